Background: an optimization exercise with open tools, aiming at a short achievable clock period and few clock cycles. Do not read the settings as production practice. Where RTL was checked, it was by simulation tests only, not by an equivalence proof against the original. The runs stand in the order in which they began. Some may have run side by side, so a run need not build on the results above it, and the first need not be the original design. Not every run is shown, and edits may drop behaviour that the tests do not exercise. Only the layout flow was run in runs 2 and 3; the RTL was not checked for function there. Power is estimated from default activity; no workload was simulated.

`design/flow/design.v`:
```
module chk_crc_ctx (
    input  wire        clk,
    input  wire        rst,
    input  wire        in_valid,
    output wire        in_ready,
    input  wire [1:0]  in_op,
    input  wire [63:0] in_data,
    input  wire [3:0]  in_nbytes,
    input  wire        in_last,
    input  wire [5:0]  cfg_width_m1,
    input  wire        cfg_refin,
    input  wire        cfg_refout,
    input  wire        cfg_compare_en,
    input  wire [63:0] cfg_poly,
    input  wire [63:0] cfg_init,
    input  wire [63:0] cfg_xorout,
    input  wire [63:0] cfg_expect,
    output reg         res_valid,
    output reg  [63:0] res_value,
    output reg         res_mismatch,
    output reg         res_param_err,
    output reg  [31:0] res_bytes,
    output reg  [15:0] res_mismatches
);
    localparam OP_DATA  = 2'd0;
    localparam OP_INIT  = 2'd1;
    localparam OP_CLOSE = 2'd2;
    reg [5:0]  width_m1;
    reg        refin;
    reg        refout;
    reg        compare_en;
    reg [63:0] poly_al;      
    reg [63:0] xorout;
    reg [63:0] expect_v;
    reg        param_err;
    reg [63:0] run_al;       
    reg [30:0] bytes_cnt;
    reg        bytes_sat;
    reg [14:0] mism_cnt;
    reg        close_pend;
    assign in_ready = 1'b1;
    wire take      = in_valid && in_ready;
    wire take_data = take && (in_op == OP_DATA);
    wire take_init = take && (in_op == OP_INIT);
    wire take_close = take && ((in_op == OP_CLOSE) || (in_op == OP_DATA && in_last));
    wire [6:0]  cfg_width = {1'b0, cfg_width_m1} + 7'd1;
    wire [63:0] cfg_over_mask = (cfg_width == 7'd64) ? 64'd0 : (~64'd0 << cfg_width);
    wire        cfg_bad = (cfg_width_m1 < 6'd7) ||
                          (|(cfg_poly & cfg_over_mask)) ||
                          (|(cfg_init & cfg_over_mask)) ||
                          (|(cfg_xorout & cfg_over_mask));
    wire [5:0]  cfg_shift = 6'd63 - cfg_width_m1;
    reg [63:0] crc_beat;
    reg        dbit;
    reg        fb;
    integer    i, j;
    always @* begin
        crc_beat = run_al;
        for (i = 0; i < 8; i = i + 1) begin
            if (i < in_nbytes) begin
                for (j = 0; j < 8; j = j + 1) begin
                    dbit = refin ? in_data[8*i + j] : in_data[8*i + 7 - j];
                    fb = crc_beat[63] ^ dbit;
                    crc_beat = {crc_beat[62:0], 1'b0} ^ (fb ? poly_al : 64'd0);
                end
            end
        end
    end
    reg [63:0] run_r;        
    reg [63:0] run_rev;      
    reg [63:0] value;
    reg [63:0] width_mask;
    integer    k;
    always @* begin
        run_r = run_al >> (6'd63 - width_m1);
        for (k = 0; k < 64; k = k + 1)
            run_rev[k] = run_al[63 - k];
        value = (refout ? run_rev : run_r) ^ xorout;
        width_mask = ~64'd0 >> (6'd63 - width_m1);
    end
    wire result_mismatch = compare_en && !param_err &&
                           (((value ^ expect_v) & width_mask) != 64'd0);
    always @(posedge clk) begin
        if (rst) begin
            width_m1   <= 6'd0;
            refin      <= 1'b0;
            refout     <= 1'b0;
            compare_en <= 1'b0;
            poly_al    <= 64'd0;
            xorout     <= 64'd0;
            expect_v   <= 64'd0;
            param_err  <= 1'b1;
            run_al     <= 64'd0;
            bytes_cnt  <= 31'd0;
            bytes_sat  <= 1'b0;
            mism_cnt   <= 15'd0;
            close_pend <= 1'b0;
            res_valid  <= 1'b0;
            res_value  <= 64'd0;
            res_mismatch  <= 1'b0;
            res_param_err <= 1'b0;
            res_bytes     <= 32'd0;
            res_mismatches <= 16'd0;
        end else begin
            res_valid <= close_pend;
            if (close_pend) begin
                res_value     <= param_err ? 64'd0 : value;
                res_mismatch  <= result_mismatch;
                res_param_err <= param_err;
                res_bytes     <= {bytes_sat, bytes_cnt};
                if (result_mismatch && mism_cnt != 15'h7fff) begin
                    res_mismatches <= {(mism_cnt + 15'd1) == 15'h7fff, mism_cnt + 15'd1};
                    mism_cnt <= mism_cnt + 15'd1;
                end else begin
                    res_mismatches <= {mism_cnt == 15'h7fff, mism_cnt};
                end
            end
            close_pend <= take_close;
            if (take_init) begin
                width_m1   <= cfg_width_m1;
                refin      <= cfg_refin;
                refout     <= cfg_refout;
                compare_en <= cfg_compare_en;
                poly_al    <= cfg_poly << cfg_shift;
                xorout     <= cfg_xorout;
                expect_v   <= cfg_expect;
                param_err  <= cfg_bad;
                run_al     <= cfg_init << cfg_shift;
                bytes_cnt  <= 31'd0;
                bytes_sat  <= 1'b0;
            end else if (take_data) begin
                if (!param_err)
                    run_al <= crc_beat;
                if (!bytes_sat) begin
                    if ({1'b0, bytes_cnt} + {28'd0, in_nbytes} >= 32'h7fff_ffff) begin
                        bytes_cnt <= 31'h7fff_ffff;
                        bytes_sat <= 1'b1;
                    end else begin
                        bytes_cnt <= bytes_cnt + {27'd0, in_nbytes};
                    end
                end
            end
        end
    end
endmodule
```
`design/flow/run.sh`:
```
#!/bin/bash
# synth_recipe.tcl (not shown) runs the flow's synth.tcl, then flattens the netlist and writes it again
# the make line also repeats each setting of config.mk as NAME=value (left out here)
make -C /OpenROAD-flow-scripts/flow DESIGN_CONFIG=/design/flow/config.mk WORK_HOME=/design/flow/orfs CLKGATE_MAP_FILE= SYNTH_SCRIPT=/design/flow/synth_recipe.tcl finish
```
`design/flow/config.mk`:
```
export PLATFORM = sky130hd
export DESIGN_NAME = chk_crc_ctx
export DESIGN_NICKNAME = chk_crc_ctx
export VERILOG_FILES = /design/flow/design.v
export SDC_FILE = /design/flow/constraint.sdc
export NUM_CORES = 4
export LEC_CHECK = 0
export CAP_MARGIN = 20
export CORE_MARGIN = 2
export CORE_UTILIZATION = 30
export SETUP_SLACK_MARGIN = 0.5
export SLEW_MARGIN = 20
```
`design/flow/constraint.sdc`:
```
create_clock -name core_clock -period 44.0 [get_ports {clk}]
set_input_delay 8.8000 -clock core_clock [delete_from_list [all_inputs] [get_ports {clk}]]
set_output_delay 8.8000 -clock core_clock [all_outputs]
set_load 0.01 [all_outputs]
```
==> qor.csv, run 1 <==
stage,metric,value,unit
outcome,status,"complete, no violations",
floorplanning,number of top-level pins,455,
sta,Slew @ Worst Pin,1.29,ns
synth,post-synthesis cell count,15400,
layout,share of cells above drive strength 1,0.0657,
global_route,largest net degree at the start of global routing,138,
layout,synth-to-layout area growth,9.83,%
routing,"antenna viol nets, final",0,
pwr,pwr dens,80.0,nW/um2
place,post-DP HPWL,378000,um
synth,Synth area leaders,"xnor2_1 (31%), nand2_1 (18%), dfxtp_1 (8.6%)",
clocking,H-tree depth,2,
synth,share of the synthesized area in the top cell type,0.308,
setup_path,Slowest cell on crit path,o311ai_4,
layout,Nets,15200,
sta,max_slew headroom,0.128,
sta,Setup TNS,0,ns
setup_path,critical path arrival,42.23,ns
global_route,vias in the first global route,96500,
setup_path,Setup crit end kind,flop,
floorplanning,Die Span X,582,um
clocking,clock buffer count from CTS,48,
global_route,first-pass GRT wire length,731000,um
sta,fmax,24.0,MHz
routing,Via density,5.63,
sta,crit path time final,41.66,ns
pwr,clock power share,0.050,
job,Max-Cap Viols,0,
sta,Tcrit/Tclk final,0.947,
setup_path,CP Launch Type,input port,
clocking,clk slew on worst S/H paths,0.07,ns
synth,Yosys cell types,137,
pwr,maximum vdd drop,0.000169,V
synth,yosys warns,1,
place,Final Wtd Congestion,1.02,
sta,endpoints failing setup,0,
place,port bufs,453,
synth,most frequent cell after synthesis,nand2_1,
pwr,switching share of power,0.638,
setup_path,WP data required,44.57,ns
setup_path,worst setup path category,input port to flop,
floorplanning,Starting Density,0.301,
sta,final hold viol count,0,
sta,Max Slew Vio Count,0,
layout,"non-filler cells, final",19300,
hold_path,worst hold-check path type,flop to flop,
floorplanning,Die H,582,um
synth,syn nets,15800,
routing,per-cell routed wire length,26.9,um
synth,Post-synth EDFFs,0,
routing,vias,109000,
routing,total length of routed wires,519000,um
global_route,overall routing resource usage,0.290,
synth,Synth top cells by count,"nand2_1 (4,693), xnor2_1 (3,532), clkbuf_1 (896)",
pwr,switching pwr,5630,uW
floorplanning,full die area,339000,um2
clocking,Root Driver,clkbuf_16,
synth,Mapped Area,100000,um2
clocking,worst skew pair latency,0.66,ns
clocking,CTS tree,built,
synth,Synth Register Bits,429,
routing,Pre-antenna DRT Iters,9,
floorplanning,core area,333000,um2
floorplanning,row count,212,
setup_path,crit-path max FO,58,
sta,clock skew,0.0622,ns
clocking,TritonCTS sink count,429,
pwr,Pint,3190,uW
global_route,initial antenna violation count,27,
pwr,Comb pwr share,0.903,
synth,ys flop type,dfxtp_1,
pwr,P_leak,0.0333,uW
clocking,Clock Tree Buf Depth,3,
routing,1st-iter DRT viols,15100,
synth,register area share after synthesis,0.0856,
sta,Hold Slack,0.467,ns
pwr,sequential share of power,0.048,
sta,RSZ-0062 raised after global routing,yes,
synth,"area leader, netlist",xnor2_1,
routing,DR DRC count,0,
clocking,hold buffers post-CTS,0,
layout,Finished Cell Area,110000,um2
synth,Async SR Flop Fraction,0,
global_route,gr ovfl total,0,
place,post-placement cell count,19200,
synth,Mapped Avg Cell Area,6.51,um2
setup_path,CP max stage delay,0.73,ns
place,"Cell Area, Placed",108000,um2
[sequential cells by signal, indices dropped and copies added, names as in the netlist, 6 cells and up]
signal	cells
mism_cnt	15
run_al	64
poly_al	64
res_value	64
bytes_cnt	31
width_m1	6
expect_v	64
xorout	64
res_mismatches	16
res_bytes	32
[area by class of cell]
| type | count | area [um2] |
|---|---|---|
| Antenna cell | 20 | 50.0 |
| Clock buffer | 61 | 1320 |
| Clock inverter | 26 | 322 |
| Fill cell | 36000 | 223000 |
| Inverter | 54 | 208 |
| Multi-Input combinational cell | 13500 | 86600 |
| Sequential cell | 429 | 8710 |
| Tap cell | 4387 | 5490 |
| Timing Repair Buffer | 840 | 7530 |
[through the flow]
step                 util  power [uW]  setup slack (ns)
floorplan               -        5990              8.75
global placement    0.325        8130              1.38
detailed placement  0.325        8140              1.27
CTS                 0.330        8590              1.89
global route        0.331        9210             0.397
finish              0.331        8820              2.34
[cell usage in the layout, fill, tap and decap left out, types with 137 or more instances in the layout]
cell             count
nor2b_1            137
dfxtp_1            356
buf_4              380
nor2_1             802
xor2_1             446
mux2i_1            343
o211ai_1           146
a21oi_1            734
xnor2_1           3511
nor3_1             176
clkdlybuf4s50_1    445
nand3_1            150
o21ai_0            614
nand2_1           4680
[kinds of logic after synthesis]
kind of cell    synth area share
simple gates               0.259
xor+xnor                   0.366
compound gates             0.161
buf+inv                   0.0583
mux                       0.0690
flops                     0.0856
fa+ha+maj                0.00142
other cells            0.0000374
[path summary, 6_finish.rpt]
path / cells past startpoint / slack, ns / endpoint / start
setup / recovery: 96 / 2.34 / run_al[27]$_SDFFE_PP0P_ / in_data[6]
hold / removal: 2 / 0.47 / xorout[56]$_SDFFE_PP0P_ / xorout[56]$_SDFFE_PP0P_
setup reg to reg: 96 / 9.92 / run_al[27]$_SDFFE_PP0P_ / poly_al[61]$_SDFFE_PP0P_
hold reg to reg: 2 / 0.47 / xorout[56]$_SDFFE_PP0P_ / xorout[56]$_SDFFE_PP0P_
[critical path: cells and delay by family]
family | cells | cell delay, ns
XOR/XNOR | 16 | 5.70
multiplexers | 9 | 3.48
AO/OA/AOI/OAI | 42 | 14.29
AND/OR/NAND/NOR | 25 | 8.23
buffers and inverters | 4 | 1.56
[power groups by stage]
stage	sequential [uW]	clock (uW)	combinational [uW]
CTS	420	440	7730
floorplan	418	0	5570
detailed placement	428	0	7710
global placement	428	0	7700
finish	422	437	7960
global route	421	453	8330
[layer usage]
| layer | wire length (um) | GRT usage |
|---|---|---|
| met3 | 56000 | 0.0591 |
| met1 | 211000 | 0.387 |
| met2 | 214000 | 0.424 |
| met4 | 38100 | 0.178 |
| met5 | 63 | 0.000567 |
[timing repair]
| item | 4_1_cts | 5_1_grt |
|---|---|---|
| endpoints found under the setup margin | 0 | 64 |
| setup buffers | 0 | 2 |
| gates resized for setup | 0 | 17 |
Testbench counts, summed over its fixed seeds: cycles 8,246.
==> run 2: changes to the inputs <==
==> design/flow/design.v (replaced) <==
module chk_crc_ctx (
    input  wire        clk,
    input  wire        rst,
    input  wire        in_valid,
    output wire        in_ready,
    input  wire [1:0]  in_op,
    input  wire [63:0] in_data,
    input  wire [3:0]  in_nbytes,
    input  wire        in_last,
    input  wire [5:0]  cfg_width_m1,
    input  wire        cfg_refin,
    input  wire        cfg_refout,
    input  wire        cfg_compare_en,
    input  wire [63:0] cfg_poly,
    input  wire [63:0] cfg_init,
    input  wire [63:0] cfg_xorout,
    input  wire [63:0] cfg_expect,
    output reg         res_valid,
    output reg  [63:0] res_value,
    output reg         res_mismatch,
    output reg         res_param_err,
    output reg  [31:0] res_bytes,
    output reg  [15:0] res_mismatches
);
    localparam OP_DATA  = 2'd0;
    localparam OP_INIT  = 2'd1;
    localparam OP_CLOSE = 2'd2;
    assign in_ready = 1'b1;
    reg        rst0;
    reg        v0;
    reg [1:0]  op0;
    reg [63:0] data0;
    reg [3:0]  nb0;
    reg        last0;
    reg [5:0]  wm10;
    reg        refin0, refout0, cmp0;
    reg [63:0] poly0, init0, xo0, ex0;
    always @(posedge clk) begin
        rst0   <= rst;
        v0     <= in_valid;
        op0    <= in_op;
        data0  <= in_data;
        nb0    <= in_nbytes;
        last0  <= in_last;
        wm10   <= cfg_width_m1;
        refin0 <= cfg_refin;
        refout0 <= cfg_refout;
        cmp0   <= cfg_compare_en;
        poly0  <= cfg_poly;
        init0  <= cfg_init;
        xo0    <= cfg_xorout;
        ex0    <= cfg_expect;
    end
    wire t0       = v0 && !rst0;
    wire t0_data  = t0 && (op0 == OP_DATA);
    wire t0_init  = t0 && (op0 == OP_INIT);
    wire t0_close = t0 && ((op0 == OP_CLOSE) || (op0 == OP_DATA && last0));
    reg trk_refin;
    always @(posedge clk) begin
        if (rst0)
            trk_refin <= 1'b0;
        else if (t0_init)
            trk_refin <= refin0;
    end
    wire [6:0]  c_width = {1'b0, wm10} + 7'd1;
    wire [63:0] c_over  = (c_width == 7'd64) ? 64'd0 : (~64'd0 << c_width);
    wire        c_bad   = (wm10 < 6'd7) || (|(poly0 & c_over)) ||
                          (|(init0 & c_over)) || (|(xo0 & c_over));
    wire [5:0]  c_shift = 6'd63 - wm10;
    wire [63:0] c_poly_al = poly0 << c_shift;
    wire [63:0] c_init_al = init0 << c_shift;
    reg [63:0] c_dbot;
    reg [8:0]  c_sel;
    reg [7:0]  c_byte;
    integer    b, bb;
    always @* begin
        c_dbot = 64'd0;
        for (b = 0; b < 8; b = b + 1) begin
            for (bb = 0; bb < 8; bb = bb + 1)
                c_byte[bb] = trk_refin ? data0[8*b + 7 - bb] : data0[8*b + bb];
            if (b < nb0)
                c_dbot = c_dbot | ({56'd0, c_byte} << (8 * (nb0 - 1 - b)));
        end
        c_sel = 9'd0;
        for (b = 0; b < 9; b = b + 1)
            c_sel[b] = (nb0 == b);
    end
    function [64:0] gpoly(input [63:0] p);
        integer n;
        begin
            gpoly[0] = 1'b1;
            for (n = 1; n <= 64; n = n + 1)
                gpoly[n] = p[64 - n];
        end
    endfunction
    reg [64:0] c_g;
    reg [15:0] c_a, c_an;
    integer    kk, jj, ii;
    always @* begin
        c_g = gpoly(c_poly_al);
        c_a = 16'd1;
        for (kk = 1; kk < 16; kk = kk * 2) begin
            c_an = 16'd0;
            for (jj = 0; jj < 2 * kk; jj = jj + 1)
                for (ii = 0; ii < kk; ii = ii + 1)
                    if (2 * ii <= jj)
                        c_an[jj] = c_an[jj] ^ (c_a[ii] & c_g[jj - 2 * ii]);
            c_a = c_an;
        end
    end
    reg        p1_v, p1_data, p1_init, p1_close, p1_refout, p1_cmp, p1_bad;
    reg [3:0]  p1_nb;
    reg [8:0]  p1_sel;
    reg [5:0]  p1_wm1;
    reg [63:0] p1_w64a, p1_poly, p1_xo, p1_ex;
    reg [15:0] p1_a;
    always @(posedge clk) begin
        if (rst0) p1_v <= 1'b0;
        else      p1_v <= t0;
        p1_data   <= t0_data;
        p1_init   <= t0_init;
        p1_close  <= t0_close;
        p1_refout <= refout0;
        p1_cmp    <= cmp0;
        p1_bad    <= c_bad;
        p1_nb     <= nb0;
        p1_sel    <= c_sel;
        p1_wm1    <= wm10;
        p1_w64a   <= (op0 == OP_INIT) ? c_init_al : c_dbot;
        p1_poly   <= c_poly_al;
        p1_xo     <= xo0;
        p1_ex     <= ex0;
        p1_a      <= c_a;
    end
    reg [64:0] d_g;
    reg [32:0] d_a;
    reg [64:0] d_an;
    always @* begin
        d_g = gpoly(p1_poly);
        d_a = 33'd0;
        for (jj = 0; jj < 32; jj = jj + 1)
            for (ii = 0; ii < 16; ii = ii + 1)
                if (2 * ii <= jj)
                    d_a[jj] = d_a[jj] ^ (p1_a[ii] & d_g[jj - 2 * ii]);
        for (ii = 0; ii <= 16; ii = ii + 1)
            d_a[32] = d_a[32] ^ (d_a[ii] & d_g[32 - 2 * ii]);
        d_an = 65'd0;
        for (jj = 0; jj <= 64; jj = jj + 1)
            for (ii = 0; ii <= 32; ii = ii + 1)
                if (2 * ii <= jj)
                    d_an[jj] = d_an[jj] ^ (d_a[ii] & d_g[jj - 2 * ii]);
    end
    reg [63:0] d_mu;
    always @* begin
        for (jj = 0; jj < 64; jj = jj + 1)
            d_mu[jj] = d_an[64 - jj];
    end
    reg        p2_v, p2_data, p2_init, p2_close, p2_refout, p2_cmp, p2_bad;
    reg [3:0]  p2_nb;
    reg [8:0]  p2_sel;
    reg [5:0]  p2_wm1;
    reg [63:0] p2_w64a, p2_poly, p2_xo, p2_ex, p2_mu;
    always @(posedge clk) begin
        if (rst0) p2_v <= 1'b0;
        else      p2_v <= p1_v;
        p2_data   <= p1_data;
        p2_init   <= p1_init;
        p2_close  <= p1_close;
        p2_refout <= p1_refout;
        p2_cmp    <= p1_cmp;
        p2_bad    <= p1_bad;
        p2_nb     <= p1_nb;
        p2_sel    <= p1_sel;
        p2_wm1    <= p1_wm1;
        p2_w64a   <= p1_w64a;
        p2_poly   <= p1_poly;
        p2_xo     <= p1_xo;
        p2_ex     <= p1_ex;
        p2_mu     <= d_mu;
    end
    wire        c_v      = p2_v;
    wire        q_data   = p2_data;
    wire        q_init   = p2_init;
    wire        q_close  = p2_close;
    wire        q_refout = p2_refout;
    wire        q_cmp    = p2_cmp;
    wire        q_bad    = p2_bad;
    wire [3:0]  q_nb     = p2_nb;
    wire [8:0]  q_sel    = p2_sel;
    wire [5:0]  q_wm1    = p2_wm1;
    wire [63:0] q_w64a   = p2_w64a;
    wire [63:0] q_poly   = p2_poly;
    wire [63:0] q_xo     = p2_xo;
    wire [63:0] q_ex     = p2_ex;
    wire [63:0] q_mu     = p2_mu;
    reg [5:0]  width_m1;
    reg        refout;
    reg        compare_en;
    reg [63:0] poly_al;
    reg [63:0] mu;
    reg [63:0] xorout;
    reg [63:0] expect_v;
    reg        param_err;
    reg [63:0] run_al;
    reg [30:0] bytes_cnt;
    reg        bytes_sat;
    reg [63:0] h, lo, q, hm, run_n, pm;
    integer    i, j;
    always @* begin
        h  = 64'd0;
        lo = 64'd0;
        for (i = 0; i <= 8; i = i + 1) begin
            if (q_sel[i]) begin
                h  = h  | ((i == 0) ? 64'd0 : (run_al >> (64 - 8*i)));
                lo = lo | ((i == 8) ? 64'd0 : (run_al << (8*i)));
            end
        end
        h = h ^ q_w64a;
        hm = 64'd0;
        for (j = 0; j < 64; j = j + 1)
            for (i = 0; i < 64; i = i + 1)
                if (i + j >= 64)
                    hm[i + j - 64] = hm[i + j - 64] ^ (h[i] & mu[j]);
        q = h ^ hm;
        pm = 64'd0;
        for (j = 0; j < 64; j = j + 1)
            for (i = 0; i < 64; i = i + 1)
                if (i + j < 64)
                    pm[i + j] = pm[i + j] ^ (q[i] & poly_al[j]);
        run_n = lo ^ pm;
    end
    wire [31:0] bytes_sum = {1'b0, bytes_cnt} + {28'd0, q_nb};
    reg  [30:0] bytes_n;
    reg         bytes_sat_n;
    always @* begin
        bytes_n     = bytes_cnt;
        bytes_sat_n = bytes_sat;
        if (!bytes_sat) begin
            if (bytes_sum >= 32'h7fff_ffff) begin
                bytes_n     = 31'h7fff_ffff;
                bytes_sat_n = 1'b1;
            end else begin
                bytes_n = bytes_sum[30:0];
            end
        end
    end
    wire c_init = c_v && q_init;
    wire c_data = c_v && q_data;
    wire c_cls  = c_v && q_close;
    wire [63:0] run_after   = (c_data && !param_err) ? run_n : run_al;
    wire [30:0] bytes_after = c_data ? bytes_n : bytes_cnt;
    wire        bsat_after  = c_data ? bytes_sat_n : bytes_sat;
    reg        x1_v;
    reg [63:0] x1_run;
    reg [5:0]  x1_wm1;
    reg        x1_refout, x1_cmp, x1_perr;
    reg [63:0] x1_xo, x1_ex;
    reg [31:0] x1_bytes;
    always @(posedge clk) begin
        if (rst0) begin
            width_m1   <= 6'd0;
            refout     <= 1'b0;
            compare_en <= 1'b0;
            poly_al    <= 64'd0;
            mu         <= 64'd0;
            xorout     <= 64'd0;
            expect_v   <= 64'd0;
            param_err  <= 1'b1;
            run_al     <= 64'd0;
            bytes_cnt  <= 31'd0;
            bytes_sat  <= 1'b0;
            x1_v       <= 1'b0;
        end else begin
            x1_v <= c_cls;
            if (c_init) begin
                width_m1   <= q_wm1;
                refout     <= q_refout;
                compare_en <= q_cmp;
                poly_al    <= q_poly;
                mu         <= q_mu;
                xorout     <= q_xo;
                expect_v   <= q_ex;
                param_err  <= q_bad;
                run_al     <= q_w64a;
                bytes_cnt  <= 31'd0;
                bytes_sat  <= 1'b0;
            end else begin
                run_al    <= run_after;
                bytes_cnt <= bytes_after;
                bytes_sat <= bsat_after;
            end
        end
        x1_run    <= run_after;
        x1_wm1    <= width_m1;
        x1_refout <= refout;
        x1_cmp    <= compare_en;
        x1_perr   <= param_err;
        x1_xo     <= xorout;
        x1_ex     <= expect_v;
        x1_bytes  <= {bsat_after, bytes_after};
    end
    reg [63:0] x1_rev;
    integer    k;
    always @* begin
        for (k = 0; k < 64; k = k + 1)
            x1_rev[k] = x1_run[63 - k];
    end
    wire [63:0] x1_value = x1_perr ? 64'd0 :
                           ((x1_refout ? x1_rev : (x1_run >> (6'd63 - x1_wm1))) ^ x1_xo);
    wire [63:0] x1_mask  = ~64'd0 >> (6'd63 - x1_wm1);
    reg  [14:0] mism_cnt;
    wire        x1_mm  = x1_cmp && !x1_perr && (((x1_value ^ x1_ex) & x1_mask) != 64'd0);
    wire        x1_inc = x1_mm && (mism_cnt != 15'h7fff);
    wire [14:0] mism_n = x1_inc ? mism_cnt + 15'd1 : mism_cnt;
    always @(posedge clk) begin
        if (rst0)
            mism_cnt <= 15'd0;
        else if (x1_v)
            mism_cnt <= mism_n;
        res_valid      <= x1_v && !rst0 && !rst;
        res_value      <= x1_value;
        res_mismatch   <= x1_mm;
        res_param_err  <= x1_perr;
        res_bytes      <= x1_bytes;
        res_mismatches <= {mism_n == 15'h7fff, mism_n};
    end
endmodule
==> run 2 against run 1 <==
  * Core utilization rose by 0.33 points
  * Non-clock buffer count increased by 68
  * Area after synthesis grew 41%
  * Wire length up 29%
  * Synthesized cell count rose by 19%
  * Sequential cell count up 1273
  * Sequential share of layout area rose by 14 points
  * Largest cell class unchanged
==> qor.csv, run 2 <==
stage,metric,value,unit
pwr,Comb pwr share,0.595,
sta,Tcrit/Tclk final,0.240,
floorplanning,full die area,476000,um2
place,post-placement cell count,23900,
layout,synth-to-layout area growth,10.7,%
floorplanning,core area,468000,um2
floorplanning,Die H,690,um
clocking,hold buffers post-CTS,0,
synth,post-synthesis cell count,18400,
routing,DR DRC count,0,
layout,Nets,18300,
setup_path,WP data required,35.20,ns
pwr,Pint,4580,uW
synth,Mapped Avg Cell Area,7.68,um2
global_route,GR Layer Usage met2,0.390,
routing,"antenna viol nets, final",0,
clocking,H-tree depth,4,
synth,Synth Register Bits,1702,
global_route,largest net degree at the start of global routing,159,
sta,Hold Slack,0.280,ns
global_route,vias in the first global route,127000,
setup_path,"delay-heaviest family, CP",buffers and inverters,
clocking,# resized after CTS,0,
job,Max-Cap Viols,0,
setup_path,worst setup path category,flop to output pin,
setup_path,CP Launch Type,flop,
sta,Setup TNS,0,ns
global_route,gr ovfl total,0,
routing,1st-iter DRT viols,22400,
floorplanning,number of top-level pins,455,
synth,yosys warns,1,
synth,"area leader, netlist",dfxtp_1,
sta,clock skew,0.116,ns
global_route,first-pass GRT wire length,944000,um
clocking,TritonCTS sink count,1702,
setup_path,crit-path max FO,1,
hold_path,worst hold-check path type,flop to flop,
setup_path,CP Cell Sequence,clkdlybuf4s50_1,
sta,fmax,94.7,MHz
sta,RSZ-0062 raised after global routing,no,
global_route,overall routing resource usage,0.267,
pwr,total power,8180,uW
routing,Via density,5.61,
synth,Synth area leaders,"dfxtp_1 (24%), xnor2_1 (24%), nand2_1 (15%)",
routing,Pre-antenna DRT Iters,12,
global_route,met1 global-route usage,0.337,
clocking,Root Driver,clkbuf_16,
clocking,post-CTS setup buffers,0,
pwr,maximum vdd drop,0.000135,V
routing,total length of routed wires,671000,um
clocking,Clock Tree Buf Depth,4,
pwr,sequential share of power,0.222,
synth,Synth top cells by count,"nand2_1 (5,785), xnor2_1 (3,859), dfxtp_1 (1,702)",
sta,Max Slew Vio Count,0,
floorplanning,row count,251,
routing,vias,136000,
pwr,switching pwr,3610,uW
sta,crit path time final,10.56,ns
layout,"commonest non-fill, non-tap cells in the layout","nand2_1 (5,784), xnor2_1 (3,818), dfxtp_1 (1,614)",
global_route,initial antenna violation count,33,
layout,share of cells above drive strength 1,0.0688,
floorplanning,Starting Density,0.302,
global_route,GR Util met3,0.0902,
outcome,status,"complete, no violations",
setup_path,CP max stage delay,0.57,ns
layout,filler cell count,49100,
synth,share of the synthesized area in the top cell type,0.241,
pwr,P_leak,0.0507,uW
synth,register area share after synthesis,0.241,
pwr,pwr dens,52.3,nW/um2
clocking,worst skew pair latency,0.90,ns
clocking,clk slew on worst S/H paths,0.07,ns
pwr,clock power share,0.183,
setup_path,critical path arrival,1.76,ns
place,port bufs,453,
synth,most frequent cell after synthesis,nand2_1,
layout,"non-filler cells, final",24200,
setup_path,"Buf+Inv Stages, Crit Path",1,
sta,max_slew headroom,0.0268,
setup_path,Setup crit end kind,output pin,
synth,syn nets,18800,
synth,Post-synth EDFFs,0,
sta,endpoints failing setup,0,
global_route,GR peak layer,met2,
routing,per-cell routed wire length,27.7,um
clocking,CTS tree,built,
pwr,switching share of power,0.441,
synth,Mapped Area,141000,um2
setup_path,Slowest cell on crit path,clkdlybuf4s50_1,
synth,Async SR Flop Fraction,0,
sta,Slew @ Worst Pin,1.45,ns
synth,Yosys cell types,98,
layout,"most common cell after layout, fill and taps aside",nand2_1,
synth,ys flop type,dfxtp_1,
floorplanning,Die Span X,690,um
sta,final hold viol count,0,
place,Final Wtd Congestion,1.03,
place,post-DP HPWL,446000,um
clocking,clock buffer count from CTS,162,
[run 2: cell types whose count changed after synthesis, moves of 126 or more]
cell,change
a21oi_1,-195
a22oi_1,+126
nand2_1,+1092
xnor2_1,+327
nor2_1,-334
xnor3_1,+245
nand3_1,+237
dfxtp_1,+1273
xor2_1,+614
buf_2,+170
[run 2: power groups by stage]
stage	Combinational [uW]	Clock, uW	Sequential (uW)
after CTS	4770	1520	1810
after detailed placement	4760	0	1840
final	4870	1500	1820
after floorplan	3580	0	1760
after global routing	5120	1580	1820
after global placement	4690	0	1840
[run 2: path summary, 6_finish.rpt]
check | startpoint | cells past startpoint | endpoint | slack, ns
setup / recovery | res_value[20]$_DFF_P_ | 1 | res_value[20] | 33.44
hold reg to reg | p1_w64a[16]$_DFF_P_ | 0 | p2_w64a[16]$_DFF_P_ | 0.28
setup reg to reg | p2_sel[8]$_DFF_P_ | 20 | run_al[37]$_SDFF_PP0_ | 35.41
hold / removal | p1_w64a[16]$_DFF_P_ | 0 | p2_w64a[16]$_DFF_P_ | 0.28
[run 2: worst register-to-register path: stages, from the launching register on]
cell	delay (ns)
dfxtp_2	0.31
buf_4	0.68
a222oi_1	0.44
xnor2_4	0.69
buf_4	0.69
nand2_1	0.15
xnor2_1	0.21
xnor2_1	0.15
xnor3_1	0.44
xnor3_1	0.43
xnor3_2	0.90
buf_4	0.80
nand2_1	0.19
xor2_1	0.19
xnor2_1	0.14
xnor2_1	0.25
xnor2_1	0.14
xnor2_1	1.14
o21ai_1	0.34
nand2_1	0.13
a21oi_1	0.07
[run 2: final cells by class]
class	count	area [um2]	area share
timing repair buffer	908	7960	0.0509
tap	6198	7750	0.0496
clock inverter	89	1250	0.00797
inverter	80	303	0.00194
multi-input combinational	15000	100000	0.643
antenna	17	42.5	0.000272
clock buffer	199	4360	0.0279
sequential	1702	34200	0.219
[run 2: routing by layer]
layer,share of wire,vias up
li1,-,57900
met1,0.37,64300
met4,0.075,16
met3,0.14,2808
met2,0.41,10700
met5,0.00017,-
[run 2: per-stage QoR]
step | util | cell area [um2] | worst slack (ns)
6_report | 0.334 | 156000 | 33.44
5_1_grt | 0.334 | 156000 | 33.42
4_1_cts | 0.334 | 156000 | 33.39
3_5_place_dp | 0.322 | 151000 | 34.33
3_3_place_gp | 0.322 | 151000 | 34.34
2_1_floorplan | - | 141000 | 34.87
[run 2: logic make-up after synthesis]
| logic type | Yosys count | synth area share |
|---|---|---|
| AND/OR/NAND/NOR | 7187 | 0.204 |
| buffers and inverters | 1694 | 0.0523 |
| multiplexers | 481 | 0.0495 |
| flip-flops | 1702 | 0.241 |
| other | 1 | 0.0000266 |
| adder cells (fa/ha/maj) | 65 | 0.00578 |
| AO/OA/AOI/OAI | 2025 | 0.0907 |
| XOR/XNOR | 5241 | 0.356 |
==> run 3: changes to the inputs <==
==> design/flow/flow/run.sh (new file) <==
#!/bin/bash
# The standard layout, with the port buffers made of sky130_fd_sc_hd__buf_4
# cells instead of the resizer's default pick. Tool output goes to
# standard.log here and to ORFS's own logs under orfs/logs.
set -euo pipefail
bash standard.sh "BUFFER_PORTS_ARGS=-buffer_cell sky130_fd_sc_hd__buf_4" finish > standard.log 2>&1
==> design/flow/standard.sh (new file) <==
#!/bin/bash
# synth_recipe.tcl (not shown) runs the flow's synth.tcl, then flattens the netlist and writes it again
# the make line also repeats each setting of config.mk as NAME=value (left out here)
make -C /OpenROAD-flow-scripts/flow DESIGN_CONFIG=/design/flow/config.mk WORK_HOME=/design/flow/orfs CLKGATE_MAP_FILE= SYNTH_SCRIPT=/design/flow/synth_recipe.tcl "${@:-finish}"
--- a/design/flow/config.mk
+++ b/design/flow/config.mk
@@ -8,5 +8,6 @@
 export CAP_MARGIN = 20
 export CORE_MARGIN = 2
 export CORE_UTILIZATION = 30
+export PLACE_DENSITY = 0.38
 export SETUP_SLACK_MARGIN = 0.5
 export SLEW_MARGIN = 20
removed: design/flow/run.sh
==> run 3 against run 2 <==
  * Still clean
  * Worst hold slack lost 0.013 ns
  * Power up 4.2%
  * Sequential cell count unchanged
  * Critical path depth stayed put
  * Count of clock-buffer cells in the layout increased by 43
  * Maximum frequency rose by 4.2%
  * Sequential power hardly changed
  * First-iteration DRC count shrank 25%
  * Core utilization about the same
  * Register-to-register slack worse by 0.10 ns
  * Synthesized cell count stayed put
  * Critical endpoint is now res_value[14]
==> qor.csv, run 3 <==
stage,metric,value,unit
pwr,P_leak,0.0518,uW
routing,Pre-antenna DRT Iters,14,
setup_path,CP max stage delay,0.30,ns
synth,XOR/XNOR share of the synthesized area,0.356,
clocking,Root Driver,clkbuf_16,
place,post-DP HPWL,517000,um
global_route,gr ovfl total,0,
layout,synth-to-layout area growth,10.6,%
floorplanning,row count,251,
clocking,CTS tree,built,
layout,Nets,18300,
setup_path,crit-path max FO,1,
sta,RSZ-0062 raised after global routing,no,
pwr,switching pwr,3890,uW
setup_path,CP Cell Sequence,buf_4,
synth,yosys warns,1,
clocking,post-CTS setup buffers,0,
sta,clock skew,0.108,ns
synth,Post-synth EDFFs,0,
floorplanning,Die Span X,690,um
clocking,TritonCTS sink count,1702,
synth,Compound-Gate Fraction of Synth Area,0.0907,
sta,max_slew headroom,0.0496,
routing,per-cell routed wire length,31.7,um
clocking,worst skew pair latency,0.90,ns
clocking,clk slew on worst S/H paths,0.06,ns
synth,share of the synthesized area in the top cell type,0.241,
synth,Synth area leaders,"dfxtp_1 (24%), xnor2_1 (24%), nand2_1 (15%)",
job,Max-Cap Viols,0,
routing,total length of routed wires,770000,um
sta,final hold viol count,0,
sta,endpoints failing setup,0,
layout,Final Core Density,0.334,
synth,post-synthesis adder-cell area fraction,0.00578,
setup_path,Slowest cell on crit path,dfxtp_1,
synth,register area share after synthesis,0.241,
global_route,initial antenna violation count,39,
sta,Hold Slack,0.268,ns
synth,Async SR Flop Fraction,0,
floorplanning,Die H,690,um
routing,Via density,5.37,
sta,Slew @ Worst Pin,1.42,ns
synth,syn nets,18800,
synth,most frequent cell after synthesis,nand2_1,
synth,Mapped Avg Cell Area,7.68,um2
floorplanning,core area,468000,um2
pwr,Comb pwr share,0.604,
clocking,Clock Tree Buf Depth,4,
floorplanning,Starting Density,0.302,
sta,fmax,98.7,MHz
layout,share of cells above drive strength 1,0.0993,
place,port bufs,453,
place,Final Wtd Congestion,0.970,
synth,Synth top cells by count,"nand2_1 (5,785), xnor2_1 (3,859), dfxtp_1 (1,702)",
sta,Max Slew Vio Count,0,
floorplanning,number of top-level pins,455,
layout,"commonest non-fill, non-tap cells in the layout","nand2_1 (5,784), xnor2_1 (3,820), dfxtp_1 (1,597)",
pwr,maximum vdd drop,0.000120,V
setup_path,WP data required,35.20,ns
synth,ys flop type,dfxtp_1,
floorplanning,full die area,476000,um2
pwr,Pint,4640,uW
pwr,pwr dens,54.6,nW/um2
setup_path,"delay-heaviest family, CP",flip-flops,
routing,"antenna viol nets, final",0,
global_route,overall routing resource usage,0.309,
global_route,first-pass GRT wire length,1060000,um
setup_path,CP Launch Type,flop,
outcome,status,"complete, no violations",
hold_path,worst hold-check path type,flop to flop,
setup_path,"Buf+Inv Stages, Crit Path",1,
setup_path,worst setup path category,flop to output pin,
sta,crit path time final,10.13,ns
sta,Tcrit/Tclk final,0.230,
clocking,clock buffer count from CTS,178,
synth,simple-gate share of the synthesized area,0.204,
synth,Mapped Area,141000,um2
clocking,# resized after CTS,0,
routing,vias,131000,
synth,Synth Register Bits,1702,
pwr,switching share of power,0.456,
synth,largest family of logic cells by synthesized area,XOR/XNOR gates,
global_route,vias in the first global route,125000,
routing,1st-iter DRT viols,16900,
routing,DR DRC count,0,
pwr,sequential share of power,0.213,
synth,Yosys cell types,98,
synth,post-synthesis cell count,18400,
clocking,hold buffers post-CTS,0,
global_route,largest net degree at the start of global routing,157,
setup_path,Setup crit end kind,output pin,
pwr,clock power share,0.183,
layout,"most common cell after layout, fill and taps aside",nand2_1,
clocking,H-tree depth,4,
sta,Setup TNS,0,ns
synth,"area leader, netlist",dfxtp_1,
synth,mux share of post-synthesis cell area,0.0495,
setup_path,critical path arrival,1.33,ns
[run 3: cell counts after synthesis]
Identical to the previous run, type by type.
[run 3: path summary, 6_finish.rpt]
kind                                              end                   from  slack, ns  depth (start not counted)
worst max-delay path                    res_value[14]  res_value[14]$_DFF_P_      33.87                          1
worst min-delay path                p2_xo[38]$_DFF_P_      p1_xo[38]$_DFF_P_       0.27                          0
worst max register to register  run_al[51]$_SDFF_PP0_      p2_sel[7]$_DFF_P_      35.31                         21
worst min register to register      p2_xo[38]$_DFF_P_      p1_xo[38]$_DFF_P_       0.27                          0
[run 3: cell families after synthesis]
group | after synthesis
buffers and inverters | 1694
adders and majority gates | 65
and+or+nand+nor | 7187
DFF | 1702
muxes | 481
AOI/OAI and AO/OA | 2025
xor gates and xnor gates | 5241
other | 1
[run 3: cell type report]
cell class                 instances  area [um2]
fill                           49700      312000
multi-input combinational      15000      100000
sequential                      1702       34200
tap                             6198        7750
timing repair buffer             978        7430
clock buffer                     242        4940
clock inverter                    67         937
inverter                          80         303
antenna                           26        65.1
[run 3: power groups by stage]
stage               combinational, uW  sequential, uW  clock, uW
floorplan                        3580            1760          0
global placement                 5110            1850          0
detailed placement               5130            1850          0
CTS                              5130            1820       1600
global route                     5450            1820       1660
finish                           5150            1820       1560
[run 3: worst reg2reg max path: stages (launching register included)]
cell and delay [ns]:
dfxtp_2 0.66, buf_4 0.56, a22oi_1 0.33, xnor2_4 0.71, buf_4 0.86, nand2_1 0.23
xnor2_1 0.22, xnor2_1 0.15, xnor2_1 0.11, xnor2_1 0.29, xnor3_2 0.27, buf_4 0.48
buf_4 0.62, nand2_1 0.15, xor2_1 0.19, xnor2_1 0.14, xnor2_1 0.50, xnor3_1 0.52
xnor2_1 1.10, o21ai_1 0.19, nand2_1 0.11, a21oi_1 0.07
[run 3: stage by stage]
stage	std cells	cell area [um2]	power, uW	worst slack [ns]
floorplan	18400	141000	5340	34.87
global route	24300	156000	8930	33.81
finish	24300	156000	8530	33.87
detailed placement	24000	150000	6980	34.77
global placement	24000	150000	6960	34.78
CTS	24300	156000	8550	33.79
[run 3: routing by layer]
layer | global-route usage | vias to the layer above | share of wire | routed length (um)
met2 | 0.478 | 6883 | 0.43 | 333000
met4 | 0.132 | 20 | 0.049 | 38000
met3 | 0.0593 | 1453 | 0.087 | 66900
met5 | 0 | - | 0.00030 | 228
li1 | - | 58100 | - | -
met1 | 0.419 | 64100 | 0.43 | 332000
==> run 4: changes to the inputs <==
--- a/design/flow/design.v
+++ b/design/flow/design.v
@@ -69,6 +69,7 @@
     wire [5:0]  c_shift = 6'd63 - wm10;
     wire [63:0] c_poly_al = poly0 << c_shift;
     wire [63:0] c_init_al = init0 << c_shift;
+    wire [3:0] c_k = nb0[3] ? 4'd8 : nb0;
     reg [63:0] c_dbot;
     reg [8:0]  c_sel;
     reg [7:0]  c_byte;
@@ -78,12 +79,12 @@
         for (b = 0; b < 8; b = b + 1) begin
             for (bb = 0; bb < 8; bb = bb + 1)
                 c_byte[bb] = trk_refin ? data0[8*b + 7 - bb] : data0[8*b + bb];
-            if (b < nb0)
-                c_dbot = c_dbot | ({56'd0, c_byte} << (8 * (nb0 - 1 - b)));
+            if (b < c_k)
+                c_dbot = c_dbot | ({56'd0, c_byte} << (8 * (c_k - 1 - b)));
         end
         c_sel = 9'd0;
         for (b = 0; b < 9; b = b + 1)
-            c_sel[b] = (nb0 == b);
+            c_sel[b] = (c_k == b);
     end
     function [64:0] gpoly(input [63:0] p);
         integer n;
==> design/flow/run.sh (new file) <==
#!/bin/bash
# synth_recipe.tcl (not shown) runs the flow's synth.tcl, then flattens the netlist and writes it again
# the make line also repeats each setting of config.mk as NAME=value (left out here)
make -C /OpenROAD-flow-scripts/flow DESIGN_CONFIG=/design/flow/config.mk WORK_HOME=/design/flow/orfs CLKGATE_MAP_FILE= SYNTH_SCRIPT=/design/flow/synth_recipe.tcl finish
--- a/design/flow/config.mk
+++ b/design/flow/config.mk
@@ -8,6 +8,5 @@
 export CAP_MARGIN = 20
 export CORE_MARGIN = 2
 export CORE_UTILIZATION = 30
-export PLACE_DENSITY = 0.38
 export SETUP_SLACK_MARGIN = 0.5
 export SLEW_MARGIN = 20
removed: design/flow/flow/run.sh
removed: design/flow/standard.sh
==> run 4 against run 3 <==
  * Still clean
  * Sequential power about the same
  * Sequential cell count unchanged
  * Via count up 4.1%
  * Power decreased by 2.5%
  * Clock skew up 0.013 ns
  * Worst hold slack improved by 0.0054 ns
  * Non-clock buffer count decreased by 74
  * Cell count down 1.2%
==> qor.csv, run 4 <==
stage,metric,value,unit
clocking,H-tree depth,4,
setup_path,CP Launch Type,flop,
routing,Pre-antenna DRT Iters,11,
floorplanning,full die area,477000,um2
pwr,pwr dens,53.1,nW/um2
clocking,clock buffer count from CTS,165,
setup_path,Setup crit end kind,output pin,
job,Max-Cap Viols,0,
sta,Tcrit/Tclk final,0.240,
pwr,Pint,4580,uW
routing,"antenna viol nets, final",0,
floorplanning,number of top-level pins,455,
clocking,hold buffers post-CTS,0,
layout,"most common cell after layout, fill and taps aside",nand2_1,
floorplanning,Die Span X,691,um
clocking,Root Driver,clkbuf_16,
synth,yosys warns,1,
setup_path,"delay-heaviest family, CP",buffers and inverters,
global_route,met1 global-route usage,0.343,
clocking,TritonCTS sink count,1702,
floorplanning,Die H,691,um
sta,Slew @ Worst Pin,1.28,ns
synth,ys flop type,dfxtp_1,
synth,most frequent cell after synthesis,nand2_1,
synth,syn nets,18600,
global_route,first-pass GRT wire length,951000,um
hold_path,worst hold-check path type,flop to flop,
setup_path,CP max stage delay,0.54,ns
synth,Synth area leaders,"dfxtp_1 (24%), xnor2_1 (22%), nand2_1 (15%)",
layout,Finished Cell Area,157000,um2
floorplanning,row count,252,
pwr,sequential share of power,0.218,
layout,synth-to-layout area growth,10.7,%
routing,DR DRC count,0,
clocking,clk slew on worst S/H paths,0.08,ns
global_route,overall routing resource usage,0.268,
synth,Yosys cell types,91,
layout,Nets,18000,
pwr,total power,8320,uW
setup_path,crit-path max FO,1,
setup_path,"Buf+Inv Stages, Crit Path",1,
clocking,worst skew pair latency,0.93,ns
pwr,maximum vdd drop,0.000105,V
global_route,GR peak layer,met2,
layout,filler cell count,49200,
global_route,gr ovfl total,0,
sta,Setup TNS,0,ns
outcome,status,"complete, no violations",
pwr,switching share of power,0.449,
sta,crit path time final,10.56,ns
setup_path,CP startpoint,res_value[60]$_DFF_P_,
synth,share of the synthesized area in the top cell type,0.241,
synth,post-synthesis cell count,18200,
setup_path,WP data required,35.20,ns
synth,Post-synth EDFFs,0,
layout,"commonest non-fill, non-tap cells in the layout","nand2_1 (5,642), xnor2_1 (3,495), dfxtp_1 (1,603)",
routing,1st-iter DRT viols,22600,
routing,total length of routed wires,676000,um
floorplanning,core area,470000,um2
global_route,GR Util met3,0.0840,
synth,Synth top cells by count,"nand2_1 (5,643), xnor2_1 (3,530), dfxtp_1 (1,702)",
clocking,post-CTS setup buffers,0,
sta,Max Slew Vio Count,0,
clocking,# resized after CTS,0,
synth,register area share after synthesis,0.241,
routing,per-cell routed wire length,28.2,um
synth,Mapped Avg Cell Area,7.79,um2
pwr,Comb pwr share,0.604,
setup_path,RR Startpoint,p2_sel[8]$_DFF_P_,
synth,Mapped Area,142000,um2
place,port bufs,453,
place,"Cell Area, Placed",151000,um2
routing,Via density,5.66,
place,post-DP HPWL,437000,um
pwr,clock power share,0.178,
sta,max_slew headroom,0.144,
sta,endpoints failing setup,0,
sta,final hold viol count,0,
global_route,vias in the first global route,127000,
pwr,P_leak,0.0525,uW
setup_path,CP Cell Sequence,clkdlybuf4s50_1,
clocking,CTS tree,built,
floorplanning,Starting Density,0.301,
pwr,switching pwr,3740,uW
synth,Async SR Flop Fraction,0,
place,Final Wtd Congestion,1.02,
global_route,initial antenna violation count,31,
sta,Hold Slack,0.273,ns
synth,Synth Register Bits,1702,
sta,RSZ-0062 raised after global routing,no,
setup_path,worst setup path category,flop to output pin,
setup_path,Slowest cell on crit path,clkdlybuf4s50_1,
clocking,Clock Tree Buf Depth,4,
routing,vias,136000,
hold_path,min-delay src,p1_ex[28]$_DFF_P_,
global_route,GR Layer Usage met2,0.391,
setup_path,critical path arrival,1.76,ns
sta,fmax,94.7,MHz
layout,Final Core Density,0.333,
global_route,largest net degree at the start of global routing,162,
synth,"area leader, netlist",dfxtp_1,
layout,share of cells above drive strength 1,0.0705,
setup_path,Worst R2R Setup Slack,35.73,ns
sta,clock skew,0.121,ns
==> run 4: worst paths after layout <==
check / to / cells after the start
worst min register to register: p2_ex[28]$_DFF_P_ / 0
worst max-delay path: res_value[60] / 1
worst min-delay path: p2_ex[28]$_DFF_P_ / 0
worst max register to register: run_al[62]$_SDFF_PP0_ / 19
==> run 4: power by group through the flow <==
| stage | logic (uW) | registers (uW) | clock network [uW] |
|---|---|---|---|
| after floorplan | 3620 | 1760 | 0 |
| after global placement | 4850 | 1840 | 0 |
| after detailed placement | 4910 | 1840 | 0 |
| after CTS | 4910 | 1810 | 1500 |
| after global routing | 5270 | 1820 | 1560 |
| final | 5030 | 1820 | 1480 |
==> run 4: per-layer routing <==
| metal | vias to the layer above | part of all wire | routed length, um |
|---|---|---|---|
| met5 | - | 0.00033 | 220 |
| met4 | 16 | 0.077 | 51900 |
| met3 | 2982 | 0.14 | 96600 |
| met2 | 11400 | 0.41 | 275000 |
| met1 | 64000 | 0.37 | 252000 |
| li1 | 57400 | - | - |
==> run 4: stage by stage <==
step | instances | setup WS, ns
2_1_floorplan | 18200 | 34.87
3_3_place_gp | 23700 | 34.34
3_5_place_dp | 23700 | 34.34
4_1_cts | 24000 | 33.40
5_1_grt | 24000 | 33.40
6_report | 24000 | 33.44
==> run 4: kinds of logic after synthesis <==
| group | synth area share |
|---|---|
| fa+ha+maj | 0.00518 |
| simple gates | 0.201 |
| xor+xnor | 0.358 |
| flops | 0.241 |
| compound gates | 0.0914 |
| other cells | 0.0000265 |
| mux | 0.0526 |
| buf+inv | 0.0511 |
==> run 4: cell type report <==
| class | instances | area (um2) | share of cell area |
|---|---|---|---|
| Antenna cell | 28 | 70.1 | 0.000447 |
| Clock buffer | 207 | 4510 | 0.0287 |
| Clock inverter | 83 | 1040 | 0.00661 |
| Inverter | 64 | 243 | 0.00155 |
| Multi-Input combinational cell | 14800 | 101000 | 0.644 |
| Sequential cell | 1702 | 34200 | 0.218 |
| Tap cell | 6223 | 7790 | 0.0497 |
| Timing Repair Buffer | 904 | 7960 | 0.0507 |
Testbench counts for the RTL of run 4, summed over its fixed seeds: cycles 8,270.
==> run 5: changes to the inputs <==
==> design/flow/flow/run.sh (new file) <==
#!/bin/bash
# The standard layout, with the port buffers made of sky130_fd_sc_hd__buf_4
# cells instead of the resizer's default pick. Tool output goes to
# standard.log here and to ORFS's own logs under orfs/logs.
set -euo pipefail
bash standard.sh "BUFFER_PORTS_ARGS=-buffer_cell sky130_fd_sc_hd__buf_4" finish > standard.log 2>&1
==> design/flow/standard.sh (new file) <==
#!/bin/bash
# synth_recipe.tcl (not shown) runs the flow's synth.tcl, then flattens the netlist and writes it again
# the make line also repeats each setting of config.mk as NAME=value (left out here)
make -C /OpenROAD-flow-scripts/flow DESIGN_CONFIG=/design/flow/config.mk WORK_HOME=/design/flow/orfs CLKGATE_MAP_FILE= SYNTH_SCRIPT=/design/flow/synth_recipe.tcl "${@:-finish}"
--- a/design/flow/config.mk
+++ b/design/flow/config.mk
@@ -8,5 +8,6 @@
 export CAP_MARGIN = 20
 export CORE_MARGIN = 2
 export CORE_UTILIZATION = 30
+export PLACE_DENSITY = 0.38
 export SETUP_SLACK_MARGIN = 0.5
 export SLEW_MARGIN = 20
removed: design/flow/run.sh
==> run 5 against run 4 <==
  * Sequential share of layout area about the same
  * Non-clock buffer count up 53
  * Sequential cell count unchanged
  * Via count down 3.8%
  * Still clean on timing, DRC and antenna
  * Global-route usage up 4.3 points
  * Sequential power about the same
  * Combinational power up 7.2%
  * Critical endpoint is now res_value[62]
  * Register-to-register slack worse by 0.06 ns
  * Worst hold slack worse by 0.010 ns
  * Die area unchanged
==> qor.csv, run 5 <==
stage,metric,value,unit
routing,WL met1,338000,um
routing,DR DRC count,0,
clocking,post-CTS setup buffers,0,
layout,"most common cell after layout, fill and taps aside",nand2_1,
synth,register area share after synthesis,0.241,
synth,"area leader, netlist",dfxtp_1,
routing,routed wl met3,67700,um
routing,vias,131000,
layout,share of cells above drive strength 1,0.102,
synth,Mapped Avg Cell Area,7.79,um2
place,port bufs,453,
routing,1st-iter DRT viols,16900,
synth,Yosys cell types,91,
clocking,clock buffer count from CTS,186,
layout,footprint of the multi-input gates,101000,um2
floorplanning,full die area,477000,um2
floorplanning,core area,470000,um2
place,post-DP HPWL,516000,um
pwr,sequential share of power,0.206,
sta,crit path time final,10.16,ns
sta,Slew @ Worst Pin,1.19,ns
global_route,initial antenna violation count,52,
synth,Synth top cells by count,"nand2_1 (5,643), xnor2_1 (3,530), dfxtp_1 (1,702)",
clocking,hold buffers post-CTS,0,
synth,syn nets,18600,
setup_path,crit-path max FO,1,
synth,yosys warns,1,
sta,endpoints failing setup,0,
layout,FF+latch area,34200,um2
setup_path,Slowest cell on crit path,dfxtp_1,
setup_path,CP Launch Type,flop,
routing,"antenna viol nets, final",0,
layout,synth-to-layout area growth,10.9,%
clocking,Clock Tree Buf Depth,4,
routing,Via density,5.43,
sta,Max Slew Vio Count,0,
setup_path,"Buf+Inv Stages, Crit Path",1,
sta,clock skew,0.103,ns
layout,Nets,18100,
setup_path,CP max stage delay,0.31,ns
global_route,vias in the first global route,124000,
global_route,overall routing resource usage,0.311,
clocking,clk slew on worst S/H paths,0.07,ns
synth,Mapped Area,142000,um2
clocking,Root Driver,clkbuf_16,
place,Final Wtd Congestion,0.956,
global_route,largest net degree at the start of global routing,149,
setup_path,"delay-heaviest family, CP",flip-flops,
synth,ys flop type,dfxtp_1,
synth,share of the synthesized area in the top cell type,0.241,
hold_path,worst hold-check path type,flop to flop,
pwr,P_leak,0.0538,uW
sta,max_slew headroom,0.199,
sta,Tcrit/Tclk final,0.231,
global_route,gr ovfl total,0,
pwr,Pint,4710,uW
synth,Synth area leaders,"dfxtp_1 (24%), xnor2_1 (22%), nand2_1 (15%)",
sta,RSZ-0062 raised after global routing,no,
synth,Synth Register Bits,1702,
pwr,total power,8840,uW
setup_path,critical path arrival,1.36,ns
clocking,TritonCTS sink count,1702,
routing,total length of routed wires,777000,um
layout,"commonest non-fill, non-tap cells in the layout","nand2_1 (5,642), xnor2_1 (3,488), dfxtp_1 (1,595)",
pwr,switching pwr,4130,uW
routing,met2 WL,331000,um
pwr,pwr dens,56.3,nW/um2
sta,fmax,98.4,MHz
clocking,H-tree depth,4,
synth,most frequent cell after synthesis,nand2_1,
clocking,worst skew pair latency,0.91,ns
routing,Pre-antenna DRT Iters,10,
floorplanning,Die H,691,um
synth,post-synthesis cell count,18200,
outcome,status,"complete, no violations",
sta,final hold viol count,0,
synth,Async SR Flop Fraction,0,
pwr,Comb pwr share,0.610,
floorplanning,Starting Density,0.301,
routing,per-cell routed wire length,32.3,um
clocking,# resized after CTS,0,
clocking,CTS tree,built,
setup_path,worst setup path category,flop to output pin,
job,Max-Cap Viols,0,
synth,Post-synth EDFFs,0,
floorplanning,number of top-level pins,455,
pwr,maximum vdd drop,0.000122,V
setup_path,CP Cell Sequence,buf_4,
global_route,first-pass GRT wire length,1060000,um
pwr,clock power share,0.184,
floorplanning,row count,252,
pwr,switching share of power,0.467,
sta,Setup TNS,0,ns
setup_path,Setup crit end kind,output pin,
layout,filler cell count,49800,
routing,top layer in use,met5,
setup_path,WP data required,35.20,ns
floorplanning,Die Span X,691,um
==> run 5: cell counts after synthesis <==
Identical to the previous run, type by type.
==> run 5: final timing paths <==
check / from / endpoint / cells after the start / slack [ns]
worst max-delay path: res_value[62]$_DFF_P_ / res_value[62] / 1 / 33.84
worst min-delay path: p1_xo[63]$_DFF_P_ / p2_xo[63]$_DFF_P_ / 0 / 0.26
worst max register to register: p2_sel[8]$_DFF_P_ / run_al[53]$_SDFF_PP0_ / 21 / 35.67
worst min register to register: p1_xo[63]$_DFF_P_ / p2_xo[63]$_DFF_P_ / 0 / 0.26
==> run 5: logic make-up (layout without fill, tap and decap cells) <==
kind of cell / count (synthesis) / count (layout) / synth area share
flip-flops: 1702 / 1702 / 0.241
buffers and inverters: 1699 / 1347 / 0.0511
AO/OA/AOI/OAI: 2070 / 2070 / 0.0914
multiplexers: 532 / 532 / 0.0526
other: 1 / 23 / 0.0000265
XOR/XNOR: 5034 / 5034 / 0.358
adder cells (fa/ha/maj): 58 / 58 / 0.00518
AND/OR/NAND/NOR: 7088 / 7088 / 0.201
==> run 5: power by group through the flow <==
stage | logic (uW) | clock network, uW | registers, uW
finish | 5390 | 1630 | 1820
global route | 5650 | 1730 | 1820
CTS | 5340 | 1670 | 1820
detailed placement | 5340 | 0 | 1850
global placement | 5330 | 0 | 1850
floorplan | 3620 | 0 | 1760
==> run 5: metal layers <==
layer | vias up | GRT usage
met5 | - | 0
met4 | 10 | 0.137
met3 | 1592 | 0.0539
met2 | 7152 | 0.473
met1 | 64400 | 0.431
li1 | 57600 | -
==> run 5: cell type report <==
type | count | area share
inverters | 64 | 0.00155
clock buffers | 250 | 0.0343
well taps | 6223 | 0.0496
repair buffers | 957 | 0.0462
multi-input cells | 14800 | 0.644
flip-flops and latches | 1702 | 0.218
clock inverters | 76 | 0.00596
diodes | 22 | 0.000351
==> run 5: through the flow <==
stage                     instances  area [um2]  hold WS [ns]  setup WS (ns)  utilization
after floorplan               18200      142000         0.310          34.87            -
after global placement        23700      151000         0.310          34.78        0.320
after detailed placement      23700      151000         0.312          34.77        0.320
after CTS                     24100      157000         0.245          33.75        0.334
after global routing          24100      157000         0.266          33.77        0.334
final                         24100      157000         0.263          33.84        0.334
==> run 6: changes to the inputs <==
--- a/design/flow/config.mk
+++ b/design/flow/config.mk
@@ -8,6 +8,8 @@
 export CAP_MARGIN = 20
 export CORE_MARGIN = 2
 export CORE_UTILIZATION = 30
+export CTS_CLUSTER_DIAMETER = 150
+export CTS_CLUSTER_SIZE = 20
 export PLACE_DENSITY = 0.38
 export SETUP_SLACK_MARGIN = 0.5
 export SLEW_MARGIN = 20
==> run 6 against run 5 <==
  * Maximum frequency up 0.71%
  * Critical path depth did not move
  * Wire length down 0.33%
  * Sequential power is essentially flat
  * Area after synthesis did not move
  * Global-route usage shrank 0.11 points
  * Cell count fell by 0.86%
  * Worst hold slack about the same
  * Sequential cell count did not move
  * Highest routed layer unchanged
==> qor.csv, run 6 <==
stage,metric,value,unit
pwr,clock power share,0.122,
routing,total length of routed wires,774000,um
setup_path,Setup crit end kind,output pin,
sta,Max Slew Vio Count,0,
synth,simple-gate share of the synthesized area,0.201,
floorplanning,Die H,691,um
synth,register area share after synthesis,0.241,
pwr,maximum vdd drop,0.000122,V
global_route,gr ovfl total,0,
job,Max-Cap Viols,0,
synth,"area leader, netlist",dfxtp_1,
setup_path,worst setup path category,flop to output pin,
synth,largest family of logic cells by synthesized area,XOR/XNOR gates,
pwr,switching pwr,4010,uW
setup_path,"Buf+Inv Stages, Crit Path",1,
clocking,clk slew on worst S/H paths,0.11,ns
global_route,overall routing resource usage,0.310,
sta,RSZ-0062 raised after global routing,no,
sta,fmax,99.1,MHz
synth,most frequent cell after synthesis,nand2_1,
synth,Mapped Avg Cell Area,7.79,um2
floorplanning,Die Span X,691,um
routing,"antenna viol nets, final",0,
synth,share of the synthesized area in the top cell type,0.241,
clocking,Clock Tree Buf Depth,3,
routing,vias,130000,
pwr,sequential share of power,0.222,
synth,Synth area leaders,"dfxtp_1 (24%), xnor2_1 (22%), nand2_1 (15%)",
floorplanning,core area,470000,um2
pwr,total power,8200,uW
setup_path,CP max stage delay,0.31,ns
synth,ys flop type,dfxtp_1,
global_route,first-pass GRT wire length,1060000,um
layout,"most common cell after layout, fill and taps aside",nand2_1,
place,post-placement cell count,23700,
routing,Via density,5.43,
setup_path,CP Cell Sequence,buf_4,
sta,crit path time final,10.09,ns
clocking,# resized after CTS,0,
global_route,initial antenna violation count,50,
layout,Final Core Density,0.326,
routing,Pre-antenna DRT Iters,9,
synth,Yosys cell types,91,
pwr,P_leak,0.0521,uW
sta,final hold viol count,0,
routing,1st-iter DRT viols,17200,
synth,Async SR Flop Fraction,0,
outcome,status,"complete, no violations",
synth,syn nets,18600,
floorplanning,row count,252,
pwr,pwr dens,53.4,nW/um2
clocking,worst skew pair latency,0.82,ns
setup_path,CP Launch Type,flop,
clocking,Root Driver,clkbuf_16,
setup_path,crit-path max FO,1,
routing,per-cell routed wire length,32.4,um
synth,mux share of post-synthesis cell area,0.0526,
setup_path,WP data required,35.20,ns
pwr,switching share of power,0.489,
routing,DR DRC count,0,
synth,Compound-Gate Fraction of Synth Area,0.0914,
setup_path,critical path arrival,1.29,ns
setup_path,"delay-heaviest family, CP",flip-flops,
sta,final worst slack,33.91,ns
floorplanning,full die area,477000,um2
sta,Slew @ Worst Pin,1.25,ns
synth,Post-synth EDFFs,0,
sta,max_slew headroom,0.158,
synth,post-synthesis cell count,18200,
clocking,clock buffer count from CTS,100,
layout,"commonest non-fill, non-tap cells in the layout","nand2_1 (5,642), xnor2_1 (3,488), dfxtp_1 (1,595)",
clocking,hold buffers post-CTS,0,
sta,endpoints failing setup,0,
setup_path,Slowest cell on crit path,dfxtp_1,
floorplanning,Starting Density,0.301,
sta,Setup TNS,0,ns
synth,XOR/XNOR share of the synthesized area,0.358,
synth,post-synthesis adder-cell area fraction,0.00518,
sta,Tcrit/Tclk final,0.229,
place,Final Wtd Congestion,0.956,
place,port bufs,453,
place,post-DP HPWL,516000,um
global_route,vias in the first global route,124000,
global_route,largest net degree at the start of global routing,149,
synth,yosys warns,1,
sta,clock skew,0.112,ns
clocking,post-CTS setup buffers,0,
layout,share of cells above drive strength 1,0.0928,
pwr,Comb pwr share,0.656,
clocking,CTS tree,built,
place,Place WS,34.77,ns
layout,Nets,18000,
pwr,Pint,4190,uW
layout,"non-filler cells, final",23900,
hold_path,worst hold-check path type,flop to flop,
layout,synth-to-layout area growth,8.46,%
synth,Synth top cells by count,"nand2_1 (5,643), xnor2_1 (3,530), dfxtp_1 (1,702)",
clocking,H-tree depth,3,
clocking,TritonCTS sink count,1702,
synth,Mapped Area,142000,um2
synth,Synth Register Bits,1702,
floorplanning,number of top-level pins,455,
[run 6: changes by cell type in the layout (fill, tap and decap cells not counted), sizes merged]
| cell | change |
|---|---|
| clkbuf | -138 |
| diode | -11 |
| clkinv | -29 |
| clkinvlp | -13 |
| inv | -2 |
| bufinv | -14 |
[run 6: final cells by class]
class / count / area (um2)
diodes: 11 / 27.5
clock buffers: 112 / 2560
clock inverters: 18 / 375
fillers: 50000 / 317000
inverters: 64 / 243
multi-input cells: 14800 / 101000
flip-flops and latches: 1702 / 34200
well taps: 6223 / 7790
repair buffers: 957 / 7260
[run 6: path summary, 6_finish.rpt]
| path | endpoint | cells past startpoint | slack, ns | startpoint |
|---|---|---|---|---|
| setup / recovery | res_value[13] | 1 | 33.91 | res_value[13]$_DFF_P_ |
| hold / removal | p2_sel[6]$_DFF_P_ | 0 | 0.26 | p1_sel[6]$_DFF_P_ |
| setup reg to reg | run_al[53]$_SDFF_PP0_ | 21 | 35.76 | p2_sel[8]$_DFF_P_ |
| hold reg to reg | p2_sel[6]$_DFF_P_ | 0 | 0.26 | p1_sel[6]$_DFF_P_ |
[run 6: cell families after synthesis]
kind of cell             after synthesis
AND/OR/NAND/NOR                     7088
XOR/XNOR                            5034
AO/OA/AOI/OAI                       2070
flip-flops                          1702
buffers and inverters               1699
multiplexers                         532
adder cells (fa/ha/maj)               58
other                                  1
[run 6: stage by stage]
step                      area [um2]  hold slack, ns
after floorplan               142000           0.310
after global routing          154000           0.282
final                         154000           0.263
after CTS                     154000           0.279
after detailed placement      151000           0.312
after global placement        151000           0.310
[run 6: power groups by stage]
stage	Clock (uW)	Combinational, uW	Sequential [uW]
after floorplan	0	3620	1760
after global placement	0	5330	1850
after detailed placement	0	5340	1850
after CTS	1040	5340	1820
after global routing	1080	5650	1820
final	1000	5380	1820
[run 6: per-layer routing]
layer	vias to the layer above	wire, um	global-route usage
met5	-	46	0
met4	8	38800	0.134
met3	1515	66200	0.0501
met2	7174	331000	0.472
met1	63700	338000	0.432
li1	57200	-	-
==> run 7: changes to the inputs <==
--- a/design/flow/config.mk
+++ b/design/flow/config.mk
@@ -7,9 +7,9 @@
 export LEC_CHECK = 0
 export CAP_MARGIN = 20
 export CORE_MARGIN = 2
-export CORE_UTILIZATION = 30
+export CORE_UTILIZATION = 45
 export CTS_CLUSTER_DIAMETER = 150
 export CTS_CLUSTER_SIZE = 20
-export PLACE_DENSITY = 0.38
+export PLACE_DENSITY = 0.5
 export SETUP_SLACK_MARGIN = 0.5
 export SLEW_MARGIN = 20
==> run 7 against run 6 <==
  * Cell area shrank 2.1%
  * Critical path depth is the same
  * Sequential share of layout area grew 0.46 points
  * Sequential power barely moved
  * Register-to-register slack worse by 0.32 ns
  * Cell count fell by 9.0%
  * Combinational power shrank 5.4%
  * First-iteration DRC count up 20%
  * Largest power group unchanged
==> qor.csv, run 7 <==
stage,metric,value,unit
outcome,status,"complete, no violations",
place,Final Wtd Congestion,1.04,
synth,share of the synthesized area in the top cell type,0.241,
synth,most frequent cell after synthesis,nand2_1,
floorplanning,Starting Density,0.453,
clocking,# resized after CTS,0,
layout,"commonest non-fill, non-tap cells in the layout","nand2_1 (5,642), xnor2_1 (3,493), dfxtp_1 (1,603)",
pwr,total power,7860,uW
global_route,initial antenna violation count,55,
setup_path,CP max stage delay,0.31,ns
setup_path,Slowest cell on crit path,dfxtp_1,
layout,Nets,18000,
setup_path,CP Launch Type,flop,
clocking,hold buffers post-CTS,0,
clocking,Root Driver,clkbuf_16,
global_route,vias in the first global route,122000,
synth,Yosys cell types,91,
global_route,largest net degree at the start of global routing,160,
clocking,clock buffer count from CTS,97,
clocking,Clock Tree Buf Depth,3,
floorplanning,core area,312000,um2
setup_path,crit-path max FO,1,
place,post-placement cell count,21600,
synth,yosys warns,1,
sta,RSZ-0062 raised after global routing,no,
global_route,overall routing resource usage,0.419,
setup_path,"Buf+Inv Stages, Crit Path",1,
floorplanning,full die area,319000,um2
global_route,gr ovfl total,0,
layout,"most common cell after layout, fill and taps aside",nand2_1,
synth,Synth top cells by count,"nand2_1 (5,643), xnor2_1 (3,530), dfxtp_1 (1,702)",
clocking,post-CTS setup buffers,0,
synth,Post-synth EDFFs,0,
sta,Slew @ Worst Pin,1.23,ns
setup_path,worst setup path category,flop to output pin,
sta,Hold Slack,0.285,ns
sta,max_slew headroom,0.171,
clocking,clk slew on worst S/H paths,0.09,ns
sta,Setup TNS,0,ns
sta,crit path time final,10.06,ns
synth,ys flop type,dfxtp_1,
floorplanning,Die Span X,565,um
global_route,first-pass GRT wire length,964000,um
routing,DR DRC count,0,
setup_path,Setup crit end kind,output pin,
clocking,worst skew pair latency,0.82,ns
setup_path,WP data required,35.20,ns
pwr,maximum vdd drop,0.000117,V
synth,Mapped Avg Cell Area,7.79,um2
clocking,CTS tree,built,
routing,1st-iter DRT viols,20600,
sta,fmax,99.4,MHz
layout,share of cells above drive strength 1,0.0886,
setup_path,CP Cell Sequence,buf_4,
synth,syn nets,18600,
pwr,pwr dens,52.3,nW/um2
synth,Synth area leaders,"dfxtp_1 (24%), xnor2_1 (22%), nand2_1 (15%)",
layout,synth-to-layout area growth,6.18,%
floorplanning,Die H,565,um
synth,post-synthesis cell count,18200,
clocking,TritonCTS sink count,1702,
synth,Mapped Area,142000,um2
job,Max-Cap Viols,0,
clocking,H-tree depth,3,
setup_path,critical path arrival,1.26,ns
routing,Via density,6.08,
hold_path,worst hold-check path type,flop to flop,
sta,Tcrit/Tclk final,0.229,
routing,Pre-antenna DRT Iters,11,
floorplanning,row count,205,
synth,Async SR Flop Fraction,0,
routing,vias,132000,
sta,clock skew,0.0908,ns
routing,per-cell routed wire length,32.0,um
place,port bufs,453,
synth,"area leader, netlist",dfxtp_1,
layout,"non-filler cells, final",21700,
routing,"antenna viol nets, final",0,
synth,register area share after synthesis,0.241,
sta,Max Slew Vio Count,0,
routing,total length of routed wires,694000,um
sta,final hold viol count,0,
pwr,P_leak,0.0517,uW
sta,endpoints failing setup,0,
synth,Synth Register Bits,1702,
floorplanning,number of top-level pins,455,
place,post-DP HPWL,456000,um
setup_path,"delay-heaviest family, CP",flip-flops,
## run 7: worst paths after layout
path,from,end,slack [ns],depth (start not counted)
worst max-delay path,res_value[54]$_DFF_P_,res_value[54],33.94,1
worst min register to register,p1_sel[3]$_DFF_P_,p2_sel[3]$_DFF_P_,0.29,0
worst min-delay path,p1_sel[3]$_DFF_P_,p2_sel[3]$_DFF_P_,0.29,0
worst max register to register,p2_sel[8]$_DFF_P_,run_al[50]$_SDFF_PP0_,35.44,21
## run 7: layout make-up
class,instances,area [um2]
fillers,31100,162000
multi-input cells,14800,101000
flip-flops and latches,1702,34200
repair buffers,908,6870
well taps,4140,5180
clock buffers,106,2480
clock inverters,12,298
inverters,64,243
diodes,14,35.0
## run 7: kinds of logic (layout without fill, tap and decap cells)
logic type,count (synthesis),count (layout),share of synthesized area
buffers and inverters,1699,1090,0.0511
AND/OR/NAND/NOR,7088,7088,0.201
multiplexers,532,532,0.0526
AO/OA/AOI/OAI,2070,2070,0.0914
flip-flops,1702,1702,0.241
XOR/XNOR,5034,5034,0.358
adder cells (fa/ha/maj),58,58,0.00518
other,1,15,0.0000265
## run 7: worst register-to-register path, cell delays in order, from the launching register on
cell      delay (ns)
dfxtp_2         0.71
buf_4           0.68
a22o_1          0.35
or3_1           0.14
buf_4           0.40
buf_4           0.42
and2_0          0.73
nand2_1         0.15
xor2_1          0.32
xnor3_1         0.41
xnor3_1         0.41
xnor3_2         0.22
buf_4           0.55
buf_4           0.63
nand2_1         0.16
xnor2_1         0.20
xnor2_1         0.16
xnor2_1         0.11
xnor2_1         0.30
xnor3_1         0.59
o211ai_1        0.57
nor3b_1         0.27
## run 7: per-layer routing
| layer | vias up | GRT usage | part of all wire |
|---|---|---|---|
| met4 | 40 | 0.240 | 0.069 |
| met3 | 2335 | 0.113 | 0.12 |
| met5 | - | 0 | 0.00038 |
| li1 | 57100 | - | - |
| met1 | 63100 | 0.559 | 0.40 |
| met2 | 9391 | 0.605 | 0.41 |
## run 7: where the power goes
| part | internal (uW) | switching, uW |
|---|---|---|
| clock | 415 | 544 |
| combinational | 2050 | 3040 |
| sequential | 1700 | 112 |
| total | 4170 | 3700 |
## run 7: metrics by stage
| step | setup slack [ns] | instance area [um2] | utilization |
|---|---|---|---|
| after floorplan | 34.87 | 142000 | - |
| after global placement | 34.78 | 148000 | 0.472 |
| after detailed placement | 34.78 | 148000 | 0.472 |
| after CTS | 33.88 | 150000 | 0.481 |
| after global routing | 33.88 | 150000 | 0.481 |
| final | 33.94 | 150000 | 0.481 |

==> what the ideal ports hide <==
The flow's constraints put no driver on any port. The routed layouts listed below were extracted and timed again, unchanged, in two steps. Step 1, drivers: a clkbuf_16 drives clk and a buf_2 each remaining input, both assumed. Step 2 adds t to the input delays and takes it off the output delays; t is the mean of the earliest and latest rising clock arrival at the registers after step 1. Input paths then give back, and output paths get back, about the clock's delay inside the block. Slacks: ideal / step 1 / step 2; pairs: ideal / step 1.
| run | t (ns) | setup WS [ns] | hold slack, ns |
|---|---|---|---|
| run 1 | 0.702 | 2.340 / 2.387 / 1.685 | 0.467 / 0.467 / 0.467 |
| run 2 | 0.960 | 33.440 / 33.319 / 34.279 | 0.280 / 0.280 / 0.280 |
| run 3 | 0.948 | 33.867 / 33.759 / 34.707 | 0.268 / 0.268 / 0.268 |
| run 4 | 0.961 | 33.443 / 33.338 / 34.299 | 0.273 / 0.273 / 0.273 |
| run 5 | 0.972 | 33.842 / 33.726 / 34.698 | 0.263 / 0.263 / 0.263 |
| run 6 | 0.882 | 33.914 / 33.803 / 34.686 | 0.263 / 0.263 / 0.263 |
| run 7 | 0.876 | 33.942 / 33.840 / 34.716 | 0.285 / 0.285 / 0.285 |
After both steps setup and hold are still met in every run listed. For run 1, which loses most, drivers alone change the setup slack by +0.047 ns; drivers and shift together by -0.655 ns.
